This is an optimization exercise on Yosys and OpenROAD, whose aim is small area, a short achievable clock period and few clock cycles, not a production implementation.
At most, simulation tests tie the RTL to the original design; equivalence was not proved.
Runs are listed by start time; runs that overlapped did not see each other's results, and the first one shown may already differ from the original design.
The series may have gaps, and a smaller design here may also do less where the tests do not look.
Function not checked in runs 1 to 3: the RTL went through the layout flow alone.

==> flow/design.v <==
module cvu (
    input  wire        clk,
    input  wire        rst,
    input  wire        req_valid,
    output wire        req_ready,
    input  wire        req_write,
    input  wire [5:0]  req_addr,     
    input  wire [31:0] req_wdata,
    output reg         rsp_valid,
    output reg  [31:0] rsp_rdata,
    output wire        irq
);
    localparam A_CFG      = 6'h00, A_CTRL    = 6'h01, A_STATUS  = 6'h02, A_ERRCNT  = 6'h03,
               A_POLY_LO  = 6'h04, A_POLY_HI = 6'h05, A_INIT_LO = 6'h06, A_INIT_HI = 6'h07,
               A_XOR_LO   = 6'h08, A_XOR_HI  = 6'h09,
               A_DATA8    = 6'h0C, A_DATA16  = 6'h0D, A_DATA32  = 6'h0E,
               A_RES_LO   = 6'h10, A_RES_HI  = 6'h11, A_ALIVERX = 6'h12, A_ALIVE   = 6'h13,
               A_RX_LO    = 6'h14, A_RX_HI   = 6'h15;
    localparam QD = 16;
    reg [37:0] q_mem [0:QD-1];
    reg [3:0]  q_wp, q_rp;
    reg [4:0]  q_cnt;
    reg [2:0]  feed_left;    
    reg [23:0] feed_buf;     
    wire q_empty = (q_cnt == 5'd0);
    wire q_full  = (q_cnt == QD);
    wire idle    = q_empty && (feed_left == 3'd0);
    assign req_ready = req_write ? !q_full : idle;
    wire wr_acc = req_valid && req_ready && req_write;
    wire rd_acc = req_valid && req_ready && !req_write;
    wire pop    = !q_empty && (feed_left == 3'd0);
    wire [37:0] q_head = q_mem[q_rp];
    wire [5:0]  op_addr = q_head[37:32];
    wire [31:0] op_data = q_head[31:0];
    always @(posedge clk) begin
        if (wr_acc)
            q_mem[q_wp] <= {req_addr, req_wdata};
    end
    always @(posedge clk) begin
        if (rst) begin
            q_wp  <= 4'd0;
            q_rp  <= 4'd0;
            q_cnt <= 5'd0;
        end else begin
            if (wr_acc) q_wp <= q_wp + 4'd1;
            if (pop)    q_rp <= q_rp + 4'd1;
            q_cnt <= q_cnt + {4'd0, wr_acc} - {4'd0, pop};
        end
    end
    reg [1:0]  alive_w;
    reg [5:0]  alive_step;
    reg        refout, refin;
    reg [6:0]  width;
    reg [63:0] poly, init, xorout;
    reg [63:0] crc;           
    reg [31:0] rx_hi;
    reg [15:0] alive_rx;
    reg [15:0] alive;
    reg        alive_seen;    
    reg [15:0] err_cnt;
    reg        st_match, st_mismatch, st_jump, st_repeat, st_cfg_err;
    reg [31:0] res_hi_latch;
    assign irq = st_cfg_err | st_repeat | st_jump | st_mismatch;
    wire [63:0] wmask = {64{1'b1}} >> (7'd64 - width);
    function [63:0] reflect;
        input [63:0] v;
        input [6:0]  w;
        integer i;
        reg [63:0] full;
        begin
            for (i = 0; i < 64; i = i + 1)
                full[i] = v[63 - i];
            reflect = full >> (7'd64 - w);
        end
    endfunction
    wire [63:0] crc_w  = crc & wmask;
    wire [63:0] result = ((refout ? reflect(crc_w, width) : crc_w) ^ xorout) & wmask;
    function [63:0] absorb;
        input [63:0] r;
        input [7:0]  b;
        input        rin;
        input [6:0]  w;
        input [63:0] p;
        integer k;
        reg [63:0] t;
        reg        bit_in, top;
        begin
            t = r;
            for (k = 0; k < 8; k = k + 1) begin
                bit_in = rin ? b[k] : b[7 - k];
                top    = t[w - 7'd1] ^ bit_in;
                t      = t << 1;
                if (top) t = t ^ p;
            end
            absorb = t;
        end
    endfunction
    wire [7:0]  feed_byte = (feed_left != 3'd0) ? feed_buf[7:0] : op_data[7:0];
    wire        do_absorb = (feed_left != 3'd0) ||
                            (pop && (op_addr == A_DATA8 || op_addr == A_DATA16 || op_addr == A_DATA32));
    wire [63:0] crc_next  = absorb(crc, feed_byte, refin, width, poly & wmask);
    wire [63:0] rx_val    = {rx_hi, op_data} & wmask;
    wire        chk_bad   = (result != rx_val);
    wire [15:0] amask     = (alive_w == 2'd1) ? 16'h000F :
                            (alive_w == 2'd2) ? 16'h00FF : 16'hFFFF;
    wire [15:0] arx       = alive_rx & amask;
    wire [15:0] adiff     = (arx - alive) & amask;
    wire [5:0]  astep     = (alive_step == 6'd0) ? 6'd1 : alive_step;
    wire        a_on      = (alive_w != 2'd0);
    wire        a_repeat  = a_on && alive_seen && (adiff == 16'd0);
    wire        a_jump    = a_on && alive_seen && (adiff > {10'd0, astep});
    wire        cfg_ok    = (op_data[31:30] == 2'b00) &&
                            (op_data[6:0] >= 7'd3) && (op_data[6:0] <= 7'd64);
    wire [15:0] err_inc   = (err_cnt == 16'hFFFF) ? err_cnt : err_cnt + 16'd1;
    always @(posedge clk) begin
        if (rst) begin
            alive_w      <= 2'd0;
            alive_step   <= 6'd1;
            refout       <= 1'b0;
            refin        <= 1'b0;
            width        <= 7'd32;
            poly         <= 64'd0;
            init         <= 64'd0;
            xorout       <= 64'd0;
            crc          <= 64'd0;
            rx_hi        <= 32'd0;
            alive_rx     <= 16'd0;
            alive        <= 16'd0;
            alive_seen   <= 1'b0;
            err_cnt      <= 16'd0;
            st_match     <= 1'b0;
            st_mismatch  <= 1'b0;
            st_jump      <= 1'b0;
            st_repeat    <= 1'b0;
            st_cfg_err   <= 1'b0;
            feed_left    <= 3'd0;
            feed_buf     <= 24'd0;
        end else begin
            if (do_absorb)
                crc <= crc_next;
            if (feed_left != 3'd0) begin
                feed_left <= feed_left - 3'd1;
                feed_buf  <= {8'd0, feed_buf[23:8]};
            end else if (pop) begin
                case (op_addr)
                    A_CFG: begin
                        if (cfg_ok) begin
                            alive_w    <= op_data[23:22];
                            alive_step <= op_data[21:16];
                            refout     <= op_data[9];
                            refin      <= op_data[8];
                            width      <= op_data[6:0];
                            crc        <= init;
                            alive      <= 16'd0;
                            alive_seen <= 1'b0;
                        end else begin
                            st_cfg_err <= 1'b1;
                            err_cnt    <= err_inc;
                        end
                    end
                    A_CTRL: begin
                        if (op_data[0]) crc <= init;
                        if (op_data[1]) begin
                            alive      <= 16'd0;
                            alive_seen <= 1'b0;
                        end
                    end
                    A_STATUS: begin
                        if (op_data[1]) st_mismatch <= 1'b0;
                        if (op_data[2]) st_jump     <= 1'b0;
                        if (op_data[3]) st_repeat   <= 1'b0;
                        if (op_data[4]) st_cfg_err  <= 1'b0;
                    end
                    A_ERRCNT:  err_cnt <= op_data[15:0];
                    A_POLY_LO: begin poly[31:0]    <= op_data; crc <= init; alive <= 16'd0; alive_seen <= 1'b0; end
                    A_POLY_HI: begin poly[63:32]   <= op_data; crc <= init; alive <= 16'd0; alive_seen <= 1'b0; end
                    A_INIT_LO: begin init[31:0]    <= op_data; crc <= {init[63:32], op_data}; alive <= 16'd0; alive_seen <= 1'b0; end
                    A_INIT_HI: begin init[63:32]   <= op_data; crc <= {op_data, init[31:0]}; alive <= 16'd0; alive_seen <= 1'b0; end
                    A_XOR_LO:  begin xorout[31:0]  <= op_data; crc <= init; alive <= 16'd0; alive_seen <= 1'b0; end
                    A_XOR_HI:  begin xorout[63:32] <= op_data; crc <= init; alive <= 16'd0; alive_seen <= 1'b0; end
                    A_DATA16: begin
                        feed_left <= 3'd1;
                        feed_buf  <= {16'd0, op_data[15:8]};
                    end
                    A_DATA32: begin
                        feed_left <= 3'd3;
                        feed_buf  <= op_data[31:8];
                    end
                    A_ALIVERX: alive_rx <= op_data[15:0];
                    A_RX_HI:   rx_hi    <= op_data;
                    A_RX_LO: begin
                        if (chk_bad) begin
                            st_mismatch <= 1'b1;
                            st_match    <= 1'b0;
                            err_cnt     <= err_inc;
                        end else if (a_repeat) begin
                            st_repeat   <= 1'b1;
                            st_match    <= 1'b0;
                            err_cnt     <= err_inc;
                        end else begin
                            if (a_on) begin
                                alive      <= arx;
                                alive_seen <= 1'b1;
                            end
                            if (a_jump) begin
                                st_jump  <= 1'b1;
                                st_match <= 1'b0;
                                err_cnt  <= err_inc;
                            end else begin
                                st_match <= 1'b1;
                            end
                        end
                        crc <= init;
                    end
                    default: ;
                endcase
            end
        end
    end
    reg [31:0] rd_val;
    always @(*) begin
        case (req_addr)
            A_CFG:     rd_val = {8'd0, alive_w, alive_step, 6'd0, refout, refin, 1'b0, width};
            A_STATUS:  rd_val = {26'd0, 1'b0, st_cfg_err, st_repeat, st_jump, st_mismatch, st_match};
            A_ERRCNT:  rd_val = {16'd0, err_cnt};
            A_POLY_LO: rd_val = poly[31:0]    & wmask[31:0];
            A_POLY_HI: rd_val = poly[63:32]   & wmask[63:32];
            A_INIT_LO: rd_val = init[31:0]    & wmask[31:0];
            A_INIT_HI: rd_val = init[63:32]   & wmask[63:32];
            A_XOR_LO:  rd_val = xorout[31:0]  & wmask[31:0];
            A_XOR_HI:  rd_val = xorout[63:32] & wmask[63:32];
            A_RES_LO:  rd_val = result[31:0];
            A_RES_HI:  rd_val = res_hi_latch;
            A_ALIVE:   rd_val = {16'd0, alive};
            default:   rd_val = 32'd0;
        endcase
    end
    always @(posedge clk) begin
        if (rst) begin
            rsp_valid    <= 1'b0;
            rsp_rdata    <= 32'd0;
            res_hi_latch <= 32'd0;
        end else begin
            rsp_valid <= rd_acc;
            if (rd_acc) begin
                rsp_rdata <= rd_val;
                if (req_addr == A_RES_LO)
                    res_hi_latch <= result[63:32];
            end
        end
    end
endmodule
==> flow/run.sh <==
#!/bin/bash
# synth_recipe.tcl (not shown) runs the flow's synth.tcl, then flattens the netlist and writes it again
# the make line also repeats each setting of config.mk as NAME=value (left out here)
make -C /OpenROAD-flow-scripts/flow DESIGN_CONFIG=/design/flow/config.mk WORK_HOME=/design/flow/orfs CLKGATE_MAP_FILE= SYNTH_SCRIPT=/design/flow/synth_recipe.tcl finish
==> flow/config.mk <==
export PLATFORM = sky130hd
export DESIGN_NAME = cvu
export DESIGN_NICKNAME = cvu
export VERILOG_FILES = /design/flow/design.v
export SDC_FILE = /design/flow/constraint.sdc
export NUM_CORES = 4
export LEC_CHECK = 0
export CAP_MARGIN = 20
export CORE_MARGIN = 2
export CORE_UTILIZATION = 30
export SLEW_MARGIN = 20
==> flow/constraint.sdc <==
create_clock -name core_clock -period 25.0 [get_ports {clk}]
set_input_delay 5.0000 -clock core_clock [delete_from_list [all_inputs] [get_ports {clk}]]
set_output_delay 5.0000 -clock core_clock [all_outputs]
set_load 0.01 [all_outputs]
==> summary.md, run 1 <==
| Metric | Value |
|---|---|
| TritonCTS clock tree | `done` |
| Max-cap violations | `0` |
| Post-synth EDFFs | `608` |
| Cell Area, Synth | `approximately 71000 µm²` |
| Starting Density | `0.302` |
| Min Tclk post-route | `23260 ps` |
| Unrepaired setup endpoints after global routing | `false` |
| CTS Buf Count | `105` |
| CORE AREA | `around 240000 µm²` |
| Reg2reg setup slack | `about 1700 ps` |
| IO Pins | `77` |
| Starting DRT DRC Count | `12020` |
| Max stage delay on crit path | `930 ps` |
| Fin cells | `roughly 11000` |
| Root Driver | `clkbuf_16` |
| Via count | `70984` |
| Count leader, synth | `nor2_1` |
| Wire per inst | `~38 µm` |
| Hold buffers post-CTS | `0` |
| Worst Skew | `roughly 75 ps` |
| Clock transition at path regs | `roughly 70 ps` |
| GP Congestion | `around 1.1` |
| Cell taking the most area after synthesis | `edfxtp_1` |
| Least-Margin Pin Slew | `1320 ps` |
| Via density | `roughly 6.4` |
| Max Fclk | `approximately 43 MHz` |
| Yosys top cell area share | `0.256` |
| Cell mode on critical path | `buf_4` |
| Start of the worst register-to-register path | `width[0]$_SDFFE_PP0P_` |
| H-Tree Level Count | `3` |
| Syn Nets | `7976` |
| Period utilisation layout | `0.930` |
| FF-to-FF path depth | `between 60 and 70` |
| Sequential share of the synthesized area | `0.388` |
| Synth cell types | `around 120` |
| Detailed Route WL | `about 420 mm` |
| Routed length on met3 | `46.7 mm` |
| First-pass GRT wire length | `around 570 mm` |
| Detailed Routing Iterations Pass 1 | `6` |
| CP startpoint | `width[0]$_SDFFE_PP0P_` |
| Synth Area per Inst | `roughly 9 µm²` |
| DRC viols | `0` |
| Req. time, crit path | `between 20000 and 30000 ps` |
| Overall global routing resource usage | `0.338` |
| Hold Crit Class | `register to register` |
| Synth top cells by count | `nor2_1, nand2_1, edfxtp_1, a21oi_1, clkbuf_1` |
| Crit path kind | `register to register` |
| Num Clock Sinks | `around 1100` |
| Antenna Nets Post-Route | `0` |
| Gr ovfl total | `0` |
| Placed instance count | `roughly 11000` |
| Fin. max-slew vios | `0` |
| Status | `complete, no violations` |
| TNS Setup | `0 ps` |
| Fin. Hold Viols | `0` |
| Detailed placement HPWL | `approximately 300 mm` |
| Share of cells above drive strength 1 | `0.132` |
| Data arrival, critical path | `around 24000 ps` |
| CP delay by family, top | `compound AO/OA/AOI/OAI gates` |
| Yosys reg bits | `about 1100` |
| Uppermost layer routed | `met5` |
| I/O Buffers | `between 70 and 80` |
| CTS max path bufs | `3` |
| Fin nets | `around 7900` |
| CP Capture Type | `register` |
| Post CTS Setup Buffer Count | `0` |
| Clk Latency, worst-skew pair | `780 ps` |
| Yosys warning count | `1` |
| Gate Count Post-Synth | `a little under 8000` |
| Critical path endpoint | `crc[8]$_SDFF_PP0_` |
| Final setup fails | `0` |
| Top cells by area, synth | `edfxtp_1, dfxtp_1, mux4_2` |
| Crit Path Max Fanout | `52` |
| Vias in the first global route | `65750` |
| Die width | `~500 µm` |
| Post-CTS sizing | `0` |
| Critical path depth | `61` |
| WL met2 | `between 150 and 200 mm` |
| R2r endpoint | `crc[8]$_SDFF_PP0_` |
| Die area | `approximately 240000 µm²` |
| Met1 Routed Length | `between 150 and 200 mm` |
| Startpoint Class | `register` |
| Post-synth ARST share | `0` |
| Largest net degree at the start of global routing | `~120` |
| Initial antenna violation count | `37` |
| CP Buf/Inv Count | `9` |
| Max transition margin | `0.109` |
| Post-synth top flop | `edfxtp_1` |
| Die Height | `between 400 and 500 µm` |
| Area Overhead vs Synth | `13.1%` |
| Row count | `around 180` |
| Worst path slowest cell | `ha_4` |
worst min path at each step:
stage                                       start                             to  slack (ps)  cells past startpoint
global route        res_hi_latch[10]$_SDFFE_PP0P_  res_hi_latch[10]$_SDFFE_PP0P_         470                      2
floorplan           res_hi_latch[22]$_SDFFE_PP0P_  res_hi_latch[22]$_SDFFE_PP0P_         430                      2
CTS                 res_hi_latch[26]$_SDFFE_PP0P_  res_hi_latch[26]$_SDFFE_PP0P_         460                      2
finish              res_hi_latch[31]$_SDFFE_PP0P_  res_hi_latch[31]$_SDFFE_PP0P_         460                      2
global placement    res_hi_latch[22]$_SDFFE_PP0P_  res_hi_latch[22]$_SDFFE_PP0P_         440                      2
detailed placement  res_hi_latch[26]$_SDFFE_PP0P_  res_hi_latch[26]$_SDFFE_PP0P_         450                      2
layout make-up:
type	instances	area, µm²
clock buffers	126	2760
well taps	3150	3940
clock inverters	67	802
flip-flops and latches	1076	27600
fillers	24118	155000
multi-input cells	6062	41000
diodes	15	37.5
inverters	67	255
repair buffers	497	4030
cells by family after synthesis:
kind of cell / after synthesis / share of synthesized area
DFF: 1076 / 0.388
and+or+nand+nor: 2881 / 0.184
xor gates and xnor gates: 538 / 0.0677
muxes: 567 / 0.117
AOI/OAI and AO/OA: 2032 / 0.192
buffers and inverters: 752 / 0.0439
adders and majority gates: 44 / 0.00794
metrics by stage:
step           instance area (µm²)   util  hold WS, ps  setup WS (ps)
6_report                     80500  0.342          460           1740
5_1_grt                      80500  0.342          471           1210
4_1_cts                      80300  0.341          458           2350
3_5_place_dp                 76800  0.326          448           2470
3_3_place_gp                 76700  0.326          439           2320
2_1_floorplan                71200      -          432           7730
placed cells by master, fill, tap and decap left out, types with 243 or more instances in the layout:
master,Yosys,routed
o21ai_0,294,284
nand3_1,247,243
dfxtp_1,468,462
a21oi_1,545,541
nand2_1,882,874
buf_4,34,407
xnor2_1,332,326
nor2_1,979,943
edfxtp_1,608,608
mux2i_1,339,336
metal layers:
metal,vias to the layer above,GRT usage
met5,-,0
met4,36,0.256
met3,1336,0.0880
met2,5259,0.487
met1,35197,0.433
li1,29156,-
state kept, by name, indices dropped and copies added (netlist names), 7 cells and up, named ones only:
register	flops
q_mem	608
crc	64
init	64
poly	64
xorout	64
res_hi_latch	32
rsp_rdata	32
rx_hi	32
feed_buf	24
alive	16
alive_rx	16
err_cnt	16
width	7
worst min-delay path: cells and delay by family (launching register included):
family / cells / cell delay, ps
DFF: 1 / 310
and+or+nand+nor: 1 / 50
AOI/OAI and AO/OA: 1 / 50
Power of run 1 is not shown: the default activity estimate is doubtful for this run.
==> inputs of run 2 (changes only) <==
==> flow/design.v (replaced) <==
module cvu (
    input  wire        clk,
    input  wire        rst,
    input  wire        req_valid,
    output wire        req_ready,
    input  wire        req_write,
    input  wire [5:0]  req_addr,     
    input  wire [31:0] req_wdata,
    output reg         rsp_valid,
    output reg  [31:0] rsp_rdata,
    output wire        irq
);
    localparam A_CFG      = 6'h00, A_CTRL    = 6'h01, A_STATUS  = 6'h02, A_ERRCNT  = 6'h03,
               A_POLY_LO  = 6'h04, A_POLY_HI = 6'h05, A_INIT_LO = 6'h06, A_INIT_HI = 6'h07,
               A_XOR_LO   = 6'h08, A_XOR_HI  = 6'h09,
               A_DATA8    = 6'h0C, A_DATA16  = 6'h0D, A_DATA32  = 6'h0E,
               A_RES_LO   = 6'h10, A_RES_HI  = 6'h11, A_ALIVERX = 6'h12, A_ALIVE   = 6'h13,
               A_RX_LO    = 6'h14, A_RX_HI   = 6'h15;
    reg        op_v;
    reg [5:0]  op_a;
    reg [31:0] op_d;
    reg        half;          
    reg [1:0]  alive_w;
    reg [5:0]  alive_step;
    reg        refout, refin;
    reg [6:0]  width;
    reg [63:0] poly, init, xorout;
    reg [63:0] crc;           
    reg [63:0] pal;           
    reg [15:0] hinv;          
    reg [31:0] rx_hi;
    reg [15:0] alive_rx;
    reg [15:0] alive;
    reg        alive_seen;
    reg [15:0] err_cnt;
    reg        st_match, st_mismatch, st_jump, st_repeat, st_cfg_err;
    reg [31:0] res_hi_latch;
    reg        rd_pend;
    reg [5:0]  rd_addr;
    assign irq = st_cfg_err | st_repeat | st_jump | st_mismatch;
    wire       m64   = width[6] | (width[5] & (|width[4:0]));
    wire [5:0] shamt = 6'd0 - width[5:0];    
    wire [63:0] wmask = {64{1'b1}} >> shamt;
    wire is_d8   = op_a == A_DATA8;
    wire is_d16  = op_a == A_DATA16;
    wire is_d32  = op_a == A_DATA32;
    wire is_data = is_d8 | is_d16 | is_d32;
    wire first64 = is_d32 & m64 & !half;       
    wire op_done = op_v & !first64;
    wire do_data = op_v & is_data;
    assign req_ready = !op_v | !first64;
    wire wr_acc = req_valid & req_ready & req_write;
    wire rd_acc = req_valid & req_ready & !req_write;
    reg [31:0] dseq;
    integer b, j;
    always @(*) begin
        for (b = 0; b < 4; b = b + 1)
            for (j = 0; j < 8; j = j + 1)
                dseq[8*b + j] = refin ? op_d[8*b + j] : op_d[8*b + 7 - j];
    end
    wire [63:0] xin = is_d8 ? {8'd0, crc[63:8]} : crc;
    wire [15:0] dd  = is_d8 ? {dseq[7:0], 8'd0} :
                      (half ? dseq[31:16] : dseq[15:0]);
    reg  [15:0] e1;
    integer k;
    always @(*) begin
        for (k = 0; k < 16; k = k + 1)
            e1[k] = xin[63-k] ^ dd[k];
    end
    function [15:0] hmul;    
        input [15:0] h;
        input [15:0] e;
        integer a, c;
        begin
            hmul = 16'd0;
            for (a = 0; a < 16; a = a + 1)
                for (c = 0; c <= a; c = c + 1)
                    hmul[a] = hmul[a] ^ (h[a-c] & e[c]);
        end
    endfunction
    wire [15:0] q1 = hmul(hinv, e1);
    reg [63:32] up;
    integer i;
    always @(*) begin
        for (i = 32; i < 64; i = i + 1) begin
            up[i] = xin[i-16];
            for (k = 0; k < 16; k = k + 1)
                up[i] = up[i] ^ (q1[k] & pal[i-15+k]);
        end
    end
    reg [15:0] e2;
    always @(*) begin
        for (k = 0; k < 16; k = k + 1)
            e2[k] = up[63-k] ^ dseq[16+k];
    end
    wire [15:0] q2 = hmul(hinv, e2);
    wire [15:0] ql = m64 ? q1 : q2;
    reg [31:0] lo;
    reg        pbit;
    always @(*) begin
        for (i = 0; i < 32; i = i + 1) begin
            if (m64) lo[i] = (i >= 16) ? xin[i-16] : 1'b0;
            else     lo[i] = (i >= 16) ? up[i+16] : 1'b0;
            for (k = 0; k < 16; k = k + 1) begin
                if (m64) pbit = (i - 15 + k >= 0) ? pal[(i-15+k) & 63] : 1'b0;
                else     pbit = pal[i+17+k];
                lo[i] = lo[i] ^ (ql[k] & pbit);
            end
        end
    end
    wire [63:0] step_out = m64 ? {up, lo[31:16], lo[15:8] ^ (is_d8 ? crc[7:0] : 8'd0), lo[7:0]} :
                           (is_d32 ? {lo, 32'd0} : {up, 32'd0});
    reg [63:0] crc_rev;
    always @(*) begin
        for (i = 0; i < 64; i = i + 1) crc_rev[i] = crc[63-i];
    end
    wire [63:0] result = ((refout ? crc_rev : (crc >> shamt)) ^ xorout) & wmask;
    wire [63:0] rx_val    = {rx_hi, op_d};
    wire        chk_bad   = |((result ^ rx_val) & wmask);
    wire [15:0] amask     = (alive_w == 2'd1) ? 16'h000F :
                            (alive_w == 2'd2) ? 16'h00FF : 16'hFFFF;
    wire [15:0] arx       = alive_rx & amask;
    wire [15:0] adiff     = (arx - alive) & amask;
    wire [5:0]  astep     = (alive_step == 6'd0) ? 6'd1 : alive_step;
    wire        a_on      = (alive_w != 2'd0);
    wire        a_repeat  = a_on && alive_seen && (adiff == 16'd0);
    wire        a_jump    = a_on && alive_seen && (adiff > {10'd0, astep});
    wire        cfg_ok    = (op_d[31:30] == 2'b00) &&
                            (op_d[6:0] >= 7'd3) && (op_d[6:0] <= 7'd64);
    wire [15:0] err_inc   = (err_cnt == 16'hFFFF) ? err_cnt : err_cnt + 16'd1;
    reg [1:0]  alive_w_n;
    reg [5:0]  alive_step_n;
    reg        refout_n, refin_n;
    reg [6:0]  width_n;
    reg [63:0] poly_n, init_n, xorout_n;
    reg [31:0] rx_hi_n;
    reg [15:0] alive_rx_n, alive_n, err_cnt_n;
    reg        alive_seen_n;
    reg        st_match_n, st_mismatch_n, st_jump_n, st_repeat_n, st_cfg_err_n;
    reg        restart, a_clear;
    always @(*) begin
        alive_w_n = alive_w; alive_step_n = alive_step; refout_n = refout; refin_n = refin;
        width_n = width; poly_n = poly; init_n = init; xorout_n = xorout;
        rx_hi_n = rx_hi; alive_rx_n = alive_rx; alive_n = alive; err_cnt_n = err_cnt;
        alive_seen_n = alive_seen;
        st_match_n = st_match; st_mismatch_n = st_mismatch; st_jump_n = st_jump;
        st_repeat_n = st_repeat; st_cfg_err_n = st_cfg_err;
        restart = 1'b0; a_clear = 1'b0;
        if (op_v) begin
            case (op_a)
                A_CFG: begin
                    if (cfg_ok) begin
                        alive_w_n    = op_d[23:22];
                        alive_step_n = op_d[21:16];
                        refout_n     = op_d[9];
                        refin_n      = op_d[8];
                        width_n      = op_d[6:0];
                        restart = 1'b1; a_clear = 1'b1;
                    end else begin
                        st_cfg_err_n = 1'b1;
                        err_cnt_n    = err_inc;
                    end
                end
                A_CTRL: begin
                    restart = op_d[0];
                    a_clear = op_d[1];
                end
                A_STATUS: begin
                    if (op_d[1]) st_mismatch_n = 1'b0;
                    if (op_d[2]) st_jump_n     = 1'b0;
                    if (op_d[3]) st_repeat_n   = 1'b0;
                    if (op_d[4]) st_cfg_err_n  = 1'b0;
                end
                A_ERRCNT:  err_cnt_n = op_d[15:0];
                A_POLY_LO: begin poly_n[31:0]    = op_d; restart = 1'b1; a_clear = 1'b1; end
                A_POLY_HI: begin poly_n[63:32]   = op_d; restart = 1'b1; a_clear = 1'b1; end
                A_INIT_LO: begin init_n[31:0]    = op_d; restart = 1'b1; a_clear = 1'b1; end
                A_INIT_HI: begin init_n[63:32]   = op_d; restart = 1'b1; a_clear = 1'b1; end
                A_XOR_LO:  begin xorout_n[31:0]  = op_d; restart = 1'b1; a_clear = 1'b1; end
                A_XOR_HI:  begin xorout_n[63:32] = op_d; restart = 1'b1; a_clear = 1'b1; end
                A_ALIVERX: alive_rx_n = op_d[15:0];
                A_RX_HI:   rx_hi_n    = op_d;
                A_RX_LO: begin
                    restart = 1'b1;
                    if (chk_bad) begin
                        st_mismatch_n = 1'b1;
                        st_match_n    = 1'b0;
                        err_cnt_n     = err_inc;
                    end else if (a_repeat) begin
                        st_repeat_n   = 1'b1;
                        st_match_n    = 1'b0;
                        err_cnt_n     = err_inc;
                    end else begin
                        if (a_on) begin
                            alive_n      = arx;
                            alive_seen_n = 1'b1;
                        end
                        if (a_jump) begin
                            st_jump_n  = 1'b1;
                            st_match_n = 1'b0;
                            err_cnt_n  = err_inc;
                        end else begin
                            st_match_n = 1'b1;
                        end
                    end
                end
                default: ;
            endcase
            if (a_clear) begin
                alive_n      = 16'd0;
                alive_seen_n = 1'b0;
            end
        end
    end
    wire [5:0]  shamt_n = 6'd0 - width_n[5:0];
    wire [63:0] init_al = init_n << shamt_n;
    wire [63:0] pal_n   = poly_n << shamt_n;
    function [15:0] newton;    
        input [15:0] h;
        input [15:0] a;
        integer u, v;
        reg [15:0] h2;
        begin
            h2 = 16'd0;
            for (u = 0; u < 8; u = u + 1) h2[2*u] = h[u];
            newton = 16'd0;
            for (u = 0; u < 16; u = u + 1)
                for (v = 0; v <= u; v = v + 1)
                    newton[u] = newton[u] ^ (h2[v] & a[u-v]);
        end
    endfunction
    reg [15:0] aser;
    always @(*) begin
        aser[0] = 1'b1;
        for (k = 1; k < 16; k = k + 1) aser[k] = pal_n[64-k];
    end
    wire [15:0] h2  = {14'd0, aser[1], 1'b1};
    wire [15:0] h4  = newton(h2, aser & 16'h000F) & 16'h000F;
    wire [15:0] h8  = newton(h4, aser & 16'h00FF) & 16'h00FF;
    wire [15:0] h16 = newton(h8, aser);
    always @(posedge clk) begin
        if (rst) begin
            op_v         <= 1'b0;
            op_a         <= 6'd0;
            op_d         <= 32'd0;
            half         <= 1'b0;
            alive_w      <= 2'd0;
            alive_step   <= 6'd1;
            refout       <= 1'b0;
            refin        <= 1'b0;
            width        <= 7'd32;
            poly         <= 64'd0;
            init         <= 64'd0;
            xorout       <= 64'd0;
            crc          <= 64'd0;
            pal          <= 64'd0;
            hinv         <= 16'd1;
            rx_hi        <= 32'd0;
            alive_rx     <= 16'd0;
            alive        <= 16'd0;
            alive_seen   <= 1'b0;
            err_cnt      <= 16'd0;
            st_match     <= 1'b0;
            st_mismatch  <= 1'b0;
            st_jump      <= 1'b0;
            st_repeat    <= 1'b0;
            st_cfg_err   <= 1'b0;
        end else begin
            if (req_ready) begin
                op_v <= wr_acc;
                if (wr_acc) begin
                    op_a <= req_addr;
                    op_d <= req_wdata;
                end
            end
            half <= first64 & op_v;
            alive_w <= alive_w_n; alive_step <= alive_step_n; refout <= refout_n; refin <= refin_n;
            width <= width_n; poly <= poly_n; init <= init_n; xorout <= xorout_n;
            rx_hi <= rx_hi_n; alive_rx <= alive_rx_n; alive <= alive_n; err_cnt <= err_cnt_n;
            alive_seen <= alive_seen_n;
            st_match <= st_match_n; st_mismatch <= st_mismatch_n; st_jump <= st_jump_n;
            st_repeat <= st_repeat_n; st_cfg_err <= st_cfg_err_n;
            pal  <= pal_n;
            hinv <= h16;
            if (restart)      crc <= init_al;
            else if (do_data) crc <= step_out;
        end
    end
    wire wr_now = op_done;
    wire safe_op = (op_a == A_STATUS) || (op_a == A_ERRCNT) || (op_a == A_ALIVERX) ||
                   (op_a == A_RX_HI) ||
                   (op_a == 6'h0A) || (op_a == 6'h0B) || (op_a == 6'h0F) || (op_a >= 6'h16) ||
                   (op_a == A_RES_LO) || (op_a == A_RES_HI) || (op_a == A_ALIVE);
    wire rd_slow = rd_acc & wr_now & !safe_op &
                   !((op_a == A_RX_LO) & (req_addr != A_RES_LO));
    wire [5:0] ra = rd_pend ? rd_addr : req_addr;
    reg [31:0] rd_val;
    always @(*) begin
        case (ra)
            A_CFG:     rd_val = {8'd0, alive_w, alive_step, 6'd0, refout, refin, 1'b0, width};
            A_STATUS:  rd_val = {27'd0, st_cfg_err_n, st_repeat_n, st_jump_n, st_mismatch_n, st_match_n};
            A_ERRCNT:  rd_val = {16'd0, err_cnt_n};
            A_POLY_LO: rd_val = poly[31:0]    & wmask[31:0];
            A_POLY_HI: rd_val = poly[63:32]   & wmask[63:32];
            A_INIT_LO: rd_val = init[31:0]    & wmask[31:0];
            A_INIT_HI: rd_val = init[63:32]   & wmask[63:32];
            A_XOR_LO:  rd_val = xorout[31:0]  & wmask[31:0];
            A_XOR_HI:  rd_val = xorout[63:32] & wmask[63:32];
            A_RES_LO:  rd_val = result[31:0];
            A_RES_HI:  rd_val = res_hi_latch;
            A_ALIVE:   rd_val = {16'd0, alive_n};
            default:   rd_val = 32'd0;
        endcase
    end
    wire rd_go = (rd_acc & !rd_slow) | rd_pend;
    always @(posedge clk) begin
        if (rst) begin
            rsp_valid    <= 1'b0;
            rsp_rdata    <= 32'd0;
            res_hi_latch <= 32'd0;
            rd_pend      <= 1'b0;
            rd_addr      <= 6'd0;
        end else begin
            rsp_valid <= rd_go;
            rd_pend   <= rd_slow;
            if (rd_slow) rd_addr <= req_addr;
            if (rd_go) begin
                rsp_rdata <= rd_val;
                if (ra == A_RES_LO)
                    res_hi_latch <= result[63:32];
            end
        end
    end
endmodule
==> run 2 against run 1 <==
Hold slack got worse by 4.5 ps. Still clean. Cell area shrank 20%. Final cell count shrank 7.7%. Synthesized cell count grew 0.34%. Sequential share of layout area decreased by 17 points. Wire length decreased by 30%. Synthesized area fell by 18%. Utilization fell by 1.1 points. Register-to-register slack improved by 13000 ps. Worst setup slack improved by 13000 ps. Highest routed layer unchanged. Largest cell class unchanged. Die area decreased by 18%.
==> summary.md, run 2 <==
| Metric | Value |
|---|---|
| Cell Area, Synth | `roughly 59000 µm²` |
| Top cells by area, synth | `dfxtp_1, xnor2_1, mux2i_1` |
| Hold path start | `res_hi_latch[3]$_SDFFE_PP0P_` |
| XOR/XNOR share of the synthesized area | `0.238` |
| CTS Buf Count | `66` |
| Share of cells above drive strength 1 | `0.0701` |
| Max transition margin | `0.124` |
| Detailed Routing Iterations Pass 1 | `9` |
| Antenna Nets Post-Route | `0` |
| Worst Hold Depth | `2` |
| Commonest non-fill, non-tap cell in the layout | `nand2_1` |
| TNS Setup | `0 ps` |
| Synth cell types | `between 90 and 100` |
| Data arrival, critical path | `about 11000 ps` |
| H-Tree Level Count | `3` |
| I/O Buffers | `76` |
| Starting Density | `0.301` |
| First-pass GRT wire length | `between 400 and 500 mm` |
| Yosys top cell area share | `0.188` |
| Count leader, synth | `nand2_1` |
| Vias in the first global route | `roughly 55000` |
| Hold Crit Class | `register to register` |
| Fin. max-slew vios | `0` |
| Worst Skew | `42.3 ps` |
| Max-cap violations | `0` |
| Post-synthesis simple-gate area fraction | `0.217` |
| Reg2reg setup slack | `between 15000 and 20000 ps` |
| Root Driver | `clkbuf_16` |
| Req. time, crit path | `~26000 ps` |
| IO Pins | `between 70 and 80` |
| Synth Area per Inst | `around 7.4 µm²` |
| Crit path kind | `register to register` |
| Main combinational cell family by area after synthesis | `XOR/XNOR gates` |
| Synth top cells by count | `nand2_1, nor2_1, xnor2_1, mux2i_1, dfxtp_1` |
| CORE AREA | `approximately 190000 µm²` |
| GP Congestion | `between 1 and 1.5` |
| Number of fill cells in the layout | `around 21000` |
| DRC viols | `0` |
| Fin. Hold Viols | `0` |
| Clock transition at path regs | `roughly 60 ps` |
| Unrepaired setup endpoints after global routing | `false` |
| Post CTS Setup Buffer Count | `0` |
| R2r endpoint | `crc[11]$_SDFFE_PP0P_` |
| Die width | `around 450 µm` |
| Adder-cell share of the synthesized area | `0.00803` |
| TritonCTS clock tree | `done` |
| Worst hold endpoint | `res_hi_latch[3]$_SDFFE_PP0P_` |
| Largest net degree at the start of global routing | `185` |
| Post-synth top flop | `dfxtp_1` |
| Sequential share of the synthesized area | `0.188` |
| Crit Path Max Fanout | `65` |
| Final setup fails | `0` |
| Row count | `162` |
| Compound-Gate Fraction of Synth Area | `0.158` |
| Post-CTS sizing | `0` |
| Yosys warning count | `1` |
| Least-Margin Pin Slew | `approximately 1300 ps` |
| Cell taking the most area after synthesis | `dfxtp_1` |
| Via count | `between 60000 and 70000` |
| Post-synth ARST share | `0` |
| Post-synthesis mux area share | `0.138` |
| Syn Nets | `around 8000` |
| Min Tclk post-route | `around 10000 ps` |
| Via density | `about 6.0` |
| Period utilisation layout | `0.400` |
| CTS max path bufs | `3` |
| Yosys reg bits | `549` |
| Initial antenna violation count | `7` |
| Wire per inst | `28.8 µm` |
| Detailed Route WL | `roughly 290 mm` |
| Max Fclk | `around 100 MHz` |
| CP Capture Type | `register` |
| Commonest non-fill, non-tap cells in the layout | `nand2_1, nor2_1, xnor2_1, mux2i_1, dfxtp_1` |
| Detailed placement HPWL | `between 200 and 250 mm` |
| Die area | `~200000 µm²` |
| Clk Latency, worst-skew pair | `about 700 ps` |
| Gate Count Post-Synth | `between 7000 and 8000` |
| Hold buffers post-CTS | `0` |
| Die Height | `between 400 and 500 µm` |
| Overall global routing resource usage | `0.283` |
| Starting DRT DRC Count | `9703` |
| Gr ovfl total | `0` |
| Post-synth EDFFs | `0` |
| FF-to-FF path depth | `22` |
| Fin nets | `~7700` |
| Status | `complete, no violations` |
| Startpoint Class | `register` |
| Area Overhead vs Synth | `9.64%` |
| Num Clock Sinks | `between 500 and 600` |
| Start of the worst register-to-register path | `refin$_SDFFE_PP0P_` |
run 2: cell types whose count changed in the layout (fill, tap and decap cells not counted), moves of 86 or more:
| cell | delta |
|---|---|
| nand2_1 | +703 |
| edfxtp_1 | -608 |
| xnor2_1 | +521 |
| mux2i_1 | +317 |
| mux4_2 | -167 |
| buf_4 | -166 |
| xnor3_1 | +161 |
| a22oi_1 | -97 |
| a31oi_1 | -96 |
| nand3_1 | -96 |
| xor2_1 | +86 |
run 2: worst max-delay path: stages, from the launching register on:
cell,delay (ps)
dfxtp_2,340
buf_4,690
nand2b_1,120
mux2i_1,860
nor2_1,450
nand2_1,180
xnor3_1,760
and2_1,750
nand2_1,130
xnor3_1,410
xnor2_1,170
xnor3_1,1090
nand2_1,140
xnor3_1,410
xnor3_2,570
mux2i_4,760
nor2_1,150
xnor3_1,410
xnor3_1,340
xnor3_1,420
xor2_1,180
a221oi_1,300
nor3_2,70
run 2: final cells by class:
cell class              instances  area, µm²  share of cell area
diodes                          3       7.51            0.000117
clock buffers                  90       1890              0.0295
clock inverters                25        325             0.00507
inverters                      78        295             0.00460
multi-input cells            6599      44900               0.699
flip-flops and latches        549      11000               0.171
well taps                    2542       3180              0.0495
repair buffers                322       2630              0.0409
run 2: cell families (layout without fill, tap and decap cells):
| family | Yosys count | in the layout |
|---|---|---|
| AND/OR/NAND/NOR | 3091 | 3091 |
| AO/OA/AOI/OAI | 1409 | 1409 |
| XOR/XNOR | 1314 | 1314 |
| buffers and inverters | 769 | 515 |
| multiplexers | 748 | 748 |
| flip-flops | 549 | 549 |
| adder cells (fa/ha/maj) | 37 | 37 |
| other | 0 | 3 |
run 2: worst max path at each step:
stage                              start                    to  slack [ps]
floorplan           op_d[2]$_SDFFE_PP0P_   hinv[13]$_SDFF_PP0_       15810
global placement    op_a[3]$_SDFFE_PP0P_  crc[11]$_SDFFE_PP0P_       15260
detailed placement    refin$_SDFFE_PP0P_  crc[11]$_SDFFE_PP0P_       15240
CTS                   refin$_SDFFE_PP0P_  crc[11]$_SDFFE_PP0P_       15190
global route          refin$_SDFFE_PP0P_  crc[11]$_SDFFE_PP0P_       14680
finish                refin$_SDFFE_PP0P_  crc[11]$_SDFFE_PP0P_       15000
run 2: routing by layer:
layer  vias to the layer above  wire [µm]  global-route usage
li1                      26479          -                   -
met1                     29384     117000               0.377
met2                      4122     122000               0.414
met3                       829      34200              0.0652
met4                        12      21000               0.167
met5                         -         72                   0
run 2: metrics by stage:
stage                     area [µm²]  std cells  utilization  worst slack [ps]  hold slack [ps]
after floorplan                58600       7917            -             15810              431
after global placement         61900      10086        0.319             15260              438
after detailed placement       62000      10087        0.319             15240              444
after CTS                      64200      10202        0.330             15190              453
after global routing           64200      10205        0.330             14680              468
final                          64200      10208        0.330             15000              455
Power of run 2 is not shown: the default activity estimate is doubtful for this run.
==> inputs of run 3 (changes only) <==
==> flow/design.v (replaced) <==
module cvu (
    input  wire        clk,
    input  wire        rst,
    input  wire        req_valid,
    output wire        req_ready,
    input  wire        req_write,
    input  wire [5:0]  req_addr,     
    input  wire [31:0] req_wdata,
    output reg         rsp_valid,
    output reg  [31:0] rsp_rdata,
    output wire        irq
);
    localparam A_CFG      = 6'h00, A_CTRL    = 6'h01, A_STATUS  = 6'h02, A_ERRCNT  = 6'h03,
               A_POLY_LO  = 6'h04, A_POLY_HI = 6'h05, A_INIT_LO = 6'h06, A_INIT_HI = 6'h07,
               A_XOR_LO   = 6'h08, A_XOR_HI  = 6'h09,
               A_DATA8    = 6'h0C, A_DATA16  = 6'h0D, A_DATA32  = 6'h0E,
               A_RES_LO   = 6'h10, A_RES_HI  = 6'h11, A_ALIVERX = 6'h12, A_ALIVE   = 6'h13,
               A_RX_LO    = 6'h14, A_RX_HI   = 6'h15;
    integer i, k, c, u, v, bb, jj;
    reg        op_v;
    reg [5:0]  op_a;
    reg [31:0] op_d;          
    reg        half;          
    reg        rdy;
    reg        rs_pend;       
    reg        pal_pend;      
    reg        hw1, hw2;      
    reg        res_v;         
    reg [1:0]  alive_w;
    reg [5:0]  alive_step;
    reg        refout, refin;
    reg [6:0]  width;
    reg [63:0] poly, init, xorout;
    reg [63:0] crc;           
    reg [63:0] pal;           
    reg [63:0] res_q;         
    reg [31:0] hinv;          
    reg [31:0] rx_hi;
    reg [15:0] alive_rx;
    reg [15:0] alive;
    reg        alive_seen;
    reg [15:0] err_cnt;
    reg        st_match, st_mismatch, st_jump, st_repeat, st_cfg_err;
    reg [31:0] res_hi_latch;
    reg        rd_pend;
    reg [5:0]  rd_addr;
    reg        irq_q;
    assign irq       = irq_q;
    assign req_ready = rdy;
    wire        m64   = width[6] | (width[5] & (|width[4:0]));
    wire [5:0]  shamt = 6'd0 - width[5:0];    
    wire [63:0] wmask = {64{1'b1}} >> shamt;
    wire is_d8   = op_a == A_DATA8;
    wire is_d32  = op_a == A_DATA32;
    wire is_data = (op_a[5:2] == 4'b0011) & (op_a[1:0] != 2'b11);
    wire is_chk  = op_a == A_RX_LO;
    wire cfg_ok  = (op_d[31:30] == 2'b00) &&
                   (op_d[6:0] >= 7'd3) && (op_d[6:0] <= 7'd64);
    wire is_pal  = (op_a == A_POLY_LO) | (op_a == A_POLY_HI) | ((op_a == A_CFG) & cfg_ok);
    wire is_rsi  = (op_a == A_INIT_LO) | (op_a == A_INIT_HI) | (op_a == A_XOR_LO) |
                   (op_a == A_XOR_HI) | ((op_a == A_CTRL) & op_d[0]);
    wire is_rst  = is_pal | is_rsi | is_chk;  
    wire stall   = (is_data & (pal_pend | rs_pend | hw1 | hw2)) | (is_chk & !res_v);
    wire first64 = is_d32 & m64 & !half;      
    wire op_run  = op_v & !stall;
    wire op_done = op_run & !(is_data & first64);
    wire do_data = op_run & is_data;
    wire rs_now  = rs_pend & !pal_pend;
    wire res_ld  = !pal_pend & !rs_pend;
    wire res_chg = op_run & (is_data | is_rst);
    wire wr_acc = req_valid & rdy & req_write;
    wire rd_acc = req_valid & rdy & !req_write;
    reg  [63:0] poly_n, init_n, xorout_n;
    reg  [6:0]  width_n;
    reg [63:0] crc_rev;
    always @(*) begin
        for (i = 0; i < 64; i = i + 1) crc_rev[i] = crc[63-i];
    end
    wire [63:0] sh_in  = pal_pend ? poly : (rs_pend ? init : crc_rev);
    wire [63:0] sh_out = sh_in << shamt;
    reg  [63:0] sh_rev;
    always @(*) begin
        for (i = 0; i < 64; i = i + 1) sh_rev[i] = sh_out[63-i];
    end
    wire [63:0] result = ((refout ? crc_rev : sh_rev) ^ xorout) & wmask;
    wire [63:0] xin = is_d8 ? {8'd0, crc[63:8]} : crc;
    wire [31:0] dd  = is_d8 ? {16'd0, op_d[7:0], 8'd0} :
                      (half ? {16'd0, op_d[31:16]} : op_d);
    reg  [31:0] e;
    always @(*) begin
        for (k = 0; k < 32; k = k + 1)
            e[k] = xin[63-k] ^ dd[k];
    end
    reg [31:0] q;
    always @(*) begin
        for (k = 0; k < 32; k = k + 1) begin
            q[k] = e[k];
            for (c = 0; c < k; c = c + 1)
                q[k] = q[k] ^ (hinv[k-c] & e[c]);
        end
    end
    reg [63:32] up;
    always @(*) begin
        for (i = 32; i < 64; i = i + 1) begin
            up[i] = xin[i-16];
            for (k = 0; k < 16; k = k + 1)
                up[i] = up[i] ^ (q[k] & pal[i-15+k]);
        end
    end
    wire [15:0] ql = m64 ? q[15:0] : q[31:16];
    reg [31:0] lo;
    reg        pbit;
    always @(*) begin
        for (i = 0; i < 32; i = i + 1) begin
            if (m64) lo[i] = (i >= 16) ? xin[i-16] : 1'b0;
            else     lo[i] = (i >= 16) ? up[i+16] : 1'b0;
            for (k = 0; k < 16; k = k + 1) begin
                if (m64) pbit = (i - 15 + k >= 0) ? pal[(i-15+k) & 63] : 1'b0;
                else     pbit = pal[i+17+k];
                lo[i] = lo[i] ^ (ql[k] & pbit);
            end
        end
    end
    wire [63:0] step_out = m64 ? {up, lo[31:16], lo[15:8] ^ (is_d8 ? crc[7:0] : 8'd0), lo[7:0]} :
                           (is_d32 ? {lo, 32'd0} : {up, 32'd0});
    function [15:0] newton;
        input [15:0] h;
        input [15:0] a;
        integer x, y;
        reg [15:0] h2;
        begin
            h2 = 16'd0;
            for (x = 0; x < 8; x = x + 1) h2[2*x] = h[x];
            newton = 16'd0;
            for (x = 0; x < 16; x = x + 1)
                for (y = 0; y <= x; y = y + 1)
                    newton[x] = newton[x] ^ (h2[y] & a[x-y]);
        end
    endfunction
    reg [15:0] aser;
    always @(*) begin
        aser[0] = 1'b1;
        for (k = 1; k < 16; k = k + 1) aser[k] = pal[64-k];
    end
    wire [15:0] h2  = {14'd0, aser[1], 1'b1};
    wire [15:0] h4  = newton(h2, aser & 16'h000F) & 16'h000F;
    wire [15:0] h8  = newton(h4, aser & 16'h00FF) & 16'h00FF;
    wire [15:0] h16 = newton(h8, aser);
    reg [31:16] h32;
    always @(*) begin
        for (u = 16; u < 32; u = u + 1) begin
            h32[u] = 1'b0;
            for (v = 0; 2*v <= u && v < 16; v = v + 1)
                h32[u] = h32[u] ^ (hinv[v] & ((u - 2*v == 0) ? 1'b1 : pal[(64 - (u - 2*v)) & 63]));
        end
    end
    wire [63:0] rx_val    = {rx_hi, op_d};
    wire        chk_bad   = |((res_q ^ rx_val) & wmask);
    wire [15:0] amask     = (alive_w == 2'd1) ? 16'h000F :
                            (alive_w == 2'd2) ? 16'h00FF : 16'hFFFF;
    wire [15:0] arx       = alive_rx & amask;
    wire [15:0] adiff     = (arx - alive) & amask;
    wire [5:0]  astep     = (alive_step == 6'd0) ? 6'd1 : alive_step;
    wire        a_on      = (alive_w != 2'd0);
    wire        a_repeat  = a_on && alive_seen && (adiff == 16'd0);
    wire        a_jump    = a_on && alive_seen && (adiff > {10'd0, astep});
    wire [15:0] err_inc   = (err_cnt == 16'hFFFF) ? err_cnt : err_cnt + 16'd1;
    reg [1:0]  alive_w_n;
    reg [5:0]  alive_step_n;
    reg        refout_n, refin_n;
    reg [31:0] rx_hi_n;
    reg [15:0] alive_rx_n, alive_n, err_cnt_n;
    reg        alive_seen_n;
    reg        st_match_n, st_mismatch_n, st_jump_n, st_repeat_n, st_cfg_err_n;
    reg        a_clear;
    always @(*) begin
        alive_w_n = alive_w; alive_step_n = alive_step; refout_n = refout; refin_n = refin;
        width_n = width; poly_n = poly; init_n = init; xorout_n = xorout;
        rx_hi_n = rx_hi; alive_rx_n = alive_rx; alive_n = alive; err_cnt_n = err_cnt;
        alive_seen_n = alive_seen;
        st_match_n = st_match; st_mismatch_n = st_mismatch; st_jump_n = st_jump;
        st_repeat_n = st_repeat; st_cfg_err_n = st_cfg_err;
        a_clear = 1'b0;
        if (op_run) begin
            case (op_a)
                A_CFG: begin
                    if (cfg_ok) begin
                        alive_w_n    = op_d[23:22];
                        alive_step_n = op_d[21:16];
                        refout_n     = op_d[9];
                        refin_n      = op_d[8];
                        width_n      = op_d[6:0];
                        a_clear      = 1'b1;
                    end else begin
                        st_cfg_err_n = 1'b1;
                        err_cnt_n    = err_inc;
                    end
                end
                A_CTRL:    a_clear = op_d[1];
                A_STATUS: begin
                    if (op_d[1]) st_mismatch_n = 1'b0;
                    if (op_d[2]) st_jump_n     = 1'b0;
                    if (op_d[3]) st_repeat_n   = 1'b0;
                    if (op_d[4]) st_cfg_err_n  = 1'b0;
                end
                A_ERRCNT:  err_cnt_n = op_d[15:0];
                A_POLY_LO: begin poly_n[31:0]    = op_d; a_clear = 1'b1; end
                A_POLY_HI: begin poly_n[63:32]   = op_d; a_clear = 1'b1; end
                A_INIT_LO: begin init_n[31:0]    = op_d; a_clear = 1'b1; end
                A_INIT_HI: begin init_n[63:32]   = op_d; a_clear = 1'b1; end
                A_XOR_LO:  begin xorout_n[31:0]  = op_d; a_clear = 1'b1; end
                A_XOR_HI:  begin xorout_n[63:32] = op_d; a_clear = 1'b1; end
                A_ALIVERX: alive_rx_n = op_d[15:0];
                A_RX_HI:   rx_hi_n    = op_d;
                A_RX_LO: begin
                    if (chk_bad) begin
                        st_mismatch_n = 1'b1;
                        st_match_n    = 1'b0;
                        err_cnt_n     = err_inc;
                    end else if (a_repeat) begin
                        st_repeat_n   = 1'b1;
                        st_match_n    = 1'b0;
                        err_cnt_n     = err_inc;
                    end else begin
                        if (a_on) begin
                            alive_n      = arx;
                            alive_seen_n = 1'b1;
                        end
                        if (a_jump) begin
                            st_jump_n  = 1'b1;
                            st_match_n = 1'b0;
                            err_cnt_n  = err_inc;
                        end else begin
                            st_match_n = 1'b1;
                        end
                    end
                end
                default: ;
            endcase
            if (a_clear) begin
                alive_n      = 16'd0;
                alive_seen_n = 1'b0;
            end
        end
    end
    reg [31:0] wrev;
    always @(*) begin
        for (bb = 0; bb < 4; bb = bb + 1)
            for (jj = 0; jj < 8; jj = jj + 1)
                wrev[8*bb + jj] = req_wdata[8*bb + 7 - jj];
    end
    wire cap_rev = (req_addr[5:2] == 4'b0011) & !refin_n;
    wire       pal_pend_n = op_run & is_pal;
    wire       rs_pend_n  = (op_run & is_rst) | (rs_pend & pal_pend);
    wire       hw1_n      = pal_pend;
    wire       res_v_n    = res_ld & !res_chg & !rs_pend_n;
    wire       nv    = wr_acc | (op_v & !op_done);
    wire [5:0] na    = wr_acc ? req_addr : op_a;
    wire       nhalf = op_run & is_d32 & first64;
    wire       nm64  = width_n[6] | (width_n[5] & (|width_n[4:0]));
    wire       nd    = (na[5:2] == 4'b0011) & (na[1:0] != 2'b11);
    wire       nstall = (nd & (pal_pend_n | rs_pend_n | hw1_n | hw1)) | ((na == A_RX_LO) & !res_v_n);
    wire       rdy_n = !nv | (!nstall & !((na == A_DATA32) & nm64 & !nhalf));
    always @(posedge clk) begin
        if (rst) begin
            op_v         <= 1'b0;
            half         <= 1'b0;
            rdy          <= 1'b1;
            rs_pend      <= 1'b0;
            pal_pend     <= 1'b0;
            res_v        <= 1'b0;
            hw1          <= 1'b0;
            hw2          <= 1'b0;
            alive_w      <= 2'd0;
            alive_step   <= 6'd1;
            refout       <= 1'b0;
            refin        <= 1'b0;
            width        <= 7'd32;
            poly         <= 64'd0;
            init         <= 64'd0;
            xorout       <= 64'd0;
            crc          <= 64'd0;
            pal          <= 64'd0;
            rx_hi        <= 32'd0;
            alive_rx     <= 16'd0;
            alive        <= 16'd0;
            alive_seen   <= 1'b0;
            err_cnt      <= 16'd0;
            st_match     <= 1'b0;
            st_mismatch  <= 1'b0;
            st_jump      <= 1'b0;
            st_repeat    <= 1'b0;
            st_cfg_err   <= 1'b0;
        end else begin
            op_v    <= nv;
            half    <= nhalf;
            rdy     <= rdy_n;
            rs_pend <= rs_pend_n;
            pal_pend <= pal_pend_n;
            res_v   <= res_v_n;
            hw1     <= hw1_n;
            hw2     <= hw1;
            alive_w <= alive_w_n; alive_step <= alive_step_n; refout <= refout_n; refin <= refin_n;
            width <= width_n; poly <= poly_n; init <= init_n; xorout <= xorout_n;
            rx_hi <= rx_hi_n; alive_rx <= alive_rx_n; alive <= alive_n; err_cnt <= err_cnt_n;
            alive_seen <= alive_seen_n;
            st_match <= st_match_n; st_mismatch <= st_mismatch_n; st_jump <= st_jump_n;
            st_repeat <= st_repeat_n; st_cfg_err <= st_cfg_err_n;
            if (pal_pend)     pal <= sh_out;
            if (rs_now)       crc <= sh_out;
            else if (do_data) crc <= step_out;
        end
    end
    always @(posedge clk) begin
        if (rdy) begin
            op_a <= req_addr;
            op_d <= cap_rev ? wrev : req_wdata;
        end
        hinv  <= {h32, h16};
        res_q <= result;
        irq_q <= st_cfg_err_n | st_repeat_n | st_jump_n | st_mismatch_n;
    end
    wire safe_op = (op_a == A_STATUS) || (op_a == A_ERRCNT) || (op_a == A_ALIVERX) ||
                   (op_a == A_RX_HI) || (op_a == 6'h0A) || (op_a == 6'h0B) || (op_a == 6'h0F) ||
                   (op_a >= 6'h16) || (op_a == A_RES_LO) || (op_a == A_RES_HI) ||
                   (op_a == A_ALIVE) || ((op_a == A_CTRL) & !op_d[0]) ||
                   ((op_a == A_CFG) & !cfg_ok);
    wire rd_res  = req_addr == A_RES_LO;
    wire res_ok  = res_v & !res_chg;
    wire rd_slow = rd_acc & ((op_done & !safe_op & !((is_chk | is_data) & !rd_res)) | (rd_res & !res_ok));
    wire pend_go = rd_pend & ((rd_addr != A_RES_LO) | res_v);
    wire rd_go   = (rd_acc & !rd_slow) | pend_go;
    wire [5:0] ra = rd_pend ? rd_addr : req_addr;
    reg [31:0] rd_val;
    always @(*) begin
        case (ra)
            A_CFG:     rd_val = {8'd0, alive_w, alive_step, 6'd0, refout, refin, 1'b0, width};
            A_STATUS:  rd_val = {27'd0, st_cfg_err_n, st_repeat_n, st_jump_n, st_mismatch_n, st_match_n};
            A_ERRCNT:  rd_val = {16'd0, err_cnt_n};
            A_POLY_LO: rd_val = poly[31:0];
            A_POLY_HI: rd_val = poly[63:32];
            A_INIT_LO: rd_val = init[31:0];
            A_INIT_HI: rd_val = init[63:32];
            A_XOR_LO:  rd_val = xorout[31:0];
            A_XOR_HI:  rd_val = xorout[63:32];
            A_RES_LO:  rd_val = res_q[31:0];
            A_RES_HI:  rd_val = res_hi_latch;
            A_ALIVE:   rd_val = {16'd0, alive_n};
            default:   rd_val = 32'd0;
        endcase
        if (ra[5:2] == 4'b0001 || ra[5:1] == 5'b00100)
            rd_val = rd_val & (ra[0] ? wmask[63:32] : wmask[31:0]);
    end
    always @(posedge clk) begin
        rsp_rdata <= rd_val;
        if (!rd_pend) rd_addr <= req_addr;
    end
    always @(posedge clk) begin
        if (rst) begin
            rsp_valid    <= 1'b0;
            res_hi_latch <= 32'd0;
            rd_pend      <= 1'b0;
        end else begin
            rsp_valid <= rd_go;
            rd_pend   <= rd_slow | (rd_pend & !pend_go);
            if (rd_go && ra == A_RES_LO)
                res_hi_latch <= res_q[63:32];
        end
    end
endmodule
==> flow/flow/run.sh (new file) <==
#!/bin/bash
# Standard layout with a larger setup margin for timing repair, so the repair
# steps shorten the critical paths below the clock period instead of stopping
# as soon as the (loose) clock period is met. Constraints are unchanged.
set -euo pipefail
M=$(cat flow/margin.txt)
bash standard.sh SETUP_SLACK_MARGIN=$M finish > standard.log 2>&1
==> flow/flow/margin.txt (new file) <==
18.5
==> flow/standard.sh (new file) <==
#!/bin/bash
# synth_recipe.tcl (not shown) runs the flow's synth.tcl, then flattens the netlist and writes it again
# the make line also repeats each setting of config.mk as NAME=value (left out here)
make -C /OpenROAD-flow-scripts/flow DESIGN_CONFIG=/design/flow/config.mk WORK_HOME=/design/flow/orfs CLKGATE_MAP_FILE= SYNTH_SCRIPT=/design/flow/synth_recipe.tcl "${@:-finish}"
--- a/flow/config.mk
+++ b/flow/config.mk
@@ -7,5 +7,5 @@
 export LEC_CHECK = 0
 export CAP_MARGIN = 20
 export CORE_MARGIN = 2
-export CORE_UTILIZATION = 30
+export CORE_UTILIZATION = 45
 export SLEW_MARGIN = 20
removed: flow/run.sh
==> run 3 against run 2 <==
Fmax up 46%. Highest routed layer unchanged. Via count grew 12%. First-iteration DRC count increased by 13%. Clock skew up 37 ps. Non-clock buffer count up 123. Utilization rose by 17 points.
==> summary.md, run 3 <==
| Metric | Value |
|---|---|
| Antenna Nets Post-Route | `0` |
| Fin. max-slew vios | `0` |
| DRC viols | `0` |
| Vias in the first global route | `approximately 62000` |
| Req. time, crit path | `between 20000 and 30000 ps` |
| I/O Buffers | `76` |
| Crit Path Max Fanout | `8` |
| Synth cell types | `~100` |
| Cell Area, Synth | `approximately 64000 µm²` |
| CTS Buf Count | `78` |
| Starting Density | `0.453` |
| CORE AREA | `~140000 µm²` |
| Clock transition at path regs | `around 60 ps` |
| GP Congestion | `1.04` |
| Overall global routing resource usage | `0.439` |
| Post-synth top flop | `dfxtp_1` |
| Commonest non-fill, non-tap cell in the layout | `nand2_1` |
| Initial antenna violation count | `14` |
| Commonest non-fill, non-tap cells in the layout | `nand2_1, xnor2_1, nor2_1, a21oi_1, dfxtp_1` |
| Max Fclk | `146 MHz` |
| Via count | `68232` |
| Die Height | `between 300 and 400 µm` |
| Via density | `between 6 and 7` |
| Fin nets | `between 8000 and 9000` |
| Count leader, synth | `nand2_1` |
| TNS Setup | `0 ps` |
| First-pass GRT wire length | `~470 mm` |
| Max-cap violations | `0` |
| Wire per inst | `31.9 µm` |
| Synth top cells by count | `nand2_1, xnor2_1, nor2_1, a21oi_1, dfxtp_1` |
| Clk Latency, worst-skew pair | `~730 ps` |
| Num Clock Sinks | `roughly 640` |
| Post-synth ARST share | `0` |
| Worst Skew | `approximately 80 ps` |
| Gate Count Post-Synth | `8797` |
| Die area | `~150000 µm²` |
| Min Tclk post-route | `a little under 7000 ps` |
| Row count | `about 140` |
| Detailed placement HPWL | `between 200 and 250 mm` |
| Cell taking the most area after synthesis | `dfxtp_1` |
| Crit path kind | `primary input to register` |
| Root Driver | `clkbuf_16` |
| Period utilisation layout | `0.274` |
| Area Overhead vs Synth | `10.9%` |
| IO Pins | `between 70 and 80` |
| Least-Margin Pin Slew | `between 1000 and 1500 ps` |
| Yosys top cell area share | `0.187` |
| Max transition margin | `0.0848` |
| Startpoint Class | `primary input` |
| Top cells by area, synth | `dfxtp_1, xnor2_1, nand2_1` |
| Yosys warning count | `1` |
| Starting DRT DRC Count | `10925` |
| Status | `complete, no violations` |
| Die width | `381 µm` |
| Syn Nets | `8875` |
| Unrepaired setup endpoints after global routing | `true` |
| TritonCTS clock tree | `done` |
| Yosys reg bits | `637` |
| Detailed Route WL | `334 mm` |
| Data arrival, critical path | `7440 ps` |
| Post-synth EDFFs | `38` |
| Sequential share of the synthesized area | `0.205` |
| Gr ovfl total | `0` |
| Synth Area per Inst | `7.28 µm²` |
| Fin. Hold Viols | `0` |
| Detailed Routing Iterations Pass 1 | `8` |
| Final setup fails | `0` |
| Share of cells above drive strength 1 | `0.0936` |
| CTS max path bufs | `3` |
| H-Tree Level Count | `3` |
| Largest net degree at the start of global routing | `around 140` |
| Hold Crit Class | `register to register` |
| CP Capture Type | `register` |
run 3: metrics by stage:
stage | std cells | hold WS, ps | area (µm²) | util | worst slack [ps]
finish | 10479 | 459 | 71000 | 0.502 | 18150
floorplan | 8797 | 433 | 64500 | - | 17750
global placement | 10262 | 441 | 66900 | 0.473 | 16440
detailed placement | 10263 | 447 | 66900 | 0.473 | 16430
global route | 10477 | 484 | 71000 | 0.502 | 18070
CTS | 10448 | 462 | 70500 | 0.499 | 18200
run 3: final cells by class:
class                           count  area (µm²)
Antenna cell                        3        7.51
Clock buffer                      107        2210
Clock inverter                     36         549
Fill cell                       13936       70400
Inverter                           99         388
Multi-Input combinational cell   7262       48500
Sequential cell                   637       13200
Tap cell                         1890        2360
Timing Repair Buffer              445        3900
run 3: what timing repair did:
action,4_1_cts,5_1_grt
endpoints found under the hold margin,0,0
setup buffers,37,26
pin swaps,16,10
gates resized for setup,167,65
gates cloned,5,2
hold buffers,0,0
setup endpoints to repair,278,110
run 3: logic make-up after synthesis:
logic type / share of synthesized area
AND/OR/NAND/NOR: 0.212
multiplexers: 0.0737
AO/OA/AOI/OAI: 0.175
buffers and inverters: 0.0573
flip-flops: 0.205
XOR/XNOR: 0.270
adder cells (fa/ha/maj): 0.00715
run 3: worst paths after layout:
path | start | endpoint | slack (ps) | depth (start not counted)
setup reg to reg | op_a[1]$_DFFE_PP_ | crc[30]$_SDFFE_PP0P_ | 18410 | 19
hold reg to reg | alive_seen$_SDFFE_PP0P_ | alive_seen$_SDFFE_PP0P_ | 460 | 1
hold / removal | alive_seen$_SDFFE_PP0P_ | alive_seen$_SDFFE_PP0P_ | 460 | 1
setup / recovery | req_addr[0] | res_hi_latch[16]$_SDFFE_PP0P_ | 18150 | 13
run 3: metal layers:
layer  global-route usage  wire (µm)  up-vias
met5                    0        149        -
li1                     -          -    29116
met3                0.140      46200     1361
met1                0.548     121000    32359
met4                0.309      30200       18
met2                0.636     136000     5378
run 3: worst max-delay path, cell delays in order:
cell and delay [ps]:
buf_12 110, or4b_4 530, or3_4 410, o21ai_2 60, nand2_1 80, nor4_2 170
a21oi_1 130, a22o_1 250, nand2_4 170, buf_12 150, buf_16 140, mux2i_1 190
nor2_1 50
Power of run 3 is not shown: the default activity estimate is doubtful for this run.
==> inputs of run 4 (changes only) <==
--- a/flow/design.v
+++ b/flow/design.v
@@ -48,7 +48,9 @@
     assign irq       = irq_q;
     assign req_ready = rdy;
     wire        m64   = width[6] | (width[5] & (|width[4:0]));
-    wire [5:0]  shamt = 6'd0 - width[5:0];    
+    reg  [5:0]  shamt;        
+    reg         rst_q;        
+    reg         lat_pend;     
     wire [63:0] wmask = {64{1'b1}} >> shamt;
     wire is_d8   = op_a == A_DATA8;
     wire is_d32  = op_a == A_DATA32;
@@ -85,7 +87,7 @@
     wire [63:0] result = ((refout ? crc_rev : sh_rev) ^ xorout) & wmask;
     wire [63:0] xin = is_d8 ? {8'd0, crc[63:8]} : crc;
     wire [31:0] dd  = is_d8 ? {16'd0, op_d[7:0], 8'd0} :
-                      (half ? {16'd0, op_d[31:16]} : op_d);
+                      op_d;    
     reg  [31:0] e;
     always @(*) begin
         for (k = 0; k < 32; k = k + 1)
@@ -255,14 +257,17 @@
     wire       hw1_n      = pal_pend;
     wire       res_v_n    = res_ld & !res_chg & !rs_pend_n;
     wire       nv    = wr_acc | (op_v & !op_done);
-    wire [5:0] na    = wr_acc ? req_addr : op_a;
     wire       nhalf = op_run & is_d32 & first64;
     wire       nm64  = width_n[6] | (width_n[5] & (|width_n[4:0]));
-    wire       nd    = (na[5:2] == 4'b0011) & (na[1:0] != 2'b11);
-    wire       nstall = (nd & (pal_pend_n | rs_pend_n | hw1_n | hw1)) | ((na == A_RX_LO) & !res_v_n);
-    wire       rdy_n = !nv | (!nstall & !((na == A_DATA32) & nm64 & !nhalf));
+    wire       dblk  = pal_pend_n | rs_pend_n | hw1_n | hw1;
+    wire       a_d   = (req_addr[5:2] == 4'b0011) & (req_addr[1:0] != 2'b11);
+    wire       rdy_acc  = !(a_d & dblk) & !((req_addr == A_RX_LO) & !res_v_n) &
+                          !((req_addr == A_DATA32) & nm64);
+    wire       rdy_hold = !(op_v & !op_done) |
+                          (!((is_data & dblk) | (is_chk & !res_v_n)) & !(is_d32 & nm64 & !nhalf));
+    wire       rdy_n = (req_valid & req_write & rdy) ? rdy_acc : rdy_hold;
     always @(posedge clk) begin
-        if (rst) begin
+        if (rst_q) begin
             op_v         <= 1'b0;
             half         <= 1'b0;
             rdy          <= 1'b1;
@@ -276,6 +281,7 @@
             refout       <= 1'b0;
             refin        <= 1'b0;
             width        <= 7'd32;
+            shamt        <= 6'd32;
             poly         <= 64'd0;
             init         <= 64'd0;
             xorout       <= 64'd0;
@@ -301,7 +307,8 @@
             hw1     <= hw1_n;
             hw2     <= hw1;
             alive_w <= alive_w_n; alive_step <= alive_step_n; refout <= refout_n; refin <= refin_n;
-            width <= width_n; poly <= poly_n; init <= init_n; xorout <= xorout_n;
+            width <= width_n;
+            if (op_run & (op_a == A_CFG) & cfg_ok) shamt <= 6'd0 - op_d[5:0]; poly <= poly_n; init <= init_n; xorout <= xorout_n;
             rx_hi <= rx_hi_n; alive_rx <= alive_rx_n; alive <= alive_n; err_cnt <= err_cnt_n;
             alive_seen <= alive_seen_n;
             st_match <= st_match_n; st_mismatch <= st_mismatch_n; st_jump <= st_jump_n;
@@ -312,9 +319,12 @@
         end
     end
     always @(posedge clk) begin
+        rst_q <= rst;
         if (rdy) begin
             op_a <= req_addr;
             op_d <= cap_rev ? wrev : req_wdata;
+        end else if (op_run & first64) begin
+            op_d <= {16'd0, op_d[31:16]};
         end
         hinv  <= {h32, h16};
         res_q <= result;
@@ -327,7 +337,9 @@
                    ((op_a == A_CFG) & !cfg_ok);
     wire rd_res  = req_addr == A_RES_LO;
     wire res_ok  = res_v & !res_chg;
-    wire rd_slow = rd_acc & ((op_done & !safe_op & !((is_chk | is_data) & !rd_res)) | (rd_res & !res_ok));
+    wire slow_r  = (op_done & !safe_op) | !res_ok;                      
+    wire slow_o  = op_done & !safe_op & !(is_chk | is_data);            
+    wire rd_slow = rd_acc & (rd_res ? slow_r : slow_o);
     wire pend_go = rd_pend & ((rd_addr != A_RES_LO) | res_v);
     wire rd_go   = (rd_acc & !rd_slow) | pend_go;
     wire [5:0] ra = rd_pend ? rd_addr : req_addr;
@@ -356,14 +368,16 @@
         if (!rd_pend) rd_addr <= req_addr;
     end
     always @(posedge clk) begin
-        if (rst) begin
+        if (rst_q) begin
             rsp_valid    <= 1'b0;
             res_hi_latch <= 32'd0;
             rd_pend      <= 1'b0;
+            lat_pend     <= 1'b0;
         end else begin
             rsp_valid <= rd_go;
             rd_pend   <= rd_slow | (rd_pend & !pend_go);
-            if (rd_go && ra == A_RES_LO)
+            lat_pend  <= rd_go & (ra == A_RES_LO);
+            if (lat_pend)
                 res_hi_latch <= res_q[63:32];
         end
     end
==> run 4 against run 3 <==
Still clean on timing, DRC and antenna. Via count is 1.6% lower. Final cell count is 0.17% higher. Synthesized cell count is 0.26% higher.
==> summary.md, run 4 <==
| Metric | Value |
|---|---|
| Status | `complete, no violations` |
| Start of the worst register-to-register path | `op_a[0]$_DFFE_PP_` |
| Worst path slowest cell | `xnor3_2` |
| H-Tree Level Count | `3` |
| Fin. Hold Viols | `0` |
| Clock transition at path regs | `approximately 60 ps` |
| Max-cap violations | `0` |
| Fin. max-slew vios | `0` |
| Cell mode on critical path | `xnor2_1` |
| Data arrival, critical path | `just over 7000 ps` |
| Sequential share of the synthesized area | `0.212` |
| Req. time, crit path | `between 20000 and 30000 ps` |
| FF-to-FF path depth | `18` |
| Gr ovfl total | `0` |
| Max stage delay on crit path | `670 ps` |
| CP startpoint | `op_a[0]$_DFFE_PP_` |
| Worst Hold Depth | `2` |
| Worst Skew | `between 20 and 30 ps` |
| Post-synth top flop | `dfxtp_1` |
| Clk Latency, worst-skew pair | `~720 ps` |
| Detailed Route WL | `about 330 mm` |
| Starting DRT DRC Count | `roughly 11000` |
| Share of cells above drive strength 1 | `0.0925` |
| Unrepaired setup endpoints after global routing | `true` |
| Commonest non-fill, non-tap cell in the layout | `nand2_1` |
| Min Tclk post-route | `6600 ps` |
| Top cells by area, synth | `dfxtp_1, xnor2_1, nand2_1` |
| Commonest non-fill, non-tap cells in the layout | `nand2_1, xnor2_1, nor2_1, a21oi_1, dfxtp_1` |
| CP Capture Type | `register` |
| Period utilisation layout | `0.264` |
| TritonCTS clock tree | `done` |
| Detailed Routing Iterations Pass 1 | `7` |
| Initial antenna violation count | `10` |
| Via density | `between 6 and 7` |
| Yosys warning count | `1` |
| Max Fclk | `~150 MHz` |
| First-pass GRT wire length | `460 mm` |
| Synth top cells by count | `nand2_1, xnor2_1, nor2_1, a21oi_1, dfxtp_1` |
| Num Clock Sinks | `645` |
| Fin nets | `8625` |
| Synth cell types | `between 100 and 150` |
| IO Pins | `just under 80` |
| Startpoint Class | `register` |
| Die Height | `about 380 µm` |
| Hold Crit Class | `register to register` |
| Largest net degree at the start of global routing | `92` |
| Placed instance count | `around 10000` |
| R2r endpoint | `crc[53]$_SDFFE_PP0P_` |
| Hold buffers post-CTS | `0` |
| TNS Setup | `0 ps` |
| Syn Nets | `just under 9000` |
| Fin cells | `between 10000 and 15000` |
| CORE AREA | `approximately 140000 µm²` |
| Vias in the first global route | `~60000` |
| Worst hold endpoint | `rx_hi[15]$_SDFFE_PP0P_` |
| Area Overhead vs Synth | `11.1%` |
| Gate Count Post-Synth | `~8800` |
| Via count | `roughly 67000` |
| Crit Path Max Fanout | `50` |
| Die width | `roughly 380 µm` |
| Overall global routing resource usage | `0.445` |
| Max transition margin | `0.0971` |
| Starting Density | `0.452` |
| Synth Area per Inst | `7.12 µm²` |
| Yosys reg bits | `around 650` |
| Wire per inst | `31.4 µm` |
| Post-synth EDFFs | `38` |
| CTS max path bufs | `3` |
| Crit path kind | `register to register` |
| Count leader, synth | `nand2_1` |
| Final setup fails | `0` |
| Root Driver | `clkbuf_16` |
| Post-synth ARST share | `0` |
| Cell taking the most area after synthesis | `dfxtp_1` |
| CTS Buf Count | `81` |
| CP cell instances | `or2_2, buf_6, o21ai_2, and2_1, a32oi_1, xnor2_1, xnor2_1, xnor3_2, mux2i_4, buf_4, nor2_1, xor2_1, xnor2_1, xnor2_1, xnor2_1, xnor2_1, nand2_1, a21oi_1` |
| GP Congestion | `between 1 and 1.5` |
| Detailed placement HPWL | `~230 mm` |
| DRC viols | `0` |
| Reg2reg setup slack | `approximately 18000 ps` |
| Row count | `137` |
| Least-Margin Pin Slew | `1340 ps` |
| Antenna Nets Post-Route | `0` |
| Yosys top cell area share | `0.193` |
| Die area | `about 140000 µm²` |
| Hold path start | `rx_hi[15]$_SDFFE_PP0P_` |
| Cell Area, Synth | `~63000 µm²` |
| I/O Buffers | `76` |
## run 4: cell count changes after synthesis, moves of 30 or more
cell      change
o21ai_0      +70
xnor3_1     -104
nand2_1     -132
mux4_2       +30
a32oi_1      -44
xnor2_1      +81
nor2_1      +113
mux2i_1      -41
xor2_1       +76
nand3_1      +98
o211ai_1     -40
## run 4: metrics by stage
stage | cell area, µm² | setup WS, ps | util | hold WS [ps]
3_5_place_dp | 65300 | 16280 | 0.470 | 461
6_report | 69800 | 18400 | 0.502 | 467
5_1_grt | 69800 | 18460 | 0.502 | 485
4_1_cts | 69300 | 18410 | 0.498 | 469
2_1_floorplan | 63200 | 18200 | - | 444
3_3_place_gp | 65300 | 16300 | 0.470 | 456
## run 4: logic make-up after synthesis
| group | share of synthesized area |
|---|---|
| compound gates | 0.168 |
| xor+xnor | 0.258 |
| fa+ha+maj | 0.00701 |
| buf+inv | 0.0582 |
| flops | 0.212 |
| mux | 0.0751 |
| simple gates | 0.222 |
## run 4: timing repair
action / 4_1_cts / 5_1_grt
gates resized for setup: 153 / 40
pin swaps: 18 / 16
setup buffers: 46 / 32
setup endpoints to repair: 129 / 78
gates cloned: 9 / 2
## run 4: how the worst max path moves through the flow
| stage | slack, ps | depth (start not counted) | end |
|---|---|---|---|
| after floorplan | 18200 | 7 | rsp_rdata[8]$_DFF_P_ |
| after global placement | 16300 | 13 | rsp_rdata[0]$_DFF_P_ |
| after detailed placement | 16280 | 13 | rsp_rdata[0]$_DFF_P_ |
| after CTS | 18410 | 13 | rsp_rdata[12]$_DFF_P_ |
| after global routing | 18460 | 11 | rsp_rdata[4]$_DFF_P_ |
| final | 18400 | 18 | crc[53]$_SDFFE_PP0P_ |
## run 4: routing by layer
metal  up-vias  GRT usage  wire length, µm
met2      4971      0.633           133000
met4         2      0.280            26600
met3      1158      0.126            42600
met5         -          0               14
met1     32049      0.587           128000
li1      28979          -                -
## run 4: cell type report
| class | count | area [µm²] |
|---|---|---|
| fillers | 13833 | 69200 |
| multi-input cells | 7275 | 46700 |
| flip-flops and latches | 645 | 13300 |
| repair buffers | 458 | 4140 |
| well taps | 1876 | 2350 |
| clock buffers | 107 | 2250 |
| clock inverters | 42 | 611 |
| inverters | 89 | 347 |
| diodes | 5 | 12.5 |
## run 4: worst max-delay path: cells and delay by family, from the launching register on
family          cells  cell delay (ps)
flops               1              590
buf+inv             2              740
xor+xnor            8             2720
compound gates      3              870
mux                 1              190
simple gates        4             1340
Testbench counts for the RTL of run 4, summed over its fixed seeds: cycles 47,925.
Power of run 4 is not shown: the default activity estimate is doubtful for this run.
==> inputs of run 5 (changes only) <==
--- a/flow/design.v
+++ b/flow/design.v
@@ -47,15 +47,12 @@
     reg        irq_q;
     assign irq       = irq_q;
     assign req_ready = rdy;
-    wire        m64   = width[6] | (width[5] & (|width[4:0]));
+    reg         m64;          
     reg  [5:0]  shamt;        
     reg         rst_q;        
     reg         lat_pend;     
     wire [63:0] wmask = {64{1'b1}} >> shamt;
-    wire is_d8   = op_a == A_DATA8;
-    wire is_d32  = op_a == A_DATA32;
-    wire is_data = (op_a[5:2] == 4'b0011) & (op_a[1:0] != 2'b11);
-    wire is_chk  = op_a == A_RX_LO;
+    reg  is_d8, is_d32, is_data, is_chk;
     wire cfg_ok  = (op_d[31:30] == 2'b00) &&
                    (op_d[6:0] >= 7'd3) && (op_d[6:0] <= 7'd64);
     wire is_pal  = (op_a == A_POLY_LO) | (op_a == A_POLY_HI) | ((op_a == A_CFG) & cfg_ok);
@@ -281,6 +278,7 @@
             refout       <= 1'b0;
             refin        <= 1'b0;
             width        <= 7'd32;
+            m64          <= 1'b0;
             shamt        <= 6'd32;
             poly         <= 64'd0;
             init         <= 64'd0;
@@ -308,6 +306,7 @@
             hw2     <= hw1;
             alive_w <= alive_w_n; alive_step <= alive_step_n; refout <= refout_n; refin <= refin_n;
             width <= width_n;
+            m64   <= nm64;
             if (op_run & (op_a == A_CFG) & cfg_ok) shamt <= 6'd0 - op_d[5:0]; poly <= poly_n; init <= init_n; xorout <= xorout_n;
             rx_hi <= rx_hi_n; alive_rx <= alive_rx_n; alive <= alive_n; err_cnt <= err_cnt_n;
             alive_seen <= alive_seen_n;
@@ -321,7 +320,11 @@
     always @(posedge clk) begin
         rst_q <= rst;
         if (rdy) begin
-            op_a <= req_addr;
+            op_a    <= req_addr;
+            is_d8   <= req_addr == A_DATA8;
+            is_d32  <= req_addr == A_DATA32;
+            is_data <= a_d;
+            is_chk  <= req_addr == A_RX_LO;
             op_d <= cap_rev ? wrev : req_wdata;
         end else if (op_run & first64) begin
             op_d <= {16'd0, op_d[31:16]};
==> run 5 against run 4 <==
Worst setup slack improved by 86 ps. Synthesized area rose by 0.10%. Still clean on timing, DRC and antenna. Sequential share of layout area rose by 0.33 points. Via count fell by 2.4%. Sequential cell count rose by 5. Utilization fell by 0.39 points. Cell area fell by 0.66%. Count of clock-buffer cells in the layout rose by 5. First-iteration DRC count fell by 7.2%. Hold slack barely moved. Die area rose by 0.10%.
==> summary.md, run 5 <==
| Metric | Value |
|---|---|
| Initial antenna violation count | `7` |
| TNS Setup | `0 ps` |
| Gr ovfl total | `0` |
| Post-synth top flop | `dfxtp_1` |
| Yosys top cell area share | `0.194` |
| Max stage delay on crit path | `~830 ps` |
| Fin nets | `8552` |
| Startpoint Class | `register` |
| Gate Count Post-Synth | `8727` |
| I/O Buffers | `76` |
| Worst Skew | `about 76 ps` |
| CP Capture Type | `register` |
| Starting DRT DRC Count | `around 9900` |
| Fin. Hold Viols | `0` |
| Num Clock Sinks | `650` |
| Max Fclk | `~150 MHz` |
| Starting Density | `0.452` |
| CP Buf/Inv Count | `2` |
| Count leader, synth | `nand2_1` |
| GP Congestion | `about 1.0` |
| Post-synth EDFFs | `42` |
| IO Pins | `77` |
| Status | `complete, no violations` |
| Unrepaired setup endpoints after global routing | `true` |
| Wire per inst | `roughly 31 µm` |
| Data arrival, critical path | `between 7000 and 8000 ps` |
| DRC viols | `0` |
| CP delay by family, top | `simple AND/OR/NAND/NOR gates` |
| Die Height | `378 µm` |
| Commonest non-fill, non-tap cells in the layout | `nand2_1, xnor2_1, nor2_1, a21oi_1, dfxtp_1` |
| Vias in the first global route | `roughly 60000` |
| Clock transition at path regs | `70 ps` |
| Cell Area, Synth | `between 60000 and 70000 µm²` |
| Largest net degree at the start of global routing | `between 150 and 200` |
| Antenna Nets Post-Route | `0` |
| Sequential share of the synthesized area | `0.214` |
| Row count | `around 140` |
| Fin cells | `about 10000` |
| Final setup fails | `0` |
| CTS Buf Count | `between 70 and 80` |
| Die area | `about 140000 µm²` |
| Period utilisation layout | `0.260` |
| Detailed placement HPWL | `226 mm` |
| Root Driver | `clkbuf_16` |
| Fin. max-slew vios | `0` |
| CP cell instances | `inv_2, buf_4, nand2_1, nor2_1, nand2_1, o22ai_1, a221oi_1, nand4_1, or4_1, nor2_1, nand3_1, a31oi_1, o21ai_0, nor2_1, a221o_1` |
| Hold Crit Class | `register to register` |
| Syn Nets | `8802` |
| Least-Margin Pin Slew | `1310 ps` |
| Worst path slowest cell | `nor2_1` |
| TritonCTS clock tree | `done` |
| Req. time, crit path | `25630 ps` |
| Synth top cells by count | `nand2_1, xnor2_1, nor2_1, a21oi_1, dfxtp_1` |
| First-pass GRT wire length | `~460 mm` |
| Area Overhead vs Synth | `10.2%` |
| Die width | `roughly 380 µm` |
| Crit Path Max Fanout | `slightly above 50` |
| Post-synth ARST share | `0` |
| Synth cell types | `between 90 and 100` |
| Synth Area per Inst | `around 7.2 µm²` |
| Min Tclk post-route | `~6500 ps` |
| Via density | `between 6 and 7` |
| Cell taking the most area after synthesis | `dfxtp_1` |
| Max-cap violations | `0` |
| Yosys warning count | `1` |
| Top cells by area, synth | `dfxtp_1, xnor2_1, nand2_1` |
| Detailed Route WL | `roughly 330 mm` |
| Clk Latency, worst-skew pair | `~740 ps` |
| Share of cells above drive strength 1 | `0.0805` |
| Cell mode on critical path | `nor2_1` |
| Max transition margin | `0.124` |
| Placed instance count | `10207` |
| CTS max path bufs | `3` |
| Overall global routing resource usage | `0.442` |
| Yosys reg bits | `650` |
| Via count | `65526` |
| H-Tree Level Count | `3` |
| CORE AREA | `139000 µm²` |
| Detailed Routing Iterations Pass 1 | `9` |
| Crit path kind | `register to register` |
| Commonest non-fill, non-tap cell in the layout | `nand2_1` |
run 5: cell types whose count changed after synthesis, sizes merged, moves of 59 or more:
cell and change:
o211ai +62, nand3 -96, nor2 -111, xnor3 +69
clkbuf -59, nand2 +221
run 5: area by class of cell:
class,count,area (µm²)
Fill cell,13861,69900
Multi-Input combinational cell,7227,46600
Sequential cell,650,13500
Timing Repair Buffer,412,3730
Tap cell,1876,2350
Clock buffer,112,2230
Clock inverter,33,445
Inverter,108,435
Antenna cell,4,10.0
run 5: logic make-up after synthesis:
group / share of synthesized area
flip-flops: 0.214
multiplexers: 0.0720
AND/OR/NAND/NOR: 0.218
AO/OA/AOI/OAI: 0.164
XOR/XNOR: 0.271
adder cells (fa/ha/maj): 0.00700
buffers and inverters: 0.0547
run 5: path summary, 6_finish.rpt:
kind | from | to | slack, ps | cells past startpoint
worst max-delay path | shamt[3]$_SDFFE_PP0P_ | rsp_rdata[8]$_DFF_P_ | 18490 | 15
worst min-delay path | rx_hi[25]$_SDFFE_PP0P_ | rx_hi[25]$_SDFFE_PP0P_ | 470 | 2
worst max register to register | shamt[3]$_SDFFE_PP0P_ | rsp_rdata[8]$_DFF_P_ | 18490 | 15
worst min register to register | rx_hi[25]$_SDFFE_PP0P_ | rx_hi[25]$_SDFFE_PP0P_ | 470 | 2
run 5: routing by layer:
layer | part of all wire | track usage | vias up
li1 | - | - | 28576
met1 | 0.37 | 0.556 | 31167
met2 | 0.41 | 0.644 | 4637
met3 | 0.12 | 0.119 | 1138
met4 | 0.093 | 0.328 | 8
met5 | 0.00016 | 0 | -
run 5: repair_timing:
item,CTS,global route
setup buffers,33,22
gates resized for setup,144,46
hold buffers,0,0
setup endpoints to repair,141,80
cloned,9,1
pin swaps,16,11
run 5: tightest hold or removal path: stages, from the launching register on:
cell and delay [ps]:
dfxtp_1 320, nand2_1 50, a21oi_1 50
run 5: metrics by stage:
stage               hold slack, ps   util  setup WS (ps)  instance area, µm²
finish                         467  0.498          18490               69300
global route                   487  0.498          18490               69300
CTS                            468  0.495          18380               68900
detailed placement             459  0.470          15960               65400
global placement               453  0.469          16140               65300
floorplan                      446      -          18310               63100
Testbench counts for the RTL of run 5, summed over its fixed seeds: cycles 47,925.
Power of run 5 is not shown: the default activity estimate is doubtful for this run.

afterwards: timing with drivers on the ports:
The flow's constraints put no driver on any port. The routed layouts listed below were extracted and timed again, unchanged, in two steps. Step 1 assumes that a clkbuf_16 drives the clock port and a buf_2 every other input. Step 2, shift: input delay + t, output delay - t, t = (earliest + latest rising clock arrival at the registers) / 2. This alone moves slack from input paths to output paths. Slacks: ideal / step 1 / step 2; pairs: ideal / step 1.
run | shift t [ns] | setup WS [ns] | worst slew at a driven data input, ns
run 1 | 0.826 | 1.743 / 1.743 / 1.743 | 0.15
run 2 | 0.758 | 15.003 / 15.003 / 15.003 | 0.05
run 3 | 0.782 | 18.145 / 18.182 / 17.400 | 0.07
run 4 | 0.798 | 18.402 / 18.402 / 17.661 | 0.09
run 5 | 0.779 | 18.488 / 18.436 / 17.741 | 0.07
After both steps every run listed still meets setup and hold. The setup slack of run 5, which loses most, moves by -0.052 ns with the drivers and by -0.747 ns with both steps.
